Background: an optimization exercise with open tools, aiming at small area and a short achievable clock period. Do not read the settings as production practice. Where RTL was checked, it was by simulation tests only, not by an equivalence proof against the original. Order is by start time. A run may have started before the one above it ended, and the first run may already hold edits. The series may have gaps, and a smaller design here may also do less where the tests do not look. For run 3, only the layout was checked, not whether the RTL still works. Power figures rest on the tool's default switching activity, not on a simulated workload.

## flow/design.v

```verilog
module fil_stage (
    input  wire               clk,
    input  wire               rst,
    input  wire               take,     
    input  wire               clear,    
    input  wire [3:0]         lm1,
    input  wire [4:0]         k_new,
    input  wire signed [23:0] x,
    output wire signed [23:0] y
);
    reg  [16*24-1:0]   hist;           
    reg  signed [27:0] sum;
    wire [4:0]         len     = {1'b0, lm1} + 5'd1;
    wire [4:0]         cnt     = (k_new < len) ? k_new : len;
    wire signed [23:0] x_old   = hist[24*lm1 +: 24];
    wire signed [27:0] sum_new = sum + {{4{x[23]}}, x} - {{4{x_old[23]}}, x_old};
    function signed [23:0] div_rhe;
        input signed [27:0] a;
        input [4:0]         n;
        reg [27:0] ua;
        reg [27:0] q;
        reg [5:0]  r;
        reg        up;
        integer    i;
        begin
            ua = a[27] ? -a : a;
            q  = 28'd0;
            r  = 6'd0;
            for (i = 27; i >= 0; i = i - 1) begin
                r = {r[4:0], ua[i]};
                if (r >= {1'b0, n}) begin
                    r    = r - {1'b0, n};
                    q[i] = 1'b1;
                end
            end
            up = ({r, 1'b0} > {2'b0, n}) || (({r, 1'b0} == {2'b0, n}) && q[0]);
            if (up)
                q = q + 28'd1;
            div_rhe = a[27] ? -q[23:0] : q[23:0];
        end
    endfunction
    assign y = div_rhe(sum_new, cnt);
    always @(posedge clk) begin
        if (rst || clear) begin
            sum  <= 28'sd0;
            hist <= {16*24{1'b0}};
        end else if (take) begin
            sum  <= sum_new;
            hist <= {hist[15*24-1:0], x};
        end
    end
endmodule
module fil_slot (
    input  wire        clk,
    input  wire        rst,           
    input  wire        in_valid,      
    input  wire [23:0] in_data,       
    input  wire        in_clip,
    input  wire        in_supply,
    input  wire        in_nv,
    input  wire        in_restart,    
    input  wire [1:0]  cfg_stages,    
    input  wire [3:0]  cfg_l1m1,
    input  wire [3:0]  cfg_l2m1,
    input  wire [3:0]  cfg_l3m1,
    input  wire [15:0] cfg_dm1,
    output reg         out_valid,
    output reg  [23:0] out_value,
    output reg         out_uns,
    output reg         out_clip,
    output reg         out_supply,
    output reg         out_nv
);
    reg [1:0]  set_stages;
    reg [3:0]  set_l1m1, set_l2m1, set_l3m1;
    reg [15:0] set_dm1;
    reg        first;        
    reg [4:0]  k;            
    reg [5:0]  m;            
    reg [15:0] dcnt;         
    reg [5:0]  age_c, age_s, age_n;   
    wire       restart = first || in_restart;
    wire       take    = in_valid && !restart;    
    wire       clear   = in_valid && restart;     
    wire [4:0] k_new   = (k == 5'd16) ? 5'd16 : k + 5'd1;
    wire signed [23:0] s1_out, s2_out, s3_out;
    fil_stage u_s1 (.clk(clk), .rst(rst), .take(take), .clear(clear),
                    .lm1(set_l1m1), .k_new(k_new), .x(in_data), .y(s1_out));
    fil_stage u_s2 (.clk(clk), .rst(rst), .take(take), .clear(clear),
                    .lm1(set_l2m1), .k_new(k_new), .x(s1_out), .y(s2_out));
    fil_stage u_s3 (.clk(clk), .rst(rst), .take(take), .clear(clear),
                    .lm1(set_l3m1), .k_new(k_new), .x(s2_out), .y(s3_out));
    reg signed [23:0] y;
    always @(*) begin
        case (set_stages)
            2'd0:    y = in_data;
            2'd1:    y = s1_out;
            2'd2:    y = s2_out;
            default: y = s3_out;
        endcase
    end
    wire [5:0] sup = 6'd1
                   + ((set_stages >= 2'd1) ? {2'b0, set_l1m1} : 6'd0)
                   + ((set_stages >= 2'd2) ? {2'b0, set_l2m1} : 6'd0)
                   + ((set_stages == 2'd3) ? {2'b0, set_l3m1} : 6'd0);
    function [5:0] age_next;
        input       mk;
        input [5:0] age;
        begin
            age_next = mk ? 6'd0 : ((age == 6'd63) ? 6'd63 : age + 6'd1);
        end
    endfunction
    wire [5:0] age_c_new = age_next(in_clip,   age_c);
    wire [5:0] age_s_new = age_next(in_supply, age_s);
    wire [5:0] age_n_new = age_next(in_nv,     age_n);
    wire [5:0] m_new = (m == 6'd63) ? 6'd63 : m + 6'd1;
    wire       dwrap = (dcnt == set_dm1);
    wire       keep  = restart || dwrap;
    wire       uns   = restart || (m_new < sup);
    always @(posedge clk) begin
        if (rst) begin
            first      <= 1'b1;
            set_stages <= 2'd1;
            set_l1m1   <= 4'd0;
            set_l2m1   <= 4'd0;
            set_l3m1   <= 4'd0;
            set_dm1    <= 16'd0;
            k          <= 5'd0;
            m          <= 6'd0;
            dcnt       <= 16'd0;
            age_c      <= 6'd63;
            age_s      <= 6'd63;
            age_n      <= 6'd63;
            out_valid  <= 1'b0;
            out_value  <= 24'd0;
            out_uns    <= 1'b0;
            out_clip   <= 1'b0;
            out_supply <= 1'b0;
            out_nv     <= 1'b0;
        end else begin
            out_valid <= in_valid && keep;
            if (in_valid && keep) begin
                out_value  <= y;
                out_uns    <= uns;
                out_clip   <= age_c_new < sup;
                out_supply <= age_s_new < sup;
                out_nv     <= age_n_new < sup;
            end
            if (clear) begin
                first <= 1'b0;
                k     <= 5'd0;
                m     <= 6'd0;
                dcnt  <= 16'd0;
                age_c <= 6'd63;
                age_s <= 6'd63;
                age_n <= 6'd63;
                if (in_restart) begin
                    set_stages <= cfg_stages;
                    set_l1m1   <= cfg_l1m1;
                    set_l2m1   <= cfg_l2m1;
                    set_l3m1   <= cfg_l3m1;
                    set_dm1    <= cfg_dm1;
                end
            end else if (take) begin
                k     <= k_new;
                m     <= m_new;
                dcnt  <= dwrap ? 16'd0 : dcnt + 16'd1;
                age_c <= age_c_new;
                age_s <= age_s_new;
                age_n <= age_n_new;
            end
        end
    end
endmodule
```

## flow/run.sh

```bash
#!/bin/bash
# synth_recipe.tcl (not shown) runs the flow's synth.tcl, then flattens the netlist and writes it again
# the make line also repeats each setting of config.mk as NAME=value (left out here)
make -C /OpenROAD-flow-scripts/flow DESIGN_CONFIG=/design/flow/config.mk WORK_HOME=/design/flow/orfs CLKGATE_MAP_FILE= SYNTH_SCRIPT=/design/flow/synth_recipe.tcl finish
```

## flow/config.mk

```make
export PLATFORM = sky130hd
export DESIGN_NAME = fil_slot
export DESIGN_NICKNAME = fil_slot
export VERILOG_FILES = /design/flow/design.v
export SDC_FILE = /design/flow/constraint.sdc
export NUM_CORES = 4
export LEC_CHECK = 0
export CAP_MARGIN = 20
export CORE_MARGIN = 2
export CORE_UTILIZATION = 40
export SLEW_MARGIN = 20
```

## flow/constraint.sdc

```tcl
create_clock -name core_clock -period 230.0 [get_ports {clk}]
set_input_delay 46.0000 -clock core_clock [delete_from_list [all_inputs] [get_ports {clk}]]
set_output_delay 46.0000 -clock core_clock [all_outputs]
set_load 0.01 [all_outputs]
```

==> reports/results.txt, run 1 <==
Post-Syn Instances: 10700
DPL Wire Length: 232000 µm
HP Class: register to register
worst hold margin: 461 ps
kind of critical path: primary input to register
Worst Path Buf+Inv: 55
vias in the first global route: 83800
synthesized cell area: 0.0942 mm²
first-pass GRT wire length: 487000 µm
standard-cell rows: 178
final WL: 316000 µm
worst r2r src: set_l1m1[1]
Final Hold Viols: 0
hold path cells: 2
non-filler cells, final: 14700
number of distinct library cells after synthesis: 150
initial antenna violation count: 11
post-place setup slack: -2340 ps
Initial Util: 0.401
Synth area leader: dfxtp_1
RR Endpoint: out_value[19]
largest net degree at the start of global routing: 133
r2r setup slk: 54450 ps
1st-pass router iterations: 8
ys async rst share: 0
CP Max Fanout: 23
worst setup path startpoint: in_data[12]
Overflow after GRT: 0
min-delay src: out_value[13]
final worst-path cycle share: 0.949
Slew Limit Fails: 0
simple logic cell fraction of the synthesized area: 0.153
Most common cell on crit path: a21o_1
GP Congestion: 0.968
final worst slack: 11680 ps
FF+latch count, synth: 1341
Clock transition at path regs: 70 ps
io pins: 90
Hold EP: out_value[13]
cell depth of the worst setup path: 919
Setup-failing EPs final: 0
share of cells above drive strength 1: 0.203
slowest CP cell: or4_4
YS warnings: 2
Starting DRT DRC Count: 7538
grt met3 use: 0.0379
fin util: 0.480
Max Fclk: 4.58 MHz
grt met2 use: 0.412
Total Routing Usage GR: 0.255
top_reg_cell synth: dfxtp_1
hold_buf cts: 0
sequential area share after synthesis: 0.285
Vias: 87300
post-synthesis mux area share: 0.111
clock latency on the worst-skew pair: 830 ps
xor and xnor area share after synthesis: 0.0492
clock skew: 53.6 ps
EDFF count, synth: 0
Core ar.: 0.235 mm²
Slowest Stage Delay on Critical Path: 560 ps
largest family of logic cells by synthesized area: compound AO/OA/AOI/OAI gates
Compound-Gate Fraction of Synth Area: 0.248
max_cap viols: 0
antenna viol nets, final: 0
GR met1 Demand/Resource: 0.342
CTS root buffer: clkbuf_16
CTS tree: built
CTS H-tree depth: 4
CP required: 230710 ps
placed insts: 14400
clock sinks: 1341
P&R area growth vs syn: 19.5%
Least-Margin Pin Slew: 1180 ps
Clock Path Buffers: 3
Crit. End Element: register
CP top delay family: compound AO/OA/AOI/OAI gates
critical path launch point type: primary input
CTS buffer count: 150
normalized max-slew margin: 0.207
Port Buffers: 89
largest cells by area after synthesis: dfxtp_1, a22oi_1, mux4_2
Net Count, Synth: 11400
R2R depth: 837
post-synth top area share: 0.285
# DRC: 0
GR peak layer: met2
routed vias/inst: 5.93
Die Y: 489 µm
Die Area: 0.239 mm²
routed len/inst: 21.4 µm
Die Wd: 489 µm
Adder-Cell Fraction of Synth Area: 0.110
crit path DAT: 219030 ps
Post-Syn Area per Cell: 8.85 µm²
crit path capture: out_value[19]
Final min period: 218320 ps
status: complete, no violations
Post-layout nets: 12300
[Yosys cell counts, drive strengths merged (46+ instances only)]
cell type and n:
o21ai 270, nand2b 92, mux2i 132, nor3 142, and2 88, and3 67, nor2 1685, a31oi 78
fa 166, o22ai 48, a21oi 602, o31ai 51, mux2 69, xnor2 322, o21bai 70, dfxtp 1341
nor4 61, or2 46, nand4 69, buf 97, clkbuf 547, a22oi 1241, nand3 145, nor2b 58
o211ai 64, a21o 281, xor2 206, a211oi 83, o21a 51, ha 566, mux4 367, or3 61
nand2 497, inv 423
[placed cells by master (no fill, tap or decap), types with 46 or more instances in the layout]
cell type / n
a211oi_1: 64
a21o_1: 276
a21oi_1: 555
a22oi_1: 1238
a31oi_1: 71
and2_1: 83
and3_1: 64
buf_4: 1199
clkbuf_16: 152
clkdlybuf4s50_1: 71
dfxtp_1: 1328
fa_1: 161
ha_1: 561
inv_1: 415
mux2_2: 65
mux2i_1: 85
mux4_2: 367
nand2_1: 485
nand2b_1: 90
nand3_1: 136
nand4_1: 69
nor2_1: 1667
nor2b_1: 54
nor3_1: 128
nor4_1: 46
o211ai_1: 55
o21a_1: 47
o21ai_0: 221
o21bai_1: 67
or3_1: 56
xnor2_1: 304
xor2_1: 201
[registers in the layout, indices dropped and copies added, names as in the netlist, 4 cells and up]
| name | flops |
|---|---|
| set_l2m1 | 4 |
| set_l3m1 | 4 |
| set_l1m1 | 4 |
| k | 5 |
| set_dm1 | 16 |
| age_n | 6 |
| out_value | 24 |
| age_c | 6 |
| u_s2.hist | 384 |
| u_s1.hist | 384 |
| m | 6 |
| u_s2.sum | 28 |
| u_s3.hist | 384 |
| u_s1.sum | 28 |
| dcnt | 16 |
| age_s | 6 |
| u_s3.sum | 28 |
[kinds of logic (layout without fill, tap and decap cells)]
logic type               count (synthesis)  in the layout
adder cells (fa/ha/maj)                732            732
buffers and inverters                 1068           1995
AND/OR/NAND/NOR                       3142           3143
AO/OA/AOI/OAI                         3271           3272
flip-flops                            1341           1341
XOR/XNOR                               528            528
other                                    0              4
multiplexers                           568            568
[area by class of cell]
cell class / instances / area, µm²
Antenna cell: 4 / 10.0
Clock buffer: 205 / 4290
Clock inverter: 65 / 985
Fill cell: 22300 / 122000
Inverter: 424 / 1600
Multi-Input combinational cell: 8243 / 64800
Sequential cell: 1341 / 26900
Tap cell: 3150 / 3940
Timing Repair Buffer: 1301 / 10100
[timing repair]
action | CTS | global route
pin swaps | 1 | 27
setup buffers | 1 | 73
gates cloned | 0 | 2
gates resized for setup | 23 | 295
endpoints found under the setup margin | 24 | 24
[metal layers]
layer | up-vias | share of wire
li1 | 41300 | -
met1 | 43200 | 0.45
met2 | 2323 | 0.46
met3 | 525 | 0.056
met4 | 0 | 0.042
met5 | - | 0
[metrics by stage]
step	instance area, µm²	TNS [ps]
4_1_cts	111000	0
3_5_place_dp	105000	-48760
2_1_floorplan	94200	0
3_3_place_gp	105000	0
6_report	113000	0
5_1_grt	113000	-7290
Power of run 1 is not shown: the default activity estimate is doubtful for this run.
==> run 2, diff against run 1 <==
==> flow/design.v (replaced) <==
module fil_stage (
    input  wire               clk,
    input  wire               rst,
    input  wire               v,        
    input  wire               e,        
    input  wire [4:0]         k,        
    input  wire [3:0]         lm1,      
    input  wire signed [23:0] x,
    output reg  [28:0]        b,        
    output wire [3:0]         nm1       
);
    reg  [16*24-1:0] hist;              
    reg              pc;                
    wire        g     = k > {1'b0, lm1};            
    wire [23:0] x_old = hist[24*lm1 +: 24];
    wire [28:0] base  = pc ? 29'd0 : b;
    wire [23:0] xo    = g ? x_old : 24'd0;
    wire [24:0] dx    = {x[23], x} - {xo[23], xo};
    wire [29:0] bsum  = {base, 1'b1} + {{3{dx[24]}}, dx, 1'b0, ~g};
    wire [28:0] b_new = bsum[29:1];
    assign nm1 = g ? lm1 : k[3:0];
    always @(posedge clk) begin
        if (rst) begin
            pc <= 1'b1;
        end else if (v) begin
            pc <= e;
            b  <= b_new;
        end
        if (v && !e)
            hist <= {hist[15*24-1:0], x};
    end
endmodule
module fil_div (
    input  wire [28:0] b,
    input  wire [3:0]  nm1,
    output wire [23:0] y
);
    wire [3:0] nn = ~nm1;
    function [4:0] step;                 
        input [3:0] r;
        input       bi;
        input [3:0] nn;
        reg [4:0] c;
        reg [3:0] s, t;
        reg       q;
        begin
            t    = {r[2:0], bi};
            c[0] = 1'b0;
            s[0] = t[0] ^ nn[0];
            c[1] = t[0] & nn[0];
            s[1] = t[1] ^ nn[1] ^ c[1];
            c[2] = (t[1] & nn[1]) | (t[1] & c[1]) | (nn[1] & c[1]);
            s[2] = t[2] ^ nn[2] ^ c[2];
            c[3] = (t[2] & nn[2]) | (t[2] & c[2]) | (nn[2] & c[2]);
            s[3] = t[3] ^ nn[3] ^ c[3];
            c[4] = (t[3] & nn[3]) | (t[3] & c[3]) | (nn[3] & c[3]);
            q    = r[3] | c[4];
            step = {q, q ? s : t};
        end
    endfunction
    wire [3:0]  r [0:28];
    wire [27:0] q;
    assign r[28] = b[28] ? nm1 : 4'd0;
    genvar i;
    generate
        for (i = 28; i >= 1; i = i - 1) begin : g
            assign {q[i-1], r[i-1]} = step(r[i], b[i], nn);
        end
    endgenerate
    wire tie = (r[0] == 4'd0) && !b[0];
    assign y = {q[23:1], q[0] & ~tie};
endmodule
module fil_slot (
    input  wire        clk,
    input  wire        rst,           
    input  wire        in_valid,      
    input  wire [23:0] in_data,       
    input  wire        in_clip,
    input  wire        in_supply,
    input  wire        in_nv,
    input  wire        in_restart,    
    input  wire [1:0]  cfg_stages,    
    input  wire [3:0]  cfg_l1m1,
    input  wire [3:0]  cfg_l2m1,
    input  wire [3:0]  cfg_l3m1,
    input  wire [15:0] cfg_dm1,
    output reg         out_valid,
    output reg  [23:0] out_value,
    output reg         out_uns,
    output reg         out_clip,
    output reg         out_supply,
    output reg         out_nv
);
    reg        v0, e0;
    reg [23:0] x0;
    reg [2:0]  mk0;
    reg [3:0]  c1_0, c2_0, c3_0;      
    reg [15:0] set_dm1;
    always @(posedge clk) begin
        v0   <= in_valid && !rst;
        e0   <= in_restart;
        x0   <= in_data;
        mk0  <= {in_nv, in_supply, in_clip};
        c1_0 <= (cfg_stages >= 2'd1) ? cfg_l1m1 : 4'd0;
        c2_0 <= (cfg_stages >= 2'd2) ? cfg_l2m1 : 4'd0;
        c3_0 <= (cfg_stages == 2'd3) ? cfg_l3m1 : 4'd0;
        if (rst)
            set_dm1 <= 16'd0;
        else if (in_valid && in_restart)
            set_dm1 <= cfg_dm1;
    end
    reg        first;
    reg [3:0]  l1, l2, l3;
    reg [4:0]  k;                     
    reg [5:0]  m;                     
    reg [15:0] dcnt;                  
    reg [5:0]  age_c, age_s, age_n;   
    wire       restart = first || e0;
    wire [4:0] k_new   = (k == 5'd16) ? 5'd16 : k + 5'd1;
    wire [5:0] sup = 6'd1 + {2'b0, l1} + {2'b0, l2} + {2'b0, l3};
    function [5:0] age_next;
        input       mk;
        input [5:0] age;
        begin
            age_next = mk ? 6'd0 : ((age == 6'd63) ? 6'd63 : age + 6'd1);
        end
    endfunction
    wire [5:0] age_c_new = age_next(mk0[0], age_c);
    wire [5:0] age_s_new = age_next(mk0[1], age_s);
    wire [5:0] age_n_new = age_next(mk0[2], age_n);
    wire [5:0] m_new     = (m == 6'd63) ? 6'd63 : m + 6'd1;
    wire       dz        = (dcnt == 16'd0);
    wire       keep      = restart || dz;
    wire [28:0] b1;
    wire [3:0]  n1;
    fil_stage u_s1 (.clk(clk), .rst(rst), .v(v0), .e(restart), .k(k), .lm1(l1),
                    .x(x0), .b(b1), .nm1(n1));
    reg        v1, e1, ov1;
    reg [4:0]  k1;
    reg [3:0]  l2_1, l3_1, n1_1;
    reg [3:0]  f1;                    
    always @(posedge clk) begin
        if (rst) begin
            first <= 1'b1;
            l1    <= 4'd0;
            l2    <= 4'd0;
            l3    <= 4'd0;
            k     <= 5'd0;
            age_c <= 6'd63;
            age_s <= 6'd63;
            age_n <= 6'd63;
        end else if (v0) begin
            if (restart) begin
                first <= 1'b0;
                k     <= 5'd0;
                m     <= 6'd0;
                dcnt  <= set_dm1;
                age_c <= 6'd63;
                age_s <= 6'd63;
                age_n <= 6'd63;
                if (e0) begin
                    l1 <= c1_0;
                    l2 <= c2_0;
                    l3 <= c3_0;
                end
            end else begin
                k     <= k_new;
                m     <= m_new;
                dcnt  <= dz ? set_dm1 : dcnt - 16'd1;
                age_c <= age_c_new;
                age_s <= age_s_new;
                age_n <= age_n_new;
            end
        end
        v1   <= v0 && !rst;
        ov1  <= v0 && keep && !rst;
        e1   <= restart;
        k1   <= k;
        l2_1 <= l2;
        l3_1 <= l3;
        n1_1 <= n1;
        f1   <= {age_n_new < sup, age_s_new < sup, age_c_new < sup,
                 restart || (m_new < sup)};
    end
    wire [23:0] y1;
    fil_div u_d1 (.b(b1), .nm1(n1_1), .y(y1));
    wire [28:0] b2;
    wire [3:0]  n2;
    fil_stage u_s2 (.clk(clk), .rst(rst), .v(v1), .e(e1), .k(k1), .lm1(l2_1),
                    .x(y1), .b(b2), .nm1(n2));
    reg        v2, e2, ov2;
    reg [4:0]  k2;
    reg [3:0]  l3_2, n2_2;
    reg [3:0]  f2;
    always @(posedge clk) begin
        v2   <= v1 && !rst;
        ov2  <= ov1 && !rst;
        e2   <= e1;
        k2   <= k1;
        l3_2 <= l3_1;
        n2_2 <= n2;
        f2   <= f1;
    end
    wire [23:0] y2;
    fil_div u_d2 (.b(b2), .nm1(n2_2), .y(y2));
    wire [28:0] b3;
    wire [3:0]  n3;
    fil_stage u_s3 (.clk(clk), .rst(rst), .v(v2), .e(e2), .k(k2), .lm1(l3_2),
                    .x(y2), .b(b3), .nm1(n3));
    reg        ov3;
    reg [3:0]  n3_3;
    reg [3:0]  f3;
    always @(posedge clk) begin
        ov3  <= ov2 && !rst;
        n3_3 <= n3;
        f3   <= f2;
    end
    wire [23:0] y3;
    fil_div u_d3 (.b(b3), .nm1(n3_3), .y(y3));
    always @(posedge clk) begin
        out_valid  <= ov3 && !rst;
        out_value  <= y3;
        {out_nv, out_supply, out_clip, out_uns} <= f3;
    end
endmodule
==> reports/results.txt, run 2 <==
status: complete, no violations
slowest CP cell: a221oi_2
GP Congestion: 0.891 (-7.9%)
Final min period: 64930 ps (-153390 ps)
Worst Path Buf+Inv: 68 (+24%)
EDFF count, synth: 1261 (+1261)
final worst-path cycle share: 0.282 (-0.667)
Port Buffers: 89 (unchanged)
n_diodes: 0 (-4)
worst setup path startpoint: n1_1[0]
worst vdd ir: 0.00804 mV
clock latency on the worst-skew pair: 790 ps (-40 ps)
ys async rst share: 0 (unchanged)
largest net degree at the start of global routing: 178 (+34%)
largest family of logic cells by synthesized area: multiplexers
HP Class: register to register
Adder-Cell Fraction of Synth Area: 0.119 (+0.00812)
sequential area share after synthesis: 0.561 (+0.276)
initial antenna violation count: 0 (-11)
Net Count, Synth: 5571 (-51%)
# DRC: 0 (unchanged)
Post-Syn Area per Cell: 14.9 µm² (+68%)
Final Hold Viols: 0 (unchanged)
RSZ-0062 raised after global routing: no
antenna viol nets, final: 0 (unchanged)
Max Fclk: 15.4 MHz (+240%)
commonest non-fill, non-tap cell in the layout: edfxtp_1
CTS H-tree depth: 4 (unchanged)
Vias: 41700 (-52%)
Post-Syn Instances: 4963 (-53%)
Clock transition at path regs: 60 ps (about the same)
Post-layout nets: 5729 (-53%)
simple logic cell fraction of the synthesized area: 0.0613 (-0.0915)
R2R depth: 284 (-66%)
Synth area leader: edfxtp_1
post-synthesis mux area share: 0.134 (+0.0231)
static leakage: 0.0286 µW
Core ar.: 0.183 mm² (-22%)
P&R area growth vs syn: 12.0%
post-synth top area share: 0.513 (+0.228)
setup TNS: 0 ps (unchanged)
routed vias/inst: 5.41 (-8.8%)
Most common cell on crit path: fa_1
worst r2r src: n1_1[0]
fillers: 16000 (-28%)
CP top delay family: adder cells
CP Max Fanout: 28 (+22%)
Die Area: 0.188 mm² (-21%)
design area: 0.0828 mm² (-27%)
Commonest cells post-synth: edfxtp_1, inv_1, mux4_2, ha_1, nand2_1
largest cells by area after synthesis: edfxtp_1, mux4_2, fa_1
count leader, synth: edfxtp_1
Max Used Layer: met4
most frequent cells in the layout: edfxtp_1, inv_1, mux4_2, ha_1, nand2_1
vias in the first global route: 42700 (-49%)
CP required: 230540 ps (-170 ps)
crit path DAT: 65470 ps (-153560 ps)
Least-Margin Pin Slew: 1120 ps (-54.7 ps)
min-delay src: l3_1[3]
Starting DRT DRC Count: 3373 (-55%)
1st-pass router iterations: 8 (unchanged)
Overflow after GRT: 0 (unchanged)
number of distinct library cells after synthesis: 123 (-18%)
share of cells above drive strength 1: 0.156 (-0.0476)
Slew Limit Fails: 0 (unchanged)
Crit. End Element: register
WL met2: 72300 µm (-50%)
kind of critical path: register to register
DPL Wire Length: 101000 µm (-56%)
Compound-Gate Fraction of Synth Area: 0.0741 (-0.174)
max_cap viols: 0 (unchanged)
Slowest Stage Delay on Critical Path: 840 ps (+280 ps)
io pins: 90 (unchanged)
xor and xnor area share after synthesis: 0.0205 (-0.0286)
top_reg_cell synth: edfxtp_1
clock sinks: 1439 (+7.3%)
routed len/inst: 19.8 µm (-7.8%)
Initial Util: 0.403 (+0.00171)
standard-cell rows: 157 (-12%)
normalized max-slew margin: 0.250 (+0.0437)
critical path launch point type: register
YS warnings: 3 (+1)
cell depth of the worst setup path: 284 (-69%)
Setup Fix Bufs, Post-CTS: 0 (-1)
Post-CTS Resized: 0 (-100%)
FF+latch count, synth: 1439 (+7.3%)
Die Wd: 434 µm (-11%)
synthesized cell area: 0.0739 mm² (-22%)
first-pass GRT wire length: 243000 µm (-50%)
hold_buf cts: 0 (unchanged)
CTS tree: built
Clock Path Buffers: 3 (unchanged)
hold path cells: 0 (-2)
wl on met1: 70400 µm (-50%)
Top Registers: u_s1.hist (384), u_s2.hist (384), u_s3.hist (384)
Setup-failing EPs final: 0 (unchanged)
met3 wire length: 6680 µm (-62%)
Die Y: 434 µm (-11%)
clock skew: 36.6 ps (-16.9 ps)
Placed Area: 0.0778 mm² (-26%)
power density cells: 7.53 mW/mm²
CTS root buffer: clkbuf_16
CTS buffer count: 151 (+0.67%)
final WL: 152000 µm (-52%)
Total Routing Usage GR: 0.162 (-0.0924)
[run 2: cell count changes after synthesis, moves of 274 or more]
cell / delta
ha_1: -274
a22oi_1: -1234
clkbuf_1: -461
a21oi_1: -348
edfxtp_1: +1261
nor2_1: -1517
dfxtp_1: -1163
[run 2: layer usage]
layer	GRT usage	vias to the layer above
met2	0.259	932
met4	0.0436	0
met3	0.0254	214
met1	0.230	21400
li1	-	19200
met5	0	-
[run 2: final timing paths]
check | endpoint | slack, ps
worst max-delay path | u_s2.b[28] | 165070
worst min-delay path | l3_2[3] | 330
worst max register to register | u_s2.b[28] | 165070
worst min register to register | l3_2[3] | 330
[run 2: metrics by stage]
stage | total power [µW] | hold slack [ps] | worst slack [ps] | utilization | std cells
finish | 624 | 326 | 165070 | 0.452 | 7714
CTS | 632 | 324 | 164960 | 0.452 | 7714
global placement | 382 | 310 | 165660 | 0.424 | 7432
global route | 652 | 335 | 160260 | 0.452 | 7714
detailed placement | 384 | 312 | 165360 | 0.424 | 7432
floorplan | 361 | 310 | 171570 | - | 4963
[run 2: cells by family after synthesis]
logic type / Yosys count
adders and majority gates: 547
AOI/OAI and AO/OA: 785
muxes: 527
xor gates and xnor gates: 170
DFF: 1439
and+or+nand+nor: 894
buffers and inverters: 601
[run 2: area by class of cell]
class                   count  area (µm²)  area share
flip-flops and latches   1439       41500       0.501
multi-input cells        2923       30200       0.365
clock buffers             191        4150      0.0501
well taps                2464        3080      0.0372
inverters                 464        1750      0.0212
repair buffers            142        1310      0.0159
clock inverters            91         837      0.0101
[run 2: power breakdown]
part           leakage, µW  internal [µW]  switching [µW]  total (µW)
clock network      0.00244            139             106         245
logic               0.0134           38.1            52.3        90.4
registers           0.0128            286            2.46         288
==> run 3, diff against run 2 <==
--- a/flow/design.v
+++ b/flow/design.v
@@ -35,40 +35,41 @@
     input  wire [3:0]  nm1,
     output wire [23:0] y
 );
-    wire [3:0] nn = ~nm1;
+    wire [3:0] a = ~nm1;
     function [4:0] step;                 
         input [3:0] r;
         input       bi;
-        input [3:0] nn;
+        input [3:0] a;                   
         reg [4:0] c;
         reg [3:0] s, t;
         reg       q;
         begin
             t    = {r[2:0], bi};
             c[0] = 1'b0;
-            s[0] = t[0] ^ nn[0];
-            c[1] = t[0] & nn[0];
-            s[1] = t[1] ^ nn[1] ^ c[1];
-            c[2] = (t[1] & nn[1]) | (t[1] & c[1]) | (nn[1] & c[1]);
-            s[2] = t[2] ^ nn[2] ^ c[2];
-            c[3] = (t[2] & nn[2]) | (t[2] & c[2]) | (nn[2] & c[2]);
-            s[3] = t[3] ^ nn[3] ^ c[3];
-            c[4] = (t[3] & nn[3]) | (t[3] & c[3]) | (nn[3] & c[3]);
+            s[0] = t[0] ^ a[0];
+            c[1] = t[0] & a[0];
+            s[1] = t[1] ^ a[1] ^ c[1];
+            c[2] = (t[1] & a[1]) | (t[1] & c[1]) | (a[1] & c[1]);
+            s[2] = t[2] ^ a[2] ^ c[2];
+            c[3] = (t[2] & a[2]) | (t[2] & c[2]) | (a[2] & c[2]);
+            s[3] = t[3] ^ a[3] ^ c[3];
+            c[4] = (t[3] & a[3]) | (t[3] & c[3]) | (a[3] & c[3]);
             q    = r[3] | c[4];
             step = {q, q ? s : t};
         end
     endfunction
-    wire [3:0]  r [0:28];
-    wire [27:0] q;
-    assign r[28] = b[28] ? nm1 : 4'd0;
+    wire [4:0]  r5 = b[28:24] + (b[28] ? {1'b0, nm1} + 5'd1 : 5'd0);
+    wire [3:0]  r [0:23];
+    wire [22:0] q;
+    assign r[23] = r5[3:0];
     genvar i;
     generate
-        for (i = 28; i >= 1; i = i - 1) begin : g
-            assign {q[i-1], r[i-1]} = step(r[i], b[i], nn);
+        for (i = 23; i >= 1; i = i - 1) begin : g
+            assign {q[i-1], r[i-1]} = step(r[i], b[i], a);
         end
     endgenerate
     wire tie = (r[0] == 4'd0) && !b[0];
-    assign y = {q[23:1], q[0] & ~tie};
+    assign y = {b[28], q[22:1], q[0] & ~tie};
 endmodule
 module fil_slot (
     input  wire        clk,
==> flow/flow/run.sh (new file) <==
#!/bin/bash
# The standard layout (standard.sh), except that synthesis maps the logic
# with an area-oriented ABC script (flow/abc.script) in place of ORFS's
# delay-oriented one.  Everything else - the synthesis passes, flattening,
# renaming, and all later steps - is standard.sh unchanged.
set -euo pipefail
W=$(pwd)
mkdir -p "$W/own"

# ORFS's synth.tcl, with the ABC script swapped right after the preamble
# has built the abc argument list.
sed "s|^source \$::env(SCRIPTS_DIR)/synth_preamble.tcl\$|&\nset abc_args [lreplace \$abc_args 1 1 $W/flow/abc.script]|" \
    "$FLOW_HOME/scripts/synth.tcl" > "$W/own/synth.tcl"
grep -q "lreplace \$abc_args 1 1" "$W/own/synth.tcl"

# The standard flow's synthesis script, sourcing that copy
sed "s|\$::env(SCRIPTS_DIR)/synth.tcl|$W/own/synth.tcl|" "$W/synth_recipe.tcl" > "$W/own/synth_recipe.tcl"
grep -q "$W/own/synth.tcl" "$W/own/synth_recipe.tcl"

# standard.sh, using that synthesis script
sed "s|$W/synth_recipe.tcl|$W/own/synth_recipe.tcl|g" "$W/standard.sh" > "$W/own/standard.sh"
grep -q "$W/own/synth_recipe.tcl" "$W/own/standard.sh"

bash "$W/own/standard.sh" > "$W/flow.log" 2>&1
==> flow/flow/abc.script (new file) <==
strash
dch
map -a
topo
==> flow/standard.sh (new file) <==
#!/bin/bash
# synth_recipe.tcl (not shown) runs the flow's synth.tcl, then flattens the netlist and writes it again
# the make line also repeats each setting of config.mk as NAME=value (left out here)
make -C /OpenROAD-flow-scripts/flow DESIGN_CONFIG=/design/flow/config.mk WORK_HOME=/design/flow/orfs CLKGATE_MAP_FILE= SYNTH_SCRIPT=/design/flow/synth_recipe.tcl "${@:-finish}"
removed: flow/run.sh
==> reports/results.txt, run 3 <==
CTS H-tree depth: 4 (unchanged)
P&R area growth vs syn: 13.8%
Post-Syn Instances: 5902 (+19%)
Synth area leader: edfxtp_1
routed vias/inst: 5.33 (-1.4%)
Post-layout nets: 6785 (+18%)
static leakage: 0.0286 µW (about the same)
Post-Syn Area per Cell: 11.7 µm² (-21%)
CTS buffer count: 159 (+5.3%)
post-synthesis mux area share: 0.0126 (-0.121)
Placed Area: 0.0737 mm² (-5.2%)
CP required: 230520 ps (-20 ps)
Crit. End Element: register
hold_buf cts: 0 (unchanged)
simple logic cell fraction of the synthesized area: 0.0931 (+0.0318)
fillers: 15600 (-2.6%)
Final Hold Viols: 0 (unchanged)
Starting DRT DRC Count: 4054 (+20%)
CP Max Fanout: 9 (-68%)
synthesized cell area: 0.0693 mm² (-6.2%)
crit path DAT: 48770 ps (-16700 ps)
Clock transition at path regs: 60 ps (about the same)
# DRC: 0 (unchanged)
Port Buffers: 89 (unchanged)
sequential area share after synthesis: 0.598 (+0.0373)
most frequent cells in the layout: edfxtp_1, nand2_1, a21oi_1, clkinv_1, o21ai_0
Seq. cell area: 0.0415 mm² (about the same)
vias in the first global route: 45400 (+6.4%)
EDFF count, synth: 1261 (unchanged)
RSZ-0062 raised after global routing: no
Least-Margin Pin Slew: 1070 ps (-51.0 ps)
GP Congestion: 0.820 (-8.0%)
Compound-Gate Fraction of Synth Area: 0.134 (+0.0600)
clock sinks: 1439 (unchanged)
share of cells above drive strength 1: 0.0529 (-0.103)
first-pass GRT wire length: 248000 µm (+2.2%)
xor and xnor area share after synthesis: 0.0231 (+0.00261)
normalized max-slew margin: 0.284 (+0.0340)
number of distinct library cells after synthesis: 38 (-69%)
CTS tree: built
final WL: 153000 µm (+0.24%)
fin util: 0.459 (+0.00695)
CTS root buffer: clkbuf_16
largest cells by area after synthesis: edfxtp_1, fa_1, a21oi_1
Slew Limit Fails: 0 (unchanged)
Die Area: 0.177 mm² (-6.2%)
Net Count, Synth: 6464 (+16%)
Total Routing Usage GR: 0.173 (+0.0110)
slowest CP cell: a2111oi_1
Most common cell on crit path: fa_1
YS warnings: 3 (unchanged)
area of the multi-input gates: 0.0261 mm² (-13%)
Slowest Stage Delay on Critical Path: 750 ps (-90 ps)
setup TNS: 0 ps (unchanged)
kind of critical path: register to register
FF+latch count, synth: 1439 (unchanged)
Die Y: 420 µm (-3.1%)
routed len/inst: 17.6 µm (-11%)
worst vdd ir: 0.00653 mV (-19%)
Vias: 46200 (+11%)
antenna viol nets, final: 0 (unchanged)
Initial Util: 0.403 (about the same)
Overflow after GRT: 0 (unchanged)
HP Class: register to register
Top Registers: u_s1.hist (384), u_s2.hist (384), u_s3.hist (384)
Setup-failing EPs final: 0 (unchanged)
Max Fclk: 20.7 MHz (+35%)
clock latency on the worst-skew pair: 800 ps (about the same)
power density cells: 8.65 mW/mm² (+15%)
initial antenna violation count: 0 (unchanged)
io pins: 90 (unchanged)
Post-CTS Resized: 0 (unchanged)
Commonest cells post-synth: edfxtp_1, nand2_1, a21oi_1, clkinv_1, o21ai_0
status: complete, no violations
max_cap viols: 0 (unchanged)
ys async rst share: 0 (unchanged)
final worst-path cycle share: 0.210 (-0.0725)
clock skew: 71.6 ps (+35.0 ps)
Clock Path Buffers: 3 (unchanged)
n_diodes: 0 (unchanged)
Die Wd: 420 µm (-3.1%)
top_reg_cell synth: edfxtp_1
largest net degree at the start of global routing: 187 (+5.1%)
critical path launch point type: register
Adder-Cell Fraction of Synth Area: 0.114 (-0.00476)
design area: 0.0788 mm² (-4.8%)
commonest non-fill, non-tap cell in the layout: edfxtp_1
Final min period: 48250 ps (-16680 ps)
standard-cell rows: 152 (-3.2%)
1st-pass router iterations: 6 (-2)
post-synth top area share: 0.547 (+0.0341)
Setup Fix Bufs, Post-CTS: 0 (unchanged)
count leader, synth: edfxtp_1
Core ar.: 0.172 mm² (-6.2%)
DPL Wire Length: 97900 µm (-3.5%)
largest family of logic cells by synthesized area: compound AO/OA/AOI/OAI gates
-- run 3: cell types whose count changed after synthesis, sizes merged, moves of 147 or more --
cell    before   now
clkinv       1   466
o21ai       93   319
inv        463     0
nand2      280  1128
a21oi      252   850
mux4       359     0
nor2       167   314
-- run 3: logic make-up after synthesis --
group                      count (synthesis)
and+or+nand+nor                         1637
AOI/OAI and AO/OA                       1589
DFF                                     1439
adders and majority gates                501
buffers and inverters                    466
xor gates and xnor gates                 183
muxes                                     87
-- run 3: path summary, 6_finish.rpt --
| check | depth (start not counted) | to | from | slack (ps) |
|---|---|---|---|---|
| worst max-delay path | 234 | u_s3.b[28] | u_s2.b[28] | 181750 |
| worst min-delay path | 0 | f2[2] | f1[2] | 330 |
| worst max register to register | 234 | u_s3.b[28] | u_s2.b[28] | 181750 |
| worst min register to register | 0 | f2[2] | f1[2] | 330 |
-- run 3: cell type report --
type | instances | share of cell area
Clock buffer | 216 | 0.0550
Clock inverter | 72 | 0.0100
Inverter | 466 | 0.0225
Multi-Input combinational cell | 3997 | 0.331
Sequential cell | 1439 | 0.526
Tap cell | 2310 | 0.0367
Timing Repair Buffer | 160 | 0.0187
-- run 3: metrics by stage --
step | std cells | total power (µW) | setup WS, ps | hold WS [ps]
CTS | 8660 | 690 | 181450 | 326
global placement | 8372 | 434 | 181820 | 313
global route | 8660 | 719 | 177370 | 332
detailed placement | 8372 | 437 | 181820 | 312
floorplan | 5902 | 400 | 181380 | 310
finish | 8660 | 682 | 181750 | 325
-- run 3: report_power, final --
part | leakage [µW] | switching (µW) | internal, µW
Combinational | 0.0133 | 87.8 | 51.5
Sequential | 0.0128 | 3.09 | 288
Clock | 0.00249 | 105 | 146
Total | 0.0286 | 196 | 486
-- run 3: per-layer routing --
layer	GRT usage	up-vias	wire length (µm)
li1	-	22200	-
met1	0.250	22700	73000
met2	0.273	1052	69700
met3	0.0267	209	7070
met4	0.0444	0	3000
met5	0	-	0
-- run 3: worst max-delay path: cells and delay by family (launching register included) --
| family | cells | cell delay (ps) |
|---|---|---|
| AOI/OAI and AO/OA | 56 | 10410 |
| DFF | 1 | 490 |
| buffers and inverters | 50 | 3860 |
| and+or+nand+nor | 53 | 9440 |
| adders and majority gates | 73 | 23280 |
| xor gates and xnor gates | 2 | 450 |
==> run 4, diff against run 3 <==
--- a/flow/design.v
+++ b/flow/design.v
@@ -9,28 +9,38 @@
     output reg  [28:0]        b,        
     output wire [3:0]         nm1       
 );
-    reg  [16*24-1:0] hist;              
+    reg  [16*24-1:0] hist_n;            
     reg              pc;                
     wire        g     = k > {1'b0, lm1};            
-    wire [23:0] x_old = hist[24*lm1 +: 24];
+    wire [15:0] tap   = 16'd1 << lm1;
+    reg  [23:0] x_old;
+    integer j;
+    always @(*) begin
+        x_old = 24'd0;
+        for (j = 0; j < 16; j = j + 1)
+            x_old = x_old | (~hist_n[24*j +: 24] & {24{tap[j]}});
+    end
     wire [28:0] base  = pc ? 29'd0 : b;
     wire [23:0] xo    = g ? x_old : 24'd0;
-    wire [24:0] dx    = {x[23], x} - {xo[23], xo};
-    wire [29:0] bsum  = {base, 1'b1} + {{3{dx[24]}}, dx, 1'b0, ~g};
-    wire [28:0] b_new = bsum[29:1];
+    wire [28:0] p     = base + {{4{~xo[23]}}, ~xo, ~g};
+    wire [28:0] xs    = {{4{x[23]}}, x, 1'b1};
+    wire [29:0] bsum  = {p[28:1], 1'b1} + {xs[28:1], 1'b1};
+    wire [28:0] b_new = {bsum[28:1], p[0]};
     assign nm1 = g ? lm1 : k[3:0];
     always @(posedge clk) begin
-        if (rst) begin
+        if (rst)
             pc <= 1'b1;
-        end else if (v) begin
+        else if (v)
             pc <= e;
+        if (v)
             b  <= b_new;
-        end
         if (v && !e)
-            hist <= {hist[15*24-1:0], x};
+            hist_n <= {hist_n[15*24-1:0], ~x};
     end
 endmodule
-module fil_div (
+module fil_div #(
+    parameter NFAST = 0                  
+) (
     input  wire [28:0] b,
     input  wire [3:0]  nm1,
     output wire [23:0] y
@@ -58,6 +68,27 @@
             step = {q, q ? s : t};
         end
     endfunction
+    function [4:0] step_fast;
+        input [3:0] r;
+        input       bi;
+        input [3:0] a;
+        reg [3:0] t, s, c;
+        reg       q, c4;
+        begin
+            t    = {r[2:0], bi};
+            c[0] = 1'b0;
+            c[1] = t[0] & a[0];
+            c[2] = (t[1] & a[1]) | ((t[1] | a[1]) & t[0] & a[0]);
+            c[3] = (t[2] & a[2]) | ((t[2] | a[2]) & (t[1] & a[1]))
+                 | ((t[2] | a[2]) & (t[1] | a[1]) & t[0] & a[0]);
+            c4   = (t[3] & a[3]) | ((t[3] | a[3]) & (t[2] & a[2]))
+                 | ((t[3] | a[3]) & (t[2] | a[2]) & (t[1] & a[1]))
+                 | ((t[3] | a[3]) & (t[2] | a[2]) & (t[1] | a[1]) & t[0] & a[0]);
+            q    = r[3] | c4;
+            s    = t ^ a ^ c;
+            step_fast = {q, q ? s : t};
+        end
+    endfunction
     wire [4:0]  r5 = b[28:24] + (b[28] ? {1'b0, nm1} + 5'd1 : 5'd0);
     wire [3:0]  r [0:23];
     wire [22:0] q;
@@ -65,7 +96,11 @@
     genvar i;
     generate
         for (i = 23; i >= 1; i = i - 1) begin : g
-            assign {q[i-1], r[i-1]} = step(r[i], b[i], a);
+            if (i > 23 - NFAST) begin : f
+                assign {q[i-1], r[i-1]} = step_fast(r[i], b[i], a);
+            end else begin : c
+                assign {q[i-1], r[i-1]} = step(r[i], b[i], a);
+            end
         end
     endgenerate
     wire tie = (r[0] == 4'd0) && !b[0];
@@ -97,18 +132,20 @@
     reg [2:0]  mk0;
     reg [3:0]  c1_0, c2_0, c3_0;      
     reg [15:0] set_dm1;
-    always @(posedge clk) begin
-        v0   <= in_valid && !rst;
-        e0   <= in_restart;
-        x0   <= in_data;
-        mk0  <= {in_nv, in_supply, in_clip};
-        c1_0 <= (cfg_stages >= 2'd1) ? cfg_l1m1 : 4'd0;
-        c2_0 <= (cfg_stages >= 2'd2) ? cfg_l2m1 : 4'd0;
-        c3_0 <= (cfg_stages == 2'd3) ? cfg_l3m1 : 4'd0;
-        if (rst)
+    reg        rst_r;
+    always @(posedge clk) begin
+        rst_r <= rst;
+        v0    <= in_valid && !rst;
+        e0    <= in_restart;
+        x0    <= in_data;
+        mk0   <= {in_nv, in_supply, in_clip};
+        c1_0  <= (cfg_stages >= 2'd1) ? cfg_l1m1 : 4'd0;
+        c2_0  <= (cfg_stages >= 2'd2) ? cfg_l2m1 : 4'd0;
+        c3_0  <= (cfg_stages == 2'd3) ? cfg_l3m1 : 4'd0;
+        if (in_valid && in_restart)
+            set_dm1 <= cfg_dm1;
+        else if (rst_r)
             set_dm1 <= 16'd0;
-        else if (in_valid && in_restart)
-            set_dm1 <= cfg_dm1;
     end
     reg        first;
     reg [3:0]  l1, l2, l3;
@@ -134,14 +171,14 @@
     wire       keep      = restart || dz;
     wire [28:0] b1;
     wire [3:0]  n1;
-    fil_stage u_s1 (.clk(clk), .rst(rst), .v(v0), .e(restart), .k(k), .lm1(l1),
+    fil_stage u_s1 (.clk(clk), .rst(rst_r), .v(v0), .e(restart), .k(k), .lm1(l1),
                     .x(x0), .b(b1), .nm1(n1));
     reg        v1, e1, ov1;
     reg [4:0]  k1;
     reg [3:0]  l2_1, l3_1, n1_1;
     reg [3:0]  f1;                    
     always @(posedge clk) begin
-        if (rst) begin
+        if (rst_r) begin
             first <= 1'b1;
             l1    <= 4'd0;
             l2    <= 4'd0;
@@ -184,10 +221,10 @@
                  restart || (m_new < sup)};
     end
     wire [23:0] y1;
-    fil_div u_d1 (.b(b1), .nm1(n1_1), .y(y1));
+    fil_div #(.NFAST(8)) u_d1 (.b(b1), .nm1(n1_1), .y(y1));
     wire [28:0] b2;
     wire [3:0]  n2;
-    fil_stage u_s2 (.clk(clk), .rst(rst), .v(v1), .e(e1), .k(k1), .lm1(l2_1),
+    fil_stage u_s2 (.clk(clk), .rst(rst_r), .v(v1), .e(e1), .k(k1), .lm1(l2_1),
                     .x(y1), .b(b2), .nm1(n2));
     reg        v2, e2, ov2;
     reg [4:0]  k2;
@@ -203,10 +240,10 @@
         f2   <= f1;
     end
     wire [23:0] y2;
-    fil_div u_d2 (.b(b2), .nm1(n2_2), .y(y2));
+    fil_div #(.NFAST(8)) u_d2 (.b(b2), .nm1(n2_2), .y(y2));
     wire [28:0] b3;
     wire [3:0]  n3;
-    fil_stage u_s3 (.clk(clk), .rst(rst), .v(v2), .e(e2), .k(k2), .lm1(l3_2),
+    fil_stage u_s3 (.clk(clk), .rst(rst_r), .v(v2), .e(e2), .k(k2), .lm1(l3_2),
                     .x(y2), .b(b3), .nm1(n3));
     reg        ov3;
     reg [3:0]  n3_3;
@@ -217,7 +254,7 @@
         f3   <= f2;
     end
     wire [23:0] y3;
-    fil_div u_d3 (.b(b3), .nm1(n3_3), .y(y3));
+    fil_div #(.NFAST(3)) u_d3 (.b(b3), .nm1(n3_3), .y(y3));
     always @(posedge clk) begin
         out_valid  <= ov3 && !rst;
         out_value  <= y3;
--- a/flow/flow/run.sh
+++ b/flow/flow/run.sh
@@ -1,8 +1,10 @@
 #!/bin/bash
-# The standard layout (standard.sh), except that synthesis maps the logic
-# with an area-oriented ABC script (flow/abc.script) in place of ORFS's
-# delay-oriented one.  Everything else - the synthesis passes, flattening,
-# renaming, and all later steps - is standard.sh unchanged.
+# The standard layout (standard.sh), except that
+#  - synthesis maps the logic with an area-oriented ABC script
+#    (flow/abc.script) in place of ORFS's delay-oriented one; the synthesis
+#    passes, flattening and renaming are unchanged;
+#  - the port buffers are buf_2 cells (ORFS picks a delay cell);
+#  - clock tree synthesis adds no dummy loads.
 set -euo pipefail
 W=$(pwd)
 mkdir -p "$W/own"
@@ -21,4 +23,7 @@
 sed "s|$W/synth_recipe.tcl|$W/own/synth_recipe.tcl|g" "$W/standard.sh" > "$W/own/standard.sh"
 grep -q "$W/own/synth_recipe.tcl" "$W/own/standard.sh"
 
-bash "$W/own/standard.sh" > "$W/flow.log" 2>&1
+bash "$W/own/standard.sh" \
+    "BUFFER_PORTS_ARGS=-buffer_cell sky130_fd_sc_hd__buf_2" \
+    "CTS_ARGS=-sink_clustering_enable -repair_clock_nets -dont_use_dummy_load" \
+    finish > "$W/flow.log" 2>&1
--- a/flow/config.mk
+++ b/flow/config.mk
@@ -7,5 +7,5 @@
 export LEC_CHECK = 0
 export CAP_MARGIN = 20
 export CORE_MARGIN = 2
-export CORE_UTILIZATION = 40
+export CORE_UTILIZATION = 60
 export SLEW_MARGIN = 20
==> reports/results.txt, run 4 <==
Final min period: 47200 ps (-1050 ps)
routed vias/inst: 6.13 (+15%)
initial antenna violation count: 5 (+5)
Core ar.: 0.112 mm² (-35%)
largest net degree at the start of global routing: 189 (+1.1%)
CTS root buffer: clkbuf_16
Synth area leader: edfxtp_1
worst setup path startpoint: out_value[6]
clock skew: 91.7 ps (+20.1 ps)
routed len/inst: 23.0 µm (+30%)
top_reg_cell synth: edfxtp_1
P&R area growth vs syn: 10.1%
RR Endpoint: u_s3.b[27]
Commonest cells post-synth: edfxtp_1, clkinv_1, nand2_1, o22ai_1, nor2_1
Clock transition at path regs: 60 ps (about the same)
DPL Wire Length: 110000 µm (+12%)
ys async rst share: 0 (unchanged)
Crit. End Element: output pin
post-synthesis mux area share: 0.00829 (-0.00429)
R2R depth: 239 (+2.1%)
largest cells by area after synthesis: edfxtp_1, ha_1, dfxtp_1
fillers: 8380 (-46%)
count leader, synth: edfxtp_1
Die Area: 0.115 mm² (-35%)
Clock Path Buffers: 3 (unchanged)
area of the multi-input gates: 0.0239 mm² (-8.7%)
FF+latch count, synth: 1440 (+0.069%)
worst r2r src: n2_2[1]
Setup-failing EPs final: 0 (unchanged)
Tot Pwr: 694 µW (+1.8%)
Slowest Stage Delay on Critical Path: 340 ps (-410 ps)
status: complete, no violations
vias in the first global route: 42400 (-6.6%)
static leakage: 0.0265 µW (-7.5%)
Final Hold Viols: 0 (unchanged)
Hold EP: f3[1]
xor and xnor area share after synthesis: 0.0322 (+0.00910)
kind of critical path: register to output pin
1st-pass router iterations: 6 (unchanged)
Port Buffers: 89 (unchanged)
Top Registers: u_s1.hist_n (384), u_s2.hist_n (384), u_s3.hist_n (384)
antenna viol nets, final: 0 (unchanged)
most frequent cells in the layout: edfxtp_1, clkinv_1, nand2_1, o22ai_1, nor2_1
RSZ-0062 raised after global routing: no
normalized max-slew margin: 0.251 (-0.0332)
CP Max Fanout: 1 (-8)
Net Count, Synth: 6055 (-6.3%)
clock sinks: 1440 (+0.069%)
standard-cell rows: 123 (-19%)
HP Class: register to register
commonest non-fill, non-tap cell in the layout: edfxtp_1
CTS tree: built
Max Fclk: 21.2 MHz (+2.2%)
io pins: 90 (unchanged)
Vias: 44500 (-3.7%)
Starting DRT DRC Count: 4461 (+10%)
Least-Margin Pin Slew: 1120 ps (+49.8 ps)
final WL: 167000 µm (+9.2%)
Setup Fix Bufs, Post-CTS: 0 (unchanged)
final worst-path cycle share: 0.205 (-0.00458)
Cell Chain, Critical Path: buf_2
share of cells above drive strength 1: 0.0718 (+0.0189)
Total Routing Usage GR: 0.289 (+0.116)
synthesized cell area: 0.0676 mm² (-2.3%)
Post-CTS Resized: 0 (unchanged)
Worst Path Buf+Inv: 1 (-98%)
clock latency on the worst-skew pair: 770 ps (-30 ps)
Post-Syn Instances: 5426 (-8.1%)
# DRC: 0 (unchanged)
first-pass GRT wire length: 254000 µm (+2.6%)
number of distinct library cells after synthesis: 46 (+21%)
sequential area share after synthesis: 0.615 (+0.0170)
GP Congestion: 0.871 (+6.2%)
hold_buf cts: 0 (unchanged)
min-delay src: f2[1]
Die Wd: 340 µm (-19%)
r2r setup slk: 185570 ps (+3820 ps)
largest family of logic cells by synthesized area: adder cells
power density cells: 9.32 mW/mm² (+7.7%)
CTS H-tree depth: 4 (unchanged)
hold path cells: 0 (unchanged)
CP required: 184000 ps (-46520 ps)
Post-layout nets: 6382 (-5.9%)
Seq. cell area: 0.0416 mm² (+0.39%)
slowest CP cell: dfxtp_1
Overflow after GRT: 0 (unchanged)
simple logic cell fraction of the synthesized area: 0.0837 (-0.00945)
CTS buffer count: 150 (-5.7%)
Post-Syn Area per Cell: 12.5 µm² (+6.2%)
YS warnings: 4 (+1)
post-synth top area share: 0.567 (+0.0202)
Die Y: 340 µm (-19%)
max_cap viols: 0 (unchanged)
CP top delay family: flip-flops
critical path launch point type: register
Initial Util: 0.603 (+0.200)
crit path DAT: 1200 ps (-47570 ps)
Adder-Cell Fraction of Synth Area: 0.123 (+0.00924)
Compound-Gate Fraction of Synth Area: 0.104 (-0.0296)
setup TNS: 0 ps (unchanged)
EDFF count, synth: 1277 (+1.3%)
Slew Limit Fails: 0 (unchanged)
worst vdd ir: 0.00740 mV (+13%)
-- run 4: cell count changes after synthesis, moves of 120 or more --
cell	change
o21ai_0	-134
a21oi_1	-508
a32o_1	-129
nor4_1	+122
nor2_1	+137
a22oi_1	-145
ha_1	+120
o22ai_1	+468
nand2_1	-562
clkinv_1	+132
-- run 4: cell type report --
class	instances	area share
Multi-Input combinational cell	3388	0.320
Timing Repair Buffer	175	0.0154
Tap cell	1500	0.0252
Sequential cell	1440	0.559
Inverter	598	0.0301
Clock buffer	150	0.0504
Antenna cell	1	0.0000336
-- run 4: how the worst max path moves through the flow --
stage	cells after the start	end	slack, ps
3_5_place_dp	3	set_dm1[10]	182600
4_1_cts	1	out_value[6]	182750
5_1_grt	243	u_s3.b[27]	181330
2_1_floorplan	2	set_dm1[0]	182930
6_report	1	out_value[6]	182800
3_3_place_gp	3	set_dm1[10]	182620
-- run 4: per-stage QoR --
step | std cells | setup slack (ps) | hold WS (ps) | util | area [µm²]
after floorplan | 5426 | 182930 | 310 | - | 67600
after global placement | 7099 | 182620 | 311 | 0.630 | 70700
after detailed placement | 7100 | 182600 | 314 | 0.630 | 70700
after CTS | 7250 | 182750 | 314 | 0.664 | 74500
after global routing | 7251 | 181330 | 323 | 0.664 | 74500
final | 7252 | 182800 | 315 | 0.664 | 74500
-- run 4: kinds of logic (layout without fill, tap and decap cells) --
kind of cell / Yosys count / count (layout)
flip-flops: 1440 / 1440
AND/OR/NAND/NOR: 1332 / 1332
AO/OA/AOI/OAI: 1183 / 1183
buffers and inverters: 598 / 923
adder cells (fa/ha/maj): 568 / 568
XOR/XNOR: 249 / 249
multiplexers: 56 / 56
other: 0 / 1
-- run 4: per-layer routing --
metal	GRT usage	wire length [µm]
met4	0.0768	3720
met2	0.444	75500
met5	0	34
met1	0.435	74300
met3	0.0425	13300
-- run 4: where the power goes --
group	leakage (µW)	total (µW)	internal (µW)	switching (µW)
sequential	0.0129	297	293	4.00
clock	0.00185	204	114	90.5
combinational	0.0117	193	73.2	120
total	0.0265	694	480	214
==> run 5, diff against run 4 <==
--- a/flow/flow/run.sh
+++ b/flow/flow/run.sh
@@ -4,7 +4,8 @@
 #    (flow/abc.script) in place of ORFS's delay-oriented one; the synthesis
 #    passes, flattening and renaming are unchanged;
 #  - the port buffers are buf_2 cells (ORFS picks a delay cell);
-#  - clock tree synthesis adds no dummy loads.
+#  - clock tree synthesis adds no dummy loads and clusters up to 25 sinks
+#    within 80 um under each leaf buffer (fewer, fuller leaf buffers).
 set -euo pipefail
 W=$(pwd)
 mkdir -p "$W/own"
@@ -25,5 +26,5 @@
 
 bash "$W/own/standard.sh" \
     "BUFFER_PORTS_ARGS=-buffer_cell sky130_fd_sc_hd__buf_2" \
-    "CTS_ARGS=-sink_clustering_enable -repair_clock_nets -dont_use_dummy_load" \
+    "CTS_ARGS=-sink_clustering_enable -repair_clock_nets -dont_use_dummy_load -sink_clustering_size 25 -sink_clustering_max_diameter 80" \
     finish > "$W/flow.log" 2>&1
==> reports/results.txt, run 5 <==
Crit. End Element: output pin
top_reg_cell synth: edfxtp_1
Overflow after GRT: 0 (unchanged)
vias in the first global route: 41600 (-1.8%)
largest net degree at the start of global routing: 189 (unchanged)
synthesized cell area: 0.0676 mm² (unchanged)
Port Buffers: 89 (unchanged)
count leader, synth: edfxtp_1
Commonest cells post-synth: edfxtp_1, clkinv_1, nand2_1, o22ai_1, nor2_1
Net Count, Synth: 6055 (unchanged)
FF+latch count, synth: 1440 (unchanged)
GP Congestion: 0.871 (unchanged)
max_cap viols: 0 (unchanged)
Die Area: 0.115 mm² (unchanged)
largest cells by area after synthesis: edfxtp_1, ha_1, dfxtp_1
# DRC: 0 (unchanged)
Starting DRT DRC Count: 4568 (+2.4%)
non-filler cells, final: 7175 (-1.1%)
Top Registers: u_s1.hist_n (384), u_s2.hist_n (384), u_s3.hist_n (384)
CTS H-tree depth: 3 (-1)
CP required: 184000 ps (about the same)
share of cells above drive strength 1: 0.0592 (-0.0126)
io pins: 90 (unchanged)
Clock Path Buffers: 3 (unchanged)
Setup Fix Bufs, Post-CTS: 0 (unchanged)
RR Endpoint: u_s3.b[27]
Die Wd: 340 µm (unchanged)
first-pass GRT wire length: 251000 µm (-1.3%)
CTS root buffer: clkbuf_16
clock latency on the worst-skew pair: 690 ps (-80 ps)
most frequent cells in the layout: edfxtp_1, clkinv_1, nand2_1, o22ai_1, nor2_1
Worst Path Buf+Inv: 1 (unchanged)
crit path DAT: 1130 ps (-70 ps)
HP Class: register to register
Setup-failing EPs final: 0 (unchanged)
status: complete, no violations
Final Hold Viols: 0 (unchanged)
Final min period: 47130 ps (-70.0 ps)
slowest CP cell: dfxtp_1
P&R area growth vs syn: 7.29%
power density cells: 8.60 mW/mm² (-7.7%)
hold path cells: 0 (unchanged)
Clock transition at path regs: 90 ps (+30 ps)
commonest non-fill, non-tap cell in the layout: edfxtp_1
sequential area share after synthesis: 0.615 (unchanged)
DPL Wire Length: 110000 µm (unchanged)
Initial Util: 0.603 (unchanged)
number of distinct library cells after synthesis: 46 (unchanged)
Slew Limit Fails: 0 (unchanged)
Post-CTS Resized: 0 (unchanged)
CP top delay family: flip-flops
Post-layout nets: 6305 (-1.2%)
Post-Syn Instances: 5426 (unchanged)
worst r2r src: n2_2[1]
Placed Area: 0.0707 mm² (unchanged)
CP Max Fanout: 1 (unchanged)
placed insts: 7100 (unchanged)
initial antenna violation count: 4 (-1)
Core ar.: 0.112 mm² (unchanged)
routed vias/inst: 6.14 (+0.12%)
setup TNS: 0 ps (unchanged)
Cell Chain, Critical Path: buf_2
Total Routing Usage GR: 0.284 (-0.00467)
Max Fclk: 21.2 MHz (+0.15%)
fin util: 0.647 (-0.0172)
Least-Margin Pin Slew: 1090 ps (-30.9 ps)
clock sinks: 1440 (unchanged)
Hold EP: f3[1]
EDFF count, synth: 1277 (unchanged)
normalized max-slew margin: 0.272 (+0.0206)
R2R depth: 235 (-1.7%)
static leakage: 0.0255 µW (-3.6%)
routed len/inst: 23.0 µm (-0.12%)
kind of critical path: register to output pin
Synth area leader: edfxtp_1
min-delay src: f2[1]
final WL: 165000 µm (-1.2%)
Post-Syn Area per Cell: 12.5 µm² (unchanged)
Vias: 44100 (-0.94%)
antenna viol nets, final: 0 (unchanged)
ys async rst share: 0 (unchanged)
Die Y: 340 µm (unchanged)
post-synth top area share: 0.567 (unchanged)
RSZ-0062 raised after global routing: no
YS warnings: 4 (unchanged)
design area: 0.0726 mm² (-2.6%)
r2r setup slk: 185740 ps (+170 ps)
hold_buf cts: 0 (unchanged)
final worst-path cycle share: 0.205 (-0.000304)
worst vdd ir: 0.00772 mV (+4.4%)
CTS buffer count: 73 (-51%)
clock skew: 87.6 ps (-4.06 ps)
standard-cell rows: 123 (unchanged)
CTS tree: built
critical path launch point type: register
Slowest Stage Delay on Critical Path: 320 ps (-20 ps)
1st-pass router iterations: 5 (-1)
Tot Pwr: 624 µW (-10%)
==> run 5: cell counts after synthesis <==
Identical to the previous run, type by type.
==> run 5: through the flow <==
stage          hold slack [ps]  setup WS [ps]
2_1_floorplan              310         182930
3_3_place_gp               311         182620
3_5_place_dp               314         182600
4_1_cts                    325         182830
5_1_grt                    332         181360
6_report                   321         182870
==> run 5: area by class of cell <==
cell class	instances	area (µm²)
antenna	1	2.50
clock buffer	73	1830
fill	8596	39600
inverter	598	2240
multi-input combinational	3388	23900
sequential	1440	41600
tap	1500	1880
timing repair buffer	175	1150
==> run 5: cell families after synthesis <==
kind of cell,share of synthesized area
xor+xnor,0.0322
compound gates,0.104
fa+ha+maj,0.123
simple gates,0.0837
flops,0.615
buf+inv,0.0332
mux,0.00829
==> run 5: worst max-delay path by stage <==
| stage | startpoint | end | slack (ps) | cells past startpoint |
|---|---|---|---|---|
| 6_report | out_value[12] | out_value[12] | 182870 | 1 |
| 5_1_grt | n2_2[1] | u_s3.b[27] | 181360 | 243 |
| 4_1_cts | out_value[12] | out_value[12] | 182830 | 1 |
| 3_5_place_dp | in_valid | set_dm1[10] | 182600 | 3 |
| 3_3_place_gp | in_valid | set_dm1[10] | 182620 | 3 |
| 2_1_floorplan | in_valid | set_dm1[0] | 182930 | 2 |
==> run 5: per-layer routing <==
metal | global-route usage | part of all wire
met1 | 0.433 | 0.45
met2 | 0.442 | 0.45
met3 | 0.0363 | 0.079
met4 | 0.0612 | 0.021
met5 | 0 | 0.00020
==> run 5: power by group <==
group	switching (µW)	internal (µW)
logic	119	73.1
clock network	78.3	56.9
registers	4.00	292
==> run 6, diff against run 5 <==
--- a/flow/flow/run.sh
+++ b/flow/flow/run.sh
@@ -4,8 +4,7 @@
 #    (flow/abc.script) in place of ORFS's delay-oriented one; the synthesis
 #    passes, flattening and renaming are unchanged;
 #  - the port buffers are buf_2 cells (ORFS picks a delay cell);
-#  - clock tree synthesis adds no dummy loads and clusters up to 25 sinks
-#    within 80 um under each leaf buffer (fewer, fuller leaf buffers).
+#  - clock tree synthesis adds no dummy loads.
 set -euo pipefail
 W=$(pwd)
 mkdir -p "$W/own"
@@ -26,5 +25,5 @@
 
 bash "$W/own/standard.sh" \
     "BUFFER_PORTS_ARGS=-buffer_cell sky130_fd_sc_hd__buf_2" \
-    "CTS_ARGS=-sink_clustering_enable -repair_clock_nets -dont_use_dummy_load -sink_clustering_size 25 -sink_clustering_max_diameter 80" \
+    "CTS_ARGS=-sink_clustering_enable -repair_clock_nets -dont_use_dummy_load -sink_clustering_size 28 -sink_clustering_max_diameter 90" \
     finish > "$W/flow.log" 2>&1
--- a/flow/config.mk
+++ b/flow/config.mk
@@ -7,5 +7,5 @@
 export LEC_CHECK = 0
 export CAP_MARGIN = 20
 export CORE_MARGIN = 2
-export CORE_UTILIZATION = 60
+export CORE_UTILIZATION = 70
 export SLEW_MARGIN = 20
==> reports/results.txt, run 6 <==
status: complete, no violations
clock sinks: 1440 (unchanged)
Worst Path Buf+Inv: 1 (unchanged)
GP Congestion: 0.897 (+3.0%)
worst vdd ir: 0.00820 mV (+6.2%)
Die Y: 315 µm (-7.3%)
YS warnings: 4 (unchanged)
crit path DAT: 1160 ps (+30 ps)
count leader, synth: edfxtp_1
synthesized cell area: 0.0676 mm² (unchanged)
FF+latch count, synth: 1440 (unchanged)
CP Max Fanout: 1 (unchanged)
HP Class: register to register
CTS root buffer: clkbuf_16
CTS tree: built
DPL Wire Length: 106000 µm (-3.8%)
Net Count, Synth: 6055 (unchanged)
share of cells above drive strength 1: 0.0559 (-0.00335)
vias in the first global route: 42200 (+1.4%)
# DRC: 0 (unchanged)
1st-pass router iterations: 6 (+1)
largest cells by area after synthesis: edfxtp_1, ha_1, dfxtp_1
P&R area growth vs syn: 6.36%
io pins: 90 (unchanged)
antenna viol nets, final: 0 (unchanged)
CTS H-tree depth: 2 (-1)
sequential area share after synthesis: 0.615 (unchanged)
number of distinct library cells after synthesis: 46 (unchanged)
Starting DRT DRC Count: 5584 (+22%)
Port Buffers: 89 (unchanged)
worst hold margin: 329 ps (+7.95 ps)
EDFF count, synth: 1277 (unchanged)
Core ar.: 0.0963 mm² (-14%)
Setup Fix Bufs, Post-CTS: 0 (unchanged)
Clock transition at path regs: 110 ps (+20 ps)
routed vias/inst: 6.42 (+4.5%)
Synth area leader: edfxtp_1
Slew Limit Fails: 0 (unchanged)
Die Area: 0.0991 mm² (-14%)
setup TNS: 0 ps (unchanged)
CTS buffer count: 60 (-18%)
Cell Chain, Critical Path: buf_2
clock latency on the worst-skew pair: 720 ps (+30 ps)
Overflow after GRT: 0 (unchanged)
CP top delay family: flip-flops
most frequent cells in the layout: edfxtp_1, clkinv_1, nand2_1, o22ai_1, nor2_1
Max Fclk: 21.2 MHz (about the same)
Crit. End Element: output pin
routed len/inst: 22.9 µm (-0.36%)
Post-layout nets: 6287 (-0.29%)
Die Wd: 315 µm (-7.3%)
Setup-failing EPs final: 0 (unchanged)
final WL: 159000 µm (-3.7%)
post-synth top area share: 0.567 (unchanged)
largest net degree at the start of global routing: 199 (+5.3%)
slowest CP cell: dfxtp_1
Commonest cells post-synth: edfxtp_1, clkinv_1, nand2_1, o22ai_1, nor2_1
Slowest Stage Delay on Critical Path: 330 ps (about the same)
Post-CTS Resized: 0 (unchanged)
top_reg_cell synth: edfxtp_1
Vias: 44500 (+1.0%)
commonest non-fill, non-tap cell in the layout: edfxtp_1
Post-Syn Instances: 5426 (unchanged)
initial antenna violation count: 6 (+2)
hold_buf cts: 0 (unchanged)
Final Hold Viols: 0 (unchanged)
Clock Path Buffers: 3 (unchanged)
Post-Syn Area per Cell: 12.5 µm² (unchanged)
kind of critical path: register to output pin
Least-Margin Pin Slew: 1100 ps (+11.5 ps)
RSZ-0062 raised after global routing: no
critical path launch point type: register
normalized max-slew margin: 0.264 (-0.00769)
first-pass GRT wire length: 243000 µm (-3.2%)
fillers: 6330 (-26%)
Total Routing Usage GR: 0.321 (+0.0366)
CP required: 184000 ps (about the same)
ys async rst share: 0 (unchanged)
Initial Util: 0.703 (+0.0996)
static leakage: 0.0253 µW (-0.74%)
final worst-path cycle share: 0.205 (about the same)
max_cap viols: 0 (unchanged)
Final min period: 47160 ps (+33.0 ps)
clock skew: 62.7 ps (-25.0 ps)
Top Registers: u_s1.hist_n (384), u_s2.hist_n (384), u_s3.hist_n (384)
standard-cell rows: 114 (-7.3%)
power density cells: 8.48 mW/mm² (-1.4%)
run 6: area by class of cell:
type	count	area [µm²]	share of cell area
clock buffer	60	1500	0.0209
timing repair buffer	170	1120	0.0156
sequential	1440	41600	0.578
tap	1276	1600	0.0222
multi-input combinational	3388	23900	0.332
antenna	1	2.50	0.0000348
inverter	598	2240	0.0312
run 6: layer usage:
layer  track usage  part of all wire  vias up
met5             0           0.00017        -
met4        0.0903             0.028        4
met3        0.0461             0.097      273
met2         0.511              0.47     2239
met1         0.469              0.41    21700
li1              -                 -    20300
run 6: logic make-up (layout without fill, tap and decap cells):
group | Yosys count | count (layout) | share of synthesized area
adder cells (fa/ha/maj) | 568 | 568 | 0.123
AO/OA/AOI/OAI | 1183 | 1183 | 0.104
buffers and inverters | 598 | 828 | 0.0332
XOR/XNOR | 249 | 249 | 0.0322
AND/OR/NAND/NOR | 1332 | 1332 | 0.0837
flip-flops | 1440 | 1440 | 0.615
multiplexers | 56 | 56 | 0.00829
other | 0 | 1 | 0
run 6: final timing paths:
check | startpoint | to | slack, ps | cells after the start
hold reg to reg | f3[3] | out_nv | 330 | 0
hold / removal | f3[3] | out_nv | 330 | 0
setup reg to reg | n2_2[1] | u_s3.b[27] | 185870 | 241
setup / recovery | out_value[20] | out_value[20] | 182840 | 1
run 6: where the power goes:
group          leakage (µW)  total [µW]  switching [µW]  internal [µW]
combinational        0.0117         193             119           73.1
sequential           0.0129         296            4.05            292
clock              0.000739         121            74.1           46.6
run 6: metrics by stage:
| step | cell area (µm²) | setup WS (ps) | std cells | util | power (µW) |
|---|---|---|---|---|---|
| 2_1_floorplan | 67600 | 182930 | 5426 | - | 447 |
| 3_3_place_gp | 70400 | 182570 | 6871 | 0.731 | 486 |
| 3_5_place_dp | 70400 | 182500 | 6871 | 0.731 | 494 |
| 4_1_cts | 71900 | 182790 | 6931 | 0.747 | 611 |
| 5_1_grt | 71900 | 181670 | 6932 | 0.747 | 648 |
| 6_report | 71900 | 182840 | 6933 | 0.747 | 610 |
==> run 7, diff against run 6 <==
--- a/flow/design.v
+++ b/flow/design.v
@@ -1,4 +1,6 @@
-module fil_stage (
+module fil_stage #(
+    parameter FAST = 1                  
+) (
     input  wire               clk,
     input  wire               rst,
     input  wire               v,        
@@ -11,21 +13,43 @@
 );
     reg  [16*24-1:0] hist_n;            
     reg              pc;                
+    function [28:0] radd;
+        input [28:0] a;
+        input [28:0] bb;
+        input        ci;
+        reg          c;
+        integer      i;
+        begin
+            c = ci;
+            for (i = 0; i < 29; i = i + 1) begin
+                radd[i] = a[i] ^ bb[i] ^ c;
+                c       = (a[i] & bb[i]) | (a[i] & c) | (bb[i] & c);
+            end
+        end
+    endfunction
     wire        g     = k > {1'b0, lm1};            
-    wire [15:0] tap   = 16'd1 << lm1;
-    reg  [23:0] x_old;
+    wire [15:0] tap   = g ? 16'd1 << lm1 : 16'd0;
+    reg  [23:0] xo;
     integer j;
     always @(*) begin
-        x_old = 24'd0;
+        xo = 24'd0;
         for (j = 0; j < 16; j = j + 1)
-            x_old = x_old | (~hist_n[24*j +: 24] & {24{tap[j]}});
+            xo = xo | (~hist_n[24*j +: 24] & {24{tap[j]}});
     end
     wire [28:0] base  = pc ? 29'd0 : b;
-    wire [23:0] xo    = g ? x_old : 24'd0;
-    wire [28:0] p     = base + {{4{~xo[23]}}, ~xo, ~g};
-    wire [28:0] xs    = {{4{x[23]}}, x, 1'b1};
-    wire [29:0] bsum  = {p[28:1], 1'b1} + {xs[28:1], 1'b1};
-    wire [28:0] b_new = {bsum[28:1], p[0]};
+    wire [28:0] p     = radd(base, {{4{~xo[23]}}, ~xo, ~g}, 1'b0);
+    wire [28:0] xs    = {{5{x[23]}}, x};
+    wire [27:0] hi;
+    generate
+        if (FAST) begin : fa
+            wire [28:0] s = {p[28:1], 1'b1} + {xs[27:0], 1'b1};
+            assign hi = s[28:1];
+        end else begin : ra
+            wire [28:0] s = radd({1'b0, p[28:1]}, {1'b0, xs[27:0]}, 1'b1);
+            assign hi = s[27:0];
+        end
+    endgenerate
+    wire [28:0] b_new = {hi, p[0]};
     assign nm1 = g ? lm1 : k[3:0];
     always @(posedge clk) begin
         if (rst)
@@ -171,7 +195,7 @@
     wire       keep      = restart || dz;
     wire [28:0] b1;
     wire [3:0]  n1;
-    fil_stage u_s1 (.clk(clk), .rst(rst_r), .v(v0), .e(restart), .k(k), .lm1(l1),
+    fil_stage #(.FAST(0)) u_s1 (.clk(clk), .rst(rst_r), .v(v0), .e(restart), .k(k), .lm1(l1),
                     .x(x0), .b(b1), .nm1(n1));
     reg        v1, e1, ov1;
     reg [4:0]  k1;
@@ -254,7 +278,7 @@
         f3   <= f2;
     end
     wire [23:0] y3;
-    fil_div #(.NFAST(3)) u_d3 (.b(b3), .nm1(n3_3), .y(y3));
+    fil_div #(.NFAST(0)) u_d3 (.b(b3), .nm1(n3_3), .y(y3));
     always @(posedge clk) begin
         out_valid  <= ov3 && !rst;
         out_value  <= y3;
--- a/flow/flow/run.sh
+++ b/flow/flow/run.sh
@@ -4,7 +4,8 @@
 #    (flow/abc.script) in place of ORFS's delay-oriented one; the synthesis
 #    passes, flattening and renaming are unchanged;
 #  - the port buffers are buf_2 cells (ORFS picks a delay cell);
-#  - clock tree synthesis adds no dummy loads.
+#  - clock tree synthesis adds no dummy loads and clusters up to 28 sinks
+#    within 90 um under each leaf buffer (fewer, fuller leaf buffers).
 set -euo pipefail
 W=$(pwd)
 mkdir -p "$W/own"
==> reports/results.txt, run 7 <==
min-delay src: f3[1]
max_cap viols: 0 (unchanged)
crit path DAT: 1170 ps (about the same)
most frequent cells in the layout: edfxtp_1, clkinv_1, nand2_1, nor2_1, ha_1
share of cells above drive strength 1: 0.0609 (+0.00507)
CP Max Fanout: 1 (unchanged)
P&R area growth vs syn: 6.30% (about the same)
critical path launch point type: register
normalized max-slew margin: 0.273 (+0.00927)
Post-CTS Resized: 0 (unchanged)
Vias: 41000 (-7.9%)
Starting DRT DRC Count: 4694 (-16%)
Least-Margin Pin Slew: 1090 ps (-13.9 ps)
RR Endpoint: u_s3.b[28]
post-place setup slack: 182570 ps (+67.0 ps)
CTS H-tree depth: 2 (unchanged)
worst vdd ir: 0.00881 mV (+7.4%)
placed insts: 6495 (-5.5%)
Total Routing Usage GR: 0.301 (-0.0203)
CTS buffer count: 59 (-1.7%)
Synth area leader: edfxtp_1
CP top delay family: flip-flops
HP Class: register to register
static leakage: 0.0243 µW (-4.0%)
CTS tree: built
EDFF count, synth: 1277 (unchanged)
1st-pass router iterations: 6 (unchanged)
io pins: 90 (unchanged)
FF+latch count, synth: 1440 (unchanged)
count leader, synth: edfxtp_1
Overflow after GRT: 0 (unchanged)
antenna viol nets, final: 0 (unchanged)
GP Congestion: 0.873 (-2.7%)
Crit. End Element: output pin
final WL: 146000 µm (-8.3%)
Worst Path Buf+Inv: 1 (unchanged)
YS warnings: 5 (+1)
slowest CP cell: dfxtp_1
setup TNS: 0 ps (unchanged)
routed vias/inst: 6.25 (-2.6%)
top_reg_cell synth: edfxtp_1
fin util: 0.753 (+0.00525)
power density cells: 10.4 mW/mm² (+23%)
vias in the first global route: 39700 (-5.9%)
status: complete, no violations
Clock Path Buffers: 3 (unchanged)
post-synth top area share: 0.580 (+0.0127)
commonest non-fill, non-tap cell in the layout: edfxtp_1
standard-cell rows: 112 (-1.8%)
Post-Syn Instances: 5068 (-6.6%)
largest net degree at the start of global routing: 150 (-25%)
largest cells by area after synthesis: edfxtp_1, fa_1, ha_1
Core ar.: 0.0935 mm² (-2.9%)
kind of critical path: register to output pin
synthesized cell area: 0.0662 mm² (-2.2%)
routed len/inst: 22.2 µm (-3.0%)
Setup Fix Bufs, Post-CTS: 0 (unchanged)
Die Y: 311 µm (-1.1%)
r2r setup slk: 186610 ps (+740 ps)
number of distinct library cells after synthesis: 38 (-17%)
Port Buffers: 89 (unchanged)
worst r2r src: n2_2[1]
CP required: 184000 ps (about the same)
Final min period: 47170 ps (+12.0 ps)
RSZ-0062 raised after global routing: no
first-pass GRT wire length: 225000 µm (-7.4%)
clock latency on the worst-skew pair: 720 ps (about the same)
Initial Util: 0.708 (+0.00528)
# DRC: 0 (unchanged)
sequential area share after synthesis: 0.629 (+0.0138)
clock skew: 85.2 ps (+22.6 ps)
Cell Chain, Critical Path: buf_2
Die Area: 0.0970 mm² (-2.2%)
Hold EP: out_clip
non-filler cells, final: 6555 (-5.5%)
CTS root buffer: clkbuf_16
Slowest Stage Delay on Critical Path: 330 ps (about the same)
Clock transition at path regs: 100 ps (about the same)
R2R depth: 254 (+5.4%)
hold path cells: 0 (unchanged)
Max Fclk: 21.2 MHz (about the same)
hold_buf cts: 0 (unchanged)
Top Registers: u_s1.hist_n (384), u_s2.hist_n (384), u_s3.hist_n (384)
Net Count, Synth: 5684 (-6.1%)
Post-Syn Area per Cell: 13.1 µm² (+4.7%)
Setup-failing EPs final: 0 (unchanged)
initial antenna violation count: 3 (-3)
final worst slack: 182830 ps (-12.0 ps)
Post-layout nets: 5918 (-5.9%)
Slew Limit Fails: 0 (unchanged)
Tot Pwr: 734 µW (+20%)
final worst-path cycle share: 0.205 (about the same)
Die Wd: 311 µm (-1.1%)
ys async rst share: 0 (unchanged)
clock sinks: 1440 (unchanged)
Commonest cells post-synth: edfxtp_1, clkinv_1, nand2_1, nor2_1, ha_1
DPL Wire Length: 97100 µm (-8.4%)
Final Hold Viols: 0 (unchanged)
## run 7: cell count changes after synthesis, sizes merged, moves of 85 or more
cell	change
o221ai	+106
nor3	+85
o22ai	-244
ha	-125
fa	+112
xor2	-92
## run 7: worst max path at each step
stage                       start             to  slack, ps  cells past startpoint
floorplan                in_valid     set_dm1[0]     182930                      2
global placement         in_valid     set_dm1[0]     182650                      3
detailed placement       in_valid     set_dm1[0]     182570                      3
CTS                 out_value[16]  out_value[16]     182790                      1
global route              n2_2[1]     u_s3.b[28]     182190                    258
finish                  out_valid      out_valid     182830                      1
## run 7: through the flow
stage,cell area [µm²],hold slack [ps]
2_1_floorplan,66200,310
3_3_place_gp,68900,311
3_5_place_dp,68900,313
4_1_cts,70300,338
5_1_grt,70300,342
6_report,70300,337
## run 7: layer usage
metal  vias to the layer above  GRT usage  share of wire
met1                     20300      0.444           0.42
met3                       222     0.0454          0.087
met4                         2     0.0967          0.032
met5                         -          0       0.000089
li1                      18800          -              -
met2                      1735      0.469           0.46
## run 7: cells by family (layout without fill, tap and decap cells)
kind of cell / Yosys count / after routing / share of synthesized area
XOR/XNOR: 141 / 141 / 0.0187
multiplexers: 54 / 54 / 0.00817
other: 0 / 1 / 0
flip-flops: 1440 / 1440 / 0.629
AO/OA/AOI/OAI: 912 / 912 / 0.0879
AND/OR/NAND/NOR: 1376 / 1376 / 0.0869
adder cells (fa/ha/maj): 555 / 555 / 0.136
buffers and inverters: 590 / 822 / 0.0335
## run 7: power by group
part / switching (µW) / leakage (µW) / internal [µW]
logic: 187 / 0.0107 / 120
registers: 8.62 / 0.0129 / 299
clock network: 73.6 / 0.000727 / 45.9
total: 269 / 0.0243 / 465
## run 7: cell type report
cell class | count | area [µm²]
sequential | 1440 | 41600
fill | 6081 | 23100
multi-input combinational | 3038 | 22400
inverter | 590 | 2210
tap | 1254 | 1570
clock buffer | 59 | 1480
timing repair buffer | 173 | 1090
antenna | 1 | 2.50
==> run 8, diff against run 7 <==
--- a/flow/config.mk
+++ b/flow/config.mk
@@ -8,4 +8,5 @@
 export CAP_MARGIN = 20
 export CORE_MARGIN = 2
 export CORE_UTILIZATION = 70
+export GPL_TIMING_DRIVEN = 0
 export SLEW_MARGIN = 20
==> reports/results.txt, run 8 <==
Starting DRT DRC Count: 4689 (-0.11%)
Commonest cells post-synth: edfxtp_1, clkinv_1, nand2_1, nor2_1, ha_1
Least-Margin Pin Slew: 1160 ps (+65.8 ps)
commonest non-fill, non-tap cell in the layout: edfxtp_1
ys async rst share: 0 (unchanged)
RSZ-0062 raised after global routing: no
status: complete, no violations
DPL Wire Length: 98900 µm (+1.9%)
min-delay src: f2[3]
CP required: 184000 ps (about the same)
final worst-path cycle share: 0.205 (about the same)
initial antenna violation count: 1 (-2)
Initial Util: 0.708 (unchanged)
fin util: 0.765 (+0.0127)
largest cells by area after synthesis: edfxtp_1, fa_1, ha_1
CTS tree: built
count leader, synth: edfxtp_1
standard-cell rows: 112 (unchanged)
CTS buffer count: 59 (unchanged)
Total Routing Usage GR: 0.301 (+0.000851)
synthesized cell area: 0.0662 mm² (unchanged)
EDFF count, synth: 1277 (unchanged)
max_cap viols: 0 (unchanged)
Die Y: 311 µm (unchanged)
setup TNS: 0 ps (unchanged)
FF+latch count, synth: 1440 (unchanged)
routed vias/inst: 6.26 (about the same)
first-pass GRT wire length: 227000 µm (+0.89%)
design area: 0.0715 mm² (+1.7%)
Post-layout nets: 5910 (-0.14%)
worst setup path startpoint: out_value[20]
final WL: 145000 µm (-0.13%)
Post-Syn Area per Cell: 13.1 µm² (unchanged)
Setup-failing EPs final: 0 (unchanged)
Cell Chain, Critical Path: buf_2
worst r2r src: n2_2[1]
Die Area: 0.0970 mm² (unchanged)
n_diodes: 0 (-1)
Die Wd: 311 µm (unchanged)
crit path DAT: 1210 ps (+40 ps)
Post-Syn Instances: 5068 (unchanged)
worst hold margin: 323 ps (-14.7 ps)
Overflow after GRT: 0 (unchanged)
Port Buffers: 89 (unchanged)
critical path launch point type: register
CTS root buffer: clkbuf_16
antenna viol nets, final: 0 (unchanged)
io pins: 90 (unchanged)
hold_buf cts: 0 (unchanged)
number of distinct library cells after synthesis: 38 (unchanged)
Final min period: 47210 ps (+39.0 ps)
HP Class: register to register
YS warnings: 5 (unchanged)
Worst Path Buf+Inv: 1 (unchanged)
1st-pass router iterations: 6 (unchanged)
clock latency on the worst-skew pair: 720 ps (about the same)
Clock Path Buffers: 3 (unchanged)
Slew Limit Fails: 0 (unchanged)
CP Max Fanout: 1 (unchanged)
Post-CTS Resized: 0 (unchanged)
clock sinks: 1440 (unchanged)
Tot Pwr: 737 µW (+0.36%)
GP Congestion: 0.848 (-2.9%)
Synth area leader: edfxtp_1
normalized max-slew margin: 0.225 (-0.0486)
Slowest Stage Delay on Critical Path: 360 ps (+30 ps)
Core ar.: 0.0935 mm² (unchanged)
Max Fclk: 21.2 MHz (about the same)
# DRC: 0 (unchanged)
kind of critical path: register to output pin
P&R area growth vs syn: 8.10%
top_reg_cell synth: edfxtp_1
Top Registers: u_s1.hist_n (384), u_s2.hist_n (384), u_s3.hist_n (384)
Setup Fix Bufs, Post-CTS: 0 (unchanged)
largest net degree at the start of global routing: 47 (-69%)
Final Hold Viols: 0 (unchanged)
static leakage: 0.0247 µW (+1.7%)
Net Count, Synth: 5684 (unchanged)
power density cells: 10.3 mW/mm² (-1.3%)
clock skew: 82.0 ps (-3.22 ps)
slowest CP cell: dfxtp_1
Placed Area: 0.0697 mm² (+1.3%)
Crit. End Element: output pin
most frequent cells in the layout: edfxtp_1, clkinv_1, nand2_1, nor2_1, ha_1
post-synth top area share: 0.580 (unchanged)
routed len/inst: 22.2 µm (about the same)
vias in the first global route: 40200 (+1.0%)
Clock transition at path regs: 100 ps (about the same)
Vias: 41000 (-0.041%)
CTS H-tree depth: 2 (unchanged)
worst vdd ir: 0.00906 mV (+2.9%)
CP top delay family: flip-flops
share of cells above drive strength 1: 0.0652 (+0.00425)
sequential area share after synthesis: 0.629 (unchanged)
==> run 8: per-stage QoR <==
stage | setup slack, ps | instances
final | 182790 | 6546
after global routing | 181860 | 6546
after CTS | 182760 | 6533
after detailed placement | 182550 | 6474
after global placement | 182550 | 6411
after floorplan | 182930 | 5068
==> run 8: worst paths after layout <==
kind,endpoint,slack [ps],depth (start not counted)
worst min register to register,f3[3],320,0
worst max register to register,u_s3.b[28],186160,254
worst min-delay path,f3[3],320,0
worst max-delay path,out_value[20],182790,1
==> run 8: layer usage <==
metal | GRT usage | up-vias | part of all wire
li1 | - | 18800 | -
met1 | 0.438 | 20200 | 0.42
met2 | 0.478 | 1707 | 0.47
met3 | 0.0419 | 250 | 0.079
met4 | 0.102 | 0 | 0.034
met5 | 0 | - | 0
==> run 8: final cells by class <==
type | count | area, µm²
repair buffers | 165 | 2240
multi-input cells | 3038 | 22400
fillers | 5846 | 21900
inverters | 590 | 2240
clock buffers | 59 | 1480
well taps | 1254 | 1570
flip-flops and latches | 1440 | 41600
==> run 8: cell families (layout without fill, tap and decap cells) <==
logic type	Yosys count	after routing	synth area share
AO/OA/AOI/OAI	912	912	0.0879
flip-flops	1440	1440	0.629
buffers and inverters	590	814	0.0335
AND/OR/NAND/NOR	1376	1376	0.0869
XOR/XNOR	141	141	0.0187
multiplexers	54	54	0.00817
adder cells (fa/ha/maj)	555	555	0.136
==> run 8: power by group <==
part	internal (µW)	switching (µW)	total, µW
sequential	299	8.61	308
combinational	121	188	309
clock	45.9	74.2	120
==> run 9, diff against run 8 <==
--- a/flow/design.v
+++ b/flow/design.v
@@ -173,12 +173,12 @@
     end
     reg        first;
     reg [3:0]  l1, l2, l3;
-    reg [4:0]  k;                     
-    reg [5:0]  m;                     
+    reg [5:0]  k;                     
     reg [15:0] dcnt;                  
     reg [5:0]  age_c, age_s, age_n;   
     wire       restart = first || e0;
-    wire [4:0] k_new   = (k == 5'd16) ? 5'd16 : k + 5'd1;
+    wire [5:0] k_new   = (k == 6'd63) ? 6'd63 : k + 6'd1;
+    wire [4:0] ks      = {k[5] | k[4], k[3:0]};
     wire [5:0] sup = 6'd1 + {2'b0, l1} + {2'b0, l2} + {2'b0, l3};
     function [5:0] age_next;
         input       mk;
@@ -190,12 +190,11 @@
     wire [5:0] age_c_new = age_next(mk0[0], age_c);
     wire [5:0] age_s_new = age_next(mk0[1], age_s);
     wire [5:0] age_n_new = age_next(mk0[2], age_n);
-    wire [5:0] m_new     = (m == 6'd63) ? 6'd63 : m + 6'd1;
     wire       dz        = (dcnt == 16'd0);
     wire       keep      = restart || dz;
     wire [28:0] b1;
     wire [3:0]  n1;
-    fil_stage #(.FAST(0)) u_s1 (.clk(clk), .rst(rst_r), .v(v0), .e(restart), .k(k), .lm1(l1),
+    fil_stage #(.FAST(0)) u_s1 (.clk(clk), .rst(rst_r), .v(v0), .e(restart), .k(ks), .lm1(l1),
                     .x(x0), .b(b1), .nm1(n1));
     reg        v1, e1, ov1;
     reg [4:0]  k1;
@@ -207,15 +206,14 @@
             l1    <= 4'd0;
             l2    <= 4'd0;
             l3    <= 4'd0;
-            k     <= 5'd0;
+            k     <= 6'd0;
             age_c <= 6'd63;
             age_s <= 6'd63;
             age_n <= 6'd63;
         end else if (v0) begin
             if (restart) begin
                 first <= 1'b0;
-                k     <= 5'd0;
-                m     <= 6'd0;
+                k     <= 6'd0;
                 dcnt  <= set_dm1;
                 age_c <= 6'd63;
                 age_s <= 6'd63;
@@ -227,7 +225,6 @@
                 end
             end else begin
                 k     <= k_new;
-                m     <= m_new;
                 dcnt  <= dz ? set_dm1 : dcnt - 16'd1;
                 age_c <= age_c_new;
                 age_s <= age_s_new;
@@ -237,15 +234,15 @@
         v1   <= v0 && !rst;
         ov1  <= v0 && keep && !rst;
         e1   <= restart;
-        k1   <= k;
+        k1   <= ks;
         l2_1 <= l2;
         l3_1 <= l3;
         n1_1 <= n1;
         f1   <= {age_n_new < sup, age_s_new < sup, age_c_new < sup,
-                 restart || (m_new < sup)};
+                 restart || (k_new < sup)};
     end
     wire [23:0] y1;
-    fil_div #(.NFAST(8)) u_d1 (.b(b1), .nm1(n1_1), .y(y1));
+    fil_div #(.NFAST(4)) u_d1 (.b(b1), .nm1(n1_1), .y(y1));
     wire [28:0] b2;
     wire [3:0]  n2;
     fil_stage u_s2 (.clk(clk), .rst(rst_r), .v(v1), .e(e1), .k(k1), .lm1(l2_1),
@@ -264,7 +261,7 @@
         f2   <= f1;
     end
     wire [23:0] y2;
-    fil_div #(.NFAST(8)) u_d2 (.b(b2), .nm1(n2_2), .y(y2));
+    fil_div #(.NFAST(4)) u_d2 (.b(b2), .nm1(n2_2), .y(y2));
     wire [28:0] b3;
     wire [3:0]  n3;
     fil_stage u_s3 (.clk(clk), .rst(rst_r), .v(v2), .e(e2), .k(k2), .lm1(l3_2),
--- a/flow/config.mk
+++ b/flow/config.mk
@@ -8,5 +8,4 @@
 export CAP_MARGIN = 20
 export CORE_MARGIN = 2
 export CORE_UTILIZATION = 70
-export GPL_TIMING_DRIVEN = 0
 export SLEW_MARGIN = 20
==> reports/results.txt, run 9 <==
status: complete, no violations
commonest non-fill, non-tap cell in the layout: edfxtp_1
CP required: 184000 ps (about the same)
fin util: 0.749 (-0.0166)
standard-cell rows: 112 (unchanged)
grt met3 use: 0.0408 (-0.00115)
Vias: 40200 (-1.8%)
Starting DRT DRC Count: 4701 (+0.26%)
largest cells by area after synthesis: edfxtp_1, fa_1, dfxtp_1
CTS H-tree depth: 2 (unchanged)
# DRC: 0 (unchanged)
kind of critical path: register to output pin
static leakage: 0.0240 µW (-2.9%)
clock sinks: 1435 (-0.35%)
Slew Limit Fails: 0 (unchanged)
antenna viol nets, final: 0 (unchanged)
grt met2 use: 0.478 (about the same)
top_reg_cell synth: edfxtp_1
Worst Path Buf+Inv: 1 (unchanged)
Least-Margin Pin Slew: 1190 ps (+30.8 ps)
EDFF count, synth: 1271 (-0.47%)
sequential area share after synthesis: 0.635 (+0.00579)
Initial Util: 0.703 (-0.00494)
Clock transition at path regs: 100 ps (about the same)
number of distinct library cells after synthesis: 38 (unchanged)
Crit. End Element: output pin
io pins: 90 (unchanged)
CP top delay family: flip-flops
GP Congestion: 0.863 (+1.9%)
Overflow after GRT: 0 (unchanged)
Clock Path Buffers: 3 (unchanged)
largest net degree at the start of global routing: 204 (+330%)
clock skew: 73.7 ps (-8.26 ps)
RSZ-0062 raised after global routing: no
max_cap viols: 0 (unchanged)
worst vdd ir: 0.00659 mV (-27%)
normalized max-slew margin: 0.209 (-0.0158)
share of cells above drive strength 1: 0.0646 (-0.000558)
Die Y: 309 µm (-0.64%)
Post-Syn Area per Cell: 13.2 µm² (+1.1%)
FF+latch count, synth: 1435 (-0.35%)
GR met1 Demand/Resource: 0.455 (+0.0172)
first-pass GRT wire length: 222000 µm (-2.3%)
GR peak layer: met2
Final Hold Viols: 0 (unchanged)
Total Routing Usage GR: 0.305 (+0.00349)
n_diodes: 0 (unchanged)
power density cells: 8.52 mW/mm² (-17%)
hold_buf cts: 0 (unchanged)
DPL Wire Length: 93500 µm (-5.5%)
1st-pass router iterations: 6 (unchanged)
Synth area leader: edfxtp_1
Post-layout nets: 5771 (-2.4%)
Cell Chain, Critical Path: buf_2
final WL: 144000 µm (-1.1%)
Setup-failing EPs final: 0 (unchanged)
Post-Syn Instances: 4950 (-2.3%)
clock latency on the worst-skew pair: 720 ps (about the same)
Final min period: 47160 ps (-50.0 ps)
Post-CTS Resized: 0 (unchanged)
CP Max Fanout: 1 (unchanged)
Die Area: 0.0958 mm² (-1.3%)
Setup Fix Bufs, Post-CTS: 0 (unchanged)
most frequent cells in the layout: edfxtp_1, clkinv_1, nand2_1, nor2_1, fa_1
count leader, synth: edfxtp_1
vias in the first global route: 38700 (-3.6%)
CTS root buffer: clkbuf_16
CTS buffer count: 60 (+1.7%)
YS warnings: 5 (unchanged)
Net Count, Synth: 5536 (-2.6%)
routed vias/inst: 6.25 (-0.15%)
post-synth top area share: 0.584 (+0.00484)
HP Class: register to register
slowest CP cell: dfxtp_1
Die Wd: 309 µm (-0.64%)
Port Buffers: 89 (unchanged)
Core ar.: 0.0929 mm² (-0.60%)
critical path launch point type: register
Commonest cells post-synth: edfxtp_1, clkinv_1, nand2_1, nor2_1, fa_1
final worst-path cycle share: 0.205 (-0.000217)
P&R area growth vs syn: 6.50%
Top Registers: u_s1.hist_n (384), u_s2.hist_n (384), u_s3.hist_n (384)
crit path DAT: 1160 ps (-50 ps)
Slowest Stage Delay on Critical Path: 330 ps (-30 ps)
ys async rst share: 0 (unchanged)
Max Fclk: 21.2 MHz (+0.11%)
initial antenna violation count: 0 (-1)
routed len/inst: 22.3 µm (+0.54%)
synthesized cell area: 0.0653 mm² (-1.3%)
CTS tree: built
setup TNS: 0 ps (unchanged)
run 9: cell count changes after synthesis, sizes merged, moves of 8 or more:
cell,before,now
or2,33,51
clkinv,590,564
xor2,80,72
a211oi,18,10
o21ai,139,110
nor2,514,493
o21a,6,14
fa,274,297
a21oi,269,281
ha,281,228
xnor2,61,33
run 9: cell type report:
type,instances,area [µm²]
Multi-Input combinational cell,2951,21800
Clock buffer,60,1500
Inverter,564,2120
Fill cell,6040,23400
Timing Repair Buffer,173,1150
Sequential cell,1435,41500
Tap cell,1254,1570
run 9: kinds of logic after synthesis:
group / after synthesis / synth area share
xor+xnor: 105 / 0.0141
fa+ha+maj: 525 / 0.135
compound gates: 891 / 0.0867
buf+inv: 564 / 0.0324
mux: 58 / 0.00889
flops: 1435 / 0.635
simple gates: 1372 / 0.0885
run 9: per-stage QoR:
| stage | total power [µW] | std cells | setup WS (ps) | hold WS (ps) | cell area (µm²) |
|---|---|---|---|---|---|
| floorplan | 435 | 4950 | 182930 | 310 | 65300 |
| global placement | 469 | 6374 | 182650 | 311 | 68000 |
| detailed placement | 477 | 6374 | 182630 | 312 | 68000 |
| CTS | 595 | 6434 | 182790 | 315 | 69500 |
| global route | 629 | 6437 | 182280 | 314 | 69600 |
| finish | 592 | 6437 | 182840 | 313 | 69600 |
run 9: metal layers:
| layer | part of all wire | up-vias | routed length (µm) |
|---|---|---|---|
| met5 | 0 | - | 0 |
| met4 | 0.029 | 0 | 4200 |
| met3 | 0.084 | 204 | 12000 |
| met2 | 0.46 | 1755 | 66600 |
| met1 | 0.42 | 19900 | 60900 |
| li1 | - | 18300 | - |
run 9: where the power goes:
part,total [µW],switching [µW],internal [µW]
registers,297,5.21,292
clock network,121,74.3,46.6
logic,175,107,67.3
total,592,187,406
run 9: worst paths after layout:
path / from / endpoint / slack, ps / cells past startpoint
worst max-delay path: out_nv / out_nv / 182840 / 1
worst min-delay path: f2[1] / f3[1] / 310 / 0
worst max register to register: u_s1.b[28] / u_s2.b[27] / 186290 / 239
worst min register to register: f2[1] / f3[1] / 310 / 0
run 9: worst register-to-register path, delay by kind of cell, from the launching register on:
kind / cells / cell delay (ps)
compound gates: 44 / 8050
fa+ha+maj: 65 / 18940
simple gates: 76 / 10330
buf+inv: 53 / 5450
xor+xnor: 1 / 80
flops: 1 / 620
==> run 10, diff against run 9 <==
==> flow/flow/abc.script (replaced) <==
strash
dch
map -a
strash
dch
map -a
strash
dch
map -a
topo
==> reports/results.txt, run 10 <==
DPL Wire Length: 94400 µm (+1.0%)
Die Area: 0.0947 mm² (-1.1%)
kind of critical path: register to output pin
synthesized cell area: 0.0646 mm² (-1.2%)
routed len/inst: 23.5 µm (+5.1%)
Cell Chain, Critical Path: buf_2
n_diodes: 0 (unchanged)
clock skew: 86.3 ps (+12.5 ps)
CP top delay family: flip-flops
Max Fclk: 21.2 MHz (about the same)
Post-layout nets: 5614 (-2.7%)
final WL: 146000 µm (+1.4%)
CP required: 184000 ps (about the same)
static leakage: 0.0236 µW (-1.8%)
Tot Pwr: 589 µW (-0.63%)
largest family of logic cells by synthesized area: adder cells
EDFF count, synth: 1271 (unchanged)
top_reg_cell synth: edfxtp_1
antenna viol nets, final: 0 (unchanged)
number of distinct library cells after synthesis: 39 (+2.6%)
max_cap viols: 0 (unchanged)
hold path cells: 0 (unchanged)
CTS buffer count: 59 (-1.7%)
most frequent cells in the layout: edfxtp_1, nand2_1, clkinv_1, o22ai_1, fa_1
share of cells above drive strength 1: 0.0569 (-0.00773)
io pins: 90 (unchanged)
Crit. End Element: output pin
# DRC: 0 (unchanged)
clock sinks: 1435 (unchanged)
Synth area leader: edfxtp_1
setup TNS: 0 ps (unchanged)
commonest non-fill, non-tap cell in the layout: edfxtp_1
non-filler cells, final: 6212 (-3.5%)
sequential area share after synthesis: 0.642 (+0.00742)
Initial Util: 0.705 (+0.00239)
normalized max-slew margin: 0.259 (+0.0502)
Slowest Stage Delay on Critical Path: 330 ps (about the same)
vias in the first global route: 38800 (+0.34%)
GP Congestion: 0.853 (-1.2%)
fillers: 5814 (-3.7%)
R2R depth: 254 (+6.3%)
final worst-path cycle share: 0.205 (about the same)
Die Wd: 308 µm (-0.57%)
critical path launch point type: register
Starting DRT DRC Count: 4908 (+4.4%)
placed insts: 6153 (-3.5%)
hold_buf cts: 0 (unchanged)
CTS tree: built
Slew Limit Fails: 0 (unchanged)
Commonest cells post-synth: edfxtp_1, nand2_1, clkinv_1, o22ai_1, fa_1
CP Max Fanout: 1 (unchanged)
largest cells by area after synthesis: edfxtp_1, fa_1, dfxtp_1
Core ar.: 0.0915 mm² (-1.5%)
Post-Syn Instances: 4796 (-3.1%)
simple logic cell fraction of the synthesized area: 0.0757 (-0.0128)
Port Buffers: 89 (unchanged)
crit path DAT: 1160 ps (about the same)
Die Y: 308 µm (-0.57%)
power density cells: 8.58 mW/mm² (+0.71%)
Setup-failing EPs final: 0 (unchanged)
post-synthesis mux area share: 0.00930 (+0.000414)
Post-CTS Resized: 0 (unchanged)
standard-cell rows: 111 (-0.89%)
Overflow after GRT: 0 (unchanged)
CTS root buffer: clkbuf_16
slowest CP cell: dfxtp_1
first-pass GRT wire length: 223000 µm (+0.63%)
status: complete, no violations
Final min period: 47160 ps (+1.00 ps)
initial antenna violation count: 2 (+2)
CTS H-tree depth: 2 (unchanged)
clock latency on the worst-skew pair: 730 ps (about the same)
cell depth of the worst setup path: 1 (unchanged)
Clock Path Buffers: 3 (unchanged)
FF+latch count, synth: 1435 (unchanged)
post-synth top area share: 0.591 (+0.00683)
Final Hold Viols: 0 (unchanged)
Adder-Cell Fraction of Synth Area: 0.136 (+0.00157)
HP Class: register to register
Setup Fix Bufs, Post-CTS: 0 (unchanged)
Top Registers: u_s1.hist_n (384), u_s2.hist_n (384), u_s3.hist_n (384)
Worst Path Buf+Inv: 1 (unchanged)
Total Routing Usage GR: 0.311 (+0.00613)
xor and xnor area share after synthesis: 0.0134 (-0.000649)
Post-Syn Area per Cell: 13.5 µm² (+2.0%)
1st-pass router iterations: 9 (+3)
P&R area growth vs syn: 6.31%
Net Count, Synth: 5382 (-2.8%)
ys async rst share: 0 (unchanged)
routed vias/inst: 6.42 (+2.8%)
Least-Margin Pin Slew: 1100 ps (-89.6 ps)
largest net degree at the start of global routing: 192 (-5.9%)
Compound-Gate Fraction of Synth Area: 0.0904 (+0.00363)
count leader, synth: edfxtp_1
Vias: 39900 (-0.78%)
worst vdd ir: 0.00696 mV (+5.5%)
RSZ-0062 raised after global routing: no
Clock transition at path regs: 100 ps (about the same)
YS warnings: 5 (unchanged)
run 10: cell count changes after synthesis, moves of 26 or more:
cell,previous run,this run
o22a_2,35,1
nor2_1,493,281
o221ai_1,128,29
a21oi_1,281,211
nor3_1,119,44
nand2_1,549,575
o22ai_1,248,521
run 10: cell families (layout without fill, tap and decap cells):
kind of cell               Yosys count  count (layout)
muxes                               60              60
adders and majority gates          525             525
AOI/OAI and AO/OA                  972             972
buffers and inverters              565             795
xor gates and xnor gates            99              99
and+or+nand+nor                   1140            1140
DFF                               1435            1435
run 10: worst register-to-register path: cells and delay by family (launching register included):
| family | cells | cell delay [ps] |
|---|---|---|
| fa+ha+maj | 65 | 18490 |
| compound gates | 42 | 7090 |
| buf+inv | 59 | 6560 |
| xor+xnor | 1 | 70 |
| simple gates | 87 | 11670 |
| flops | 1 | 650 |
run 10: path summary, 6_finish.rpt:
path                   start    endpoint  slack (ps)
hold / removal         f2[2]       f3[2]         340
setup reg to reg  u_s2.b[28]  u_s3.b[27]      185290
setup / recovery      out_nv      out_nv      182840
hold reg to reg        f2[2]       f3[2]         340
run 10: metal layers:
metal / vias to the layer above / track usage / part of all wire / wire (µm)
met5: - / 0 / 0.000041 / 6
met4: 2 / 0.0872 / 0.029 / 4200
met3: 237 / 0.0622 / 0.098 / 14300
met2: 1960 / 0.480 / 0.46 / 67700
met1: 19700 / 0.460 / 0.41 / 59600
li1: 18000 / - / - / -
run 10: per-stage QoR:
stage / setup slack, ps / area [µm²] / hold slack (ps) / util
6_report: 182840 / 68600 / 337 / 0.750
5_1_grt: 181280 / 68600 / 343 / 0.750
4_1_cts: 182790 / 68600 / 338 / 0.750
3_5_place_dp: 182500 / 67200 / 312 / 0.734
3_3_place_gp: 182540 / 67200 / 313 / 0.734
2_1_floorplan: 182930 / 64600 / 310 / -
run 10: layout make-up:
type / count / area, µm² / area share
multi-input cells: 2796 / 21000 / 0.306
inverters: 565 / 2120 / 0.0309
well taps: 1186 / 1480 / 0.0216
repair buffers: 171 / 1090 / 0.0158
clock buffers: 59 / 1480 / 0.0215
flip-flops and latches: 1435 / 41500 / 0.604
run 10: where the power goes:
part	internal, µW	switching (µW)
clock network	45.9	74.1
registers	291	5.21
logic	66.0	106
total	403	185
==> run 11, diff against run 10 <==
--- a/flow/design.v
+++ b/flow/design.v
@@ -242,7 +242,7 @@
                  restart || (k_new < sup)};
     end
     wire [23:0] y1;
-    fil_div #(.NFAST(4)) u_d1 (.b(b1), .nm1(n1_1), .y(y1));
+    fil_div #(.NFAST(0)) u_d1 (.b(b1), .nm1(n1_1), .y(y1));
     wire [28:0] b2;
     wire [3:0]  n2;
     fil_stage u_s2 (.clk(clk), .rst(rst_r), .v(v1), .e(e1), .k(k1), .lm1(l2_1),
@@ -261,7 +261,7 @@
         f2   <= f1;
     end
     wire [23:0] y2;
-    fil_div #(.NFAST(4)) u_d2 (.b(b2), .nm1(n2_2), .y(y2));
+    fil_div #(.NFAST(2)) u_d2 (.b(b2), .nm1(n2_2), .y(y2));
     wire [28:0] b3;
     wire [3:0]  n3;
     fil_stage u_s3 (.clk(clk), .rst(rst_r), .v(v2), .e(e2), .k(k2), .lm1(l3_2),
==> reports/results.txt, run 11 <==
Starting DRT DRC Count: 4987 (+1.6%)
RSZ-0062 raised after global routing: no
CTS buffer count: 59 (unchanged)
final worst-path cycle share: 0.205 (about the same)
P&R area growth vs syn: 6.36% (about the same)
kind of critical path: register to output pin
Overflow after GRT: 0 (unchanged)
first-pass GRT wire length: 221000 µm (-0.73%)
antenna viol nets, final: 0 (unchanged)
worst r2r src: u_s2.b[28]
n_diodes: 0 (unchanged)
min-delay src: l3_1[2]
Commonest cells post-synth: edfxtp_1, nand2_1, clkinv_1, o22ai_1, fa_1
Core ar.: 0.0912 mm² (-0.30%)
normalized max-slew margin: 0.225 (-0.0338)
Port Buffers: 89 (unchanged)
Final Hold Viols: 0 (unchanged)
largest net degree at the start of global routing: 188 (-2.1%)
Setup-failing EPs final: 0 (unchanged)
synthesized cell area: 0.0642 mm² (-0.61%)
clock skew: 86.9 ps (+0.679 ps)
share of cells above drive strength 1: 0.0552 (-0.00174)
Post-Syn Area per Cell: 13.5 µm² (+0.57%)
number of distinct library cells after synthesis: 38 (-2.6%)
Post-Syn Instances: 4740 (-1.2%)
Max Fclk: 21.2 MHz (about the same)
Clock Path Buffers: 3 (unchanged)
1st-pass router iterations: 6 (-3)
Slowest Stage Delay on Critical Path: 330 ps (about the same)
max_cap viols: 0 (unchanged)
standard-cell rows: 111 (unchanged)
vias in the first global route: 38000 (-2.2%)
Synth area leader: edfxtp_1
CTS root buffer: clkbuf_16
critical path launch point type: register
Post-layout nets: 5541 (-1.3%)
sequential area share after synthesis: 0.646 (+0.00393)
Net Count, Synth: 5312 (-1.3%)
commonest non-fill, non-tap cell in the layout: edfxtp_1
ys async rst share: 0 (unchanged)
Slew Limit Fails: 0 (unchanged)
DPL Wire Length: 92600 µm (-1.9%)
CTS H-tree depth: 2 (unchanged)
crit path DAT: 1170 ps (about the same)
Die Y: 307 µm (-0.30%)
worst setup path startpoint: out_nv
Initial Util: 0.703 (-0.00216)
Clock transition at path regs: 100 ps (about the same)
setup TNS: 0 ps (unchanged)
Top Registers: u_s1.hist_n (384), u_s2.hist_n (384), u_s3.hist_n (384)
GP Congestion: 0.841 (-1.4%)
io pins: 90 (unchanged)
CTS tree: built
status: complete, no violations
Least-Margin Pin Slew: 1160 ps (+65.0 ps)
HP Class: register to register
clock latency on the worst-skew pair: 740 ps (about the same)
Die Area: 0.0941 mm² (-0.60%)
Cell Chain, Critical Path: buf_2
Total Routing Usage GR: 0.310 (-0.00151)
Post-CTS Resized: 0 (unchanged)
EDFF count, synth: 1271 (unchanged)
top_reg_cell synth: edfxtp_1
hold_buf cts: 0 (unchanged)
CP required: 184000 ps (about the same)
# DRC: 0 (unchanged)
clock sinks: 1435 (unchanged)
count leader, synth: edfxtp_1
most frequent cells in the layout: edfxtp_1, nand2_1, clkinv_1, o22ai_1, fa_1
CP Max Fanout: 1 (unchanged)
Worst Path Buf+Inv: 1 (unchanged)
initial antenna violation count: 0 (-2)
FF+latch count, synth: 1435 (unchanged)
post-synth top area share: 0.595 (+0.00362)
slowest CP cell: dfxtp_1
worst hold margin: 331 ps (-5.91 ps)
routed vias/inst: 6.41 (-0.26%)
Crit. End Element: output pin
YS warnings: 5 (unchanged)
Setup Fix Bufs, Post-CTS: 0 (unchanged)
routed len/inst: 23.5 µm (+0.21%)
largest cells by area after synthesis: edfxtp_1, fa_1, dfxtp_1
final WL: 145000 µm (-0.75%)
Final min period: 47170 ps (+7.00 ps)
Die Wd: 307 µm (-0.30%)
Vias: 39400 (-1.2%)
CP top delay family: flip-flops
[run 11: cell count changes after synthesis, sizes merged, moves of 12 or more]
cell    change
nor3       +16
xor2       -14
fa         +19
or2        -14
clkinv     -14
o22a       +12
ha         -33
o21a       -13
o21ai      -21
nand3      +15
nand2      +23
[run 11: metrics by stage]
| step | setup slack (ps) | utilization | area, µm² | instances |
|---|---|---|---|---|
| 2_1_floorplan | 182930 | - | 64200 | 4740 |
| 6_report | 182830 | 0.748 | 68200 | 6153 |
| 3_5_place_dp | 182480 | 0.731 | 66700 | 6093 |
| 4_1_cts | 182790 | 0.748 | 68200 | 6152 |
| 5_1_grt | 181950 | 0.748 | 68200 | 6153 |
| 3_3_place_gp | 182520 | 0.731 | 66700 | 6093 |
[run 11: path summary, 6_finish.rpt]
kind	end	slack [ps]	cells past startpoint
worst max-delay path	out_nv	182830	1
worst min-delay path	l3_2[2]	330	0
worst max register to register	u_s3.b[28]	185940	254
worst min register to register	l3_2[2]	330	0
[run 11: kinds of logic after synthesis]
logic type,synth area share
adders and majority gates,0.137
xor gates and xnor gates,0.0108
and+or+nand+nor,0.0767
AOI/OAI and AO/OA,0.0877
DFF,0.646
buffers and inverters,0.0322
muxes,0.00998
[run 11: layout make-up]
class,instances,area (µm²)
Clock buffer,59,1480
Inverter,551,2070
Timing Repair Buffer,168,1090
Sequential cell,1435,41500
Multi-Input combinational cell,2754,20700
Tap cell,1186,1480
Fill cell,5812,23000
[run 11: layer usage]
metal  track usage  vias up  part of all wire
li1              -    17800                 -
met1         0.480    19500              0.42
met2         0.478     1970              0.46
met3        0.0380      218             0.093
met4        0.0771        0             0.024
met5       0.00258        -                 0
Power of run 11 is not shown: default switching activity piles up to over one toggle a cycle in this logic, so the estimate is an artifact.
==> run 12, diff against run 11 <==
--- a/flow/config.mk
+++ b/flow/config.mk
@@ -7,5 +7,5 @@
 export LEC_CHECK = 0
 export CAP_MARGIN = 20
 export CORE_MARGIN = 2
-export CORE_UTILIZATION = 70
+export CORE_UTILIZATION = 78
 export SLEW_MARGIN = 20
==> reports/results.txt, run 12 <==
most frequent cells in the layout: edfxtp_1, nand2_1, clkinv_1, o22ai_1, fa_1
FF+latch count, synth: 1435 (unchanged)
DPL Wire Length: 94900 µm (+2.5%)
CP Max Fanout: 1 (unchanged)
Net Count, Synth: 5312 (unchanged)
Cell Chain, Critical Path: buf_2
Final min period: 47110 ps (-54.0 ps)
Core ar.: 0.0817 mm² (-10%)
design area: 0.0681 mm² (-0.16%)
1st-pass router iterations: 6 (unchanged)
YS warnings: 5 (unchanged)
Post-Syn Instances: 4740 (unchanged)
Crit. End Element: output pin
critical path launch point type: register
Synth area leader: edfxtp_1
normalized max-slew margin: 0.261 (+0.0356)
GP Congestion: 0.862 (+2.5%)
Max Fclk: 21.2 MHz (+0.11%)
Slowest Stage Delay on Critical Path: 320 ps (about the same)
max_cap viols: 0 (unchanged)
GR met1 Demand/Resource: 0.523 (+0.0431)
P&R area growth vs syn: 6.18%
number of distinct library cells after synthesis: 38 (unchanged)
final WL: 149000 µm (+3.1%)
Die Area: 0.0846 mm² (-10%)
Hold EP: l3_2[1]
min-delay src: l3_1[1]
Commonest cells post-synth: edfxtp_1, nand2_1, clkinv_1, o22ai_1, fa_1
Top Registers: u_s1.hist_n (384), u_s2.hist_n (384), u_s3.hist_n (384)
Setup Fix Bufs, Post-CTS: 0 (unchanged)
n_diodes: 0 (unchanged)
post-synth top area share: 0.595 (unchanged)
largest cells by area after synthesis: edfxtp_1, fa_1, dfxtp_1
RSZ-0062 raised after global routing: no
status: complete, no violations
Clock transition at path regs: 110 ps (about the same)
Vias: 40900 (+3.7%)
clock latency on the worst-skew pair: 700 ps (-40 ps)
largest net degree at the start of global routing: 216 (+15%)
Total Routing Usage GR: 0.355 (+0.0453)
Worst Path Buf+Inv: 1 (unchanged)
CTS tree: built
Overflow after GRT: 0 (unchanged)
RR Endpoint: u_s3.b[28]
Initial Util: 0.785 (+0.0820)
io pins: 90 (unchanged)
Post-layout nets: 5542 (+0.018%)
final worst-path cycle share: 0.205 (-0.000235)
routed vias/inst: 6.77 (+5.7%)
grt met3 use: 0.0606 (+0.0226)
first-pass GRT wire length: 228000 µm (+3.1%)
antenna viol nets, final: 0 (unchanged)
sequential area share after synthesis: 0.646 (unchanged)
CTS root buffer: clkbuf_16
Post-Syn Area per Cell: 13.5 µm² (unchanged)
R2R depth: 260 (+2.4%)
slowest CP cell: dfxtp_1
Die Y: 291 µm (-5.2%)
worst r2r src: u_s2.b[28]
HP Class: register to register
Placed Area: 0.0666 mm² (-0.22%)
standard-cell rows: 105 (-5.4%)
kind of critical path: register to output pin
CP top delay family: flip-flops
Post-CTS Resized: 0 (unchanged)
setup TNS: 0 ps (unchanged)
r2r setup slk: 184780 ps (-1160 ps)
ys async rst share: 0 (unchanged)
synthesized cell area: 0.0642 mm² (unchanged)
Starting DRT DRC Count: 5592 (+12%)
CTS H-tree depth: 2 (unchanged)
CP required: 184000 ps (about the same)
CTS buffer count: 59 (unchanged)
Least-Margin Pin Slew: 1110 ps (-53.4 ps)
top_reg_cell synth: edfxtp_1
clock skew: 112 ps (+25.3 ps)
Setup-failing EPs final: 0 (unchanged)
hold path cells: 0 (unchanged)
Port Buffers: 89 (unchanged)
Clock Path Buffers: 3 (unchanged)
grt met2 use: 0.554 (+0.0768)
initial antenna violation count: 3 (+3)
routed len/inst: 24.7 µm (+5.0%)
count leader, synth: edfxtp_1
crit path DAT: 1110 ps (-60 ps)
Slew Limit Fails: 0 (unchanged)
share of cells above drive strength 1: 0.0556 (+0.000391)
vias in the first global route: 40200 (+5.8%)
GR peak layer: met2
Final Hold Viols: 0 (unchanged)
commonest non-fill, non-tap cell in the layout: edfxtp_1
hold_buf cts: 0 (unchanged)
Die Wd: 291 µm (-5.2%)
EDFF count, synth: 1271 (unchanged)
fin util: 0.834 (+0.0859)
# DRC: 0 (unchanged)
clock sinks: 1435 (unchanged)
[run 12: cell counts after synthesis]
Identical to the previous run, type by type.
[run 12: how the worst max path moves through the flow]
stage / end / start / cells after the start
2_1_floorplan: set_dm1[0] / in_valid / 2
3_3_place_gp: set_dm1[0] / in_valid / 3
3_5_place_dp: set_dm1[0] / in_restart / 3
4_1_cts: out_value[0] / out_value[0] / 1
5_1_grt: u_s3.b[28] / u_s2.b[28] / 260
6_report: out_value[0] / out_value[0] / 1
[run 12: layout make-up]
class / instances / area, µm²
flip-flops and latches: 1435 / 41500
multi-input cells: 2754 / 20700
fillers: 4209 / 13600
inverters: 551 / 2070
clock buffers: 59 / 1480
well taps: 1070 / 1340
repair buffers: 169 / 1120
[run 12: cell families after synthesis]
group,Yosys count,synth area share
adders and majority gates,511,0.137
xor gates and xnor gates,79,0.0108
AOI/OAI and AO/OA,938,0.0877
DFF,1435,0.646
and+or+nand+nor,1162,0.0767
muxes,64,0.00998
buffers and inverters,551,0.0322
[run 12: per-layer routing]
metal / part of all wire / vias to the layer above / routed length, µm
li1: - / 17800 / -
met1: 0.38 / 19900 / 56200
met2: 0.47 / 2892 / 69800
met3: 0.12 / 338 / 18300
met4: 0.033 / 2 / 4910
met5: 0.000080 / - / 12
[run 12: stage by stage]
| step | setup slack (ps) | hold WS [ps] | std cells |
|---|---|---|---|
| 2_1_floorplan | 182930 | 310 | 4740 |
| 3_3_place_gp | 182520 | 310 | 5977 |
| 3_5_place_dp | 182470 | 312 | 5977 |
| 4_1_cts | 182860 | 336 | 6036 |
| 5_1_grt | 181170 | 338 | 6038 |
| 6_report | 182890 | 333 | 6038 |
Power of run 12 is left out for the same reason.
==> run 13, diff against run 12 <==
--- a/flow/design.v
+++ b/flow/design.v
@@ -8,7 +8,7 @@
     input  wire [4:0]         k,        
     input  wire [3:0]         lm1,      
     input  wire signed [23:0] x,
-    output reg  [28:0]        b,        
+    output reg  [28:1]        b,        
     output wire [3:0]         nm1       
 );
     reg  [16*24-1:0] hist_n;            
@@ -36,7 +36,8 @@
         for (j = 0; j < 16; j = j + 1)
             xo = xo | (~hist_n[24*j +: 24] & {24{tap[j]}});
     end
-    wire [28:0] base  = pc ? 29'd0 : b;
+    wire        n0    = g ? ~lm1[0] : k[0];
+    wire [28:0] base  = {pc ? 28'd0 : b, n0};
     wire [28:0] p     = radd(base, {{4{~xo[23]}}, ~xo, ~g}, 1'b0);
     wire [28:0] xs    = {{5{x[23]}}, x};
     wire [27:0] hi;
@@ -57,7 +58,7 @@
         else if (v)
             pc <= e;
         if (v)
-            b  <= b_new;
+            b  <= b_new[28:1];
         if (v && !e)
             hist_n <= {hist_n[15*24-1:0], ~x};
     end
@@ -65,7 +66,7 @@
 module fil_div #(
     parameter NFAST = 0                  
 ) (
-    input  wire [28:0] b,
+    input  wire [28:1] b,               
     input  wire [3:0]  nm1,
     output wire [23:0] y
 );
@@ -127,7 +128,7 @@
             end
         end
     endgenerate
-    wire tie = (r[0] == 4'd0) && !b[0];
+    wire tie = (r[0] == 4'd0) && nm1[0];
     assign y = {b[28], q[22:1], q[0] & ~tie};
 endmodule
 module fil_slot (
@@ -192,7 +193,7 @@
     wire [5:0] age_n_new = age_next(mk0[2], age_n);
     wire       dz        = (dcnt == 16'd0);
     wire       keep      = restart || dz;
-    wire [28:0] b1;
+    wire [28:1] b1;
     wire [3:0]  n1;
     fil_stage #(.FAST(0)) u_s1 (.clk(clk), .rst(rst_r), .v(v0), .e(restart), .k(ks), .lm1(l1),
                     .x(x0), .b(b1), .nm1(n1));
@@ -243,7 +244,7 @@
     end
     wire [23:0] y1;
     fil_div #(.NFAST(0)) u_d1 (.b(b1), .nm1(n1_1), .y(y1));
-    wire [28:0] b2;
+    wire [28:1] b2;
     wire [3:0]  n2;
     fil_stage u_s2 (.clk(clk), .rst(rst_r), .v(v1), .e(e1), .k(k1), .lm1(l2_1),
                     .x(y1), .b(b2), .nm1(n2));
@@ -261,8 +262,8 @@
         f2   <= f1;
     end
     wire [23:0] y2;
-    fil_div #(.NFAST(2)) u_d2 (.b(b2), .nm1(n2_2), .y(y2));
-    wire [28:0] b3;
+    fil_div #(.NFAST(0)) u_d2 (.b(b2), .nm1(n2_2), .y(y2));
+    wire [28:1] b3;
     wire [3:0]  n3;
     fil_stage u_s3 (.clk(clk), .rst(rst_r), .v(v2), .e(e2), .k(k2), .lm1(l3_2),
                     .x(y2), .b(b3), .nm1(n3));
--- a/flow/config.mk
+++ b/flow/config.mk
@@ -7,5 +7,5 @@
 export LEC_CHECK = 0
 export CAP_MARGIN = 20
 export CORE_MARGIN = 2
-export CORE_UTILIZATION = 78
+export CORE_UTILIZATION = 70
 export SLEW_MARGIN = 20
==> reports/results.txt, run 13 <==
status: complete, no violations
Clock transition at path regs: 110 ps (about the same)
CP required: 184000 ps (about the same)
Seq. cell area: 0.0414 mm² (-0.22%)
Commonest cells post-synth: edfxtp_1, nand2_1, o22ai_1, clkinv_1, fa_1
normalized max-slew margin: 0.281 (+0.0201)
Clock Path Buffers: 3 (unchanged)
Total Routing Usage GR: 0.315 (-0.0400)
hold_buf cts: 0 (unchanged)
Slew Limit Fails: 0 (unchanged)
share of cells above drive strength 1: 0.0549 (-0.000613)
setup TNS: 0 ps (unchanged)
Cell Chain, Critical Path: buf_2
Placed Area: 0.0663 mm² (-0.40%)
Post-layout nets: 5461 (-1.5%)
Post-Syn Instances: 4668 (-1.5%)
GP Congestion: 0.838 (-2.8%)
routed vias/inst: 6.51 (-3.8%)
vias in the first global route: 38200 (-5.0%)
Post-CTS Resized: 0 (unchanged)
final WL: 146000 µm (-2.3%)
design area: 0.0678 mm² (-0.50%)
Setup-failing EPs final: 0 (unchanged)
slowest CP cell: dfxtp_1
io pins: 90 (unchanged)
most frequent cells in the layout: edfxtp_1, nand2_1, o22ai_1, clkinv_1, fa_1
clock skew: 60.9 ps (-51.4 ps)
standard-cell rows: 110 (+4.8%)
ys async rst share: 0 (unchanged)
count leader, synth: edfxtp_1
post-synth top area share: 0.597 (+0.00230)
Starting DRT DRC Count: 5344 (-4.4%)
Post-Syn Area per Cell: 13.7 µm² (+0.91%)
Net Count, Synth: 5231 (-1.5%)
max_cap viols: 0 (unchanged)
kind of critical path: register to output pin
Least-Margin Pin Slew: 1080 ps (-30.1 ps)
worst hold margin: 335 ps (+2.50 ps)
FF+latch count, synth: 1432 (-0.21%)
P&R area growth vs syn: 6.31%
Port Buffers: 89 (unchanged)
non-filler cells, final: 6072 (+0.56%)
largest net degree at the start of global routing: 188 (-13%)
fillers: 5722 (+36%)
Die Area: 0.0935 mm² (+11%)
number of distinct library cells after synthesis: 37 (-2.6%)
Final Hold Viols: 0 (unchanged)
Final min period: 47180 ps (+61.0 ps)
largest cells by area after synthesis: edfxtp_1, fa_1, o22ai_1
final worst-path cycle share: 0.205 (+0.000265)
area of the multi-input gates: 0.0204 mm² (-1.3%)
sequential area share after synthesis: 0.649 (+0.00262)
Initial Util: 0.707 (-0.0779)
YS warnings: 4 (-1)
RSZ-0062 raised after global routing: no
n_diodes: 0 (unchanged)
Top Registers: u_s1.hist_n (384), u_s2.hist_n (384), u_s3.hist_n (384)
CTS tree: built
worst setup path startpoint: out_value[9]
worst r2r src: u_s2.b[28]
critical path launch point type: register
Max Fclk: 21.2 MHz (-0.13%)
Slowest Stage Delay on Critical Path: 350 ps (+30 ps)
synthesized cell area: 0.0638 mm² (-0.62%)
CP top delay family: flip-flops
Die Y: 306 µm (+5.2%)
Vias: 39600 (-3.2%)
initial antenna violation count: 2 (-1)
# DRC: 0 (unchanged)
clock latency on the worst-skew pair: 700 ps (about the same)
Synth area leader: edfxtp_1
routed len/inst: 24.0 µm (-2.9%)
Core ar.: 0.0901 mm² (+10%)
first-pass GRT wire length: 223000 µm (-2.2%)
Die Wd: 306 µm (+5.2%)
crit path DAT: 1170 ps (+60 ps)
min-delay src: f1[3]
antenna viol nets, final: 0 (unchanged)
top_reg_cell synth: edfxtp_1
Crit. End Element: output pin
CTS buffer count: 58 (-1.7%)
commonest non-fill, non-tap cell in the layout: edfxtp_1
placed insts: 6014 (+0.62%)
CP Max Fanout: 1 (unchanged)
1st-pass router iterations: 5 (-1)
EDFF count, synth: 1268 (-0.24%)
Setup Fix Bufs, Post-CTS: 0 (unchanged)
Worst Path Buf+Inv: 1 (unchanged)
CTS H-tree depth: 2 (unchanged)
HP Class: register to register
Overflow after GRT: 0 (unchanged)
CTS root buffer: clkbuf_16
clock sinks: 1432 (-0.21%)
DPL Wire Length: 92400 µm (-2.7%)
-- run 13: cell types whose count changed after synthesis, sizes merged, moves of 5 or more --
cell    before  now
o211ai       7    1
fa         316  321
o221ai      22   10
xor2        60   67
nor3        60   32
clkinv     551  542
nand3       76   89
nor2       278  214
o22ai      512  569
o22a        13    1
ha         195  181
nor4       116  122
o21ai      112  101
-- run 13: layer usage --
| layer | vias to the layer above | track usage | wire length [µm] |
|---|---|---|---|
| met5 | - | 0 | 0 |
| met4 | 0 | 0.0757 | 3670 |
| met3 | 221 | 0.0468 | 14500 |
| met2 | 2070 | 0.486 | 67300 |
| met1 | 19700 | 0.483 | 60200 |
| li1 | 17600 | - | - |
-- run 13: final timing paths --
kind                       end  slack [ps]  depth (start not counted)
setup / recovery  out_value[9]      182830                          1
hold / removal           f2[3]         340                          0
setup reg to reg    u_s3.b[28]      185070                        261
hold reg to reg          f2[3]         340                          0
-- run 13: logic make-up (layout without fill, tap and decap cells) --
kind of cell | Yosys count | in the layout | synth area share
compound gates | 955 | 955 | 0.0887
xor+xnor | 83 | 83 | 0.0114
fa+ha+maj | 502 | 502 | 0.136
buf+inv | 542 | 770 | 0.0319
flops | 1432 | 1432 | 0.649
mux | 64 | 64 | 0.0100
simple gates | 1090 | 1090 | 0.0730
-- run 13: layout make-up --
cell class / instances / share of cell area
Tap cell: 1176 / 0.0217
Multi-Input combinational cell: 2694 / 0.301
Clock buffer: 58 / 0.0214
Sequential cell: 1432 / 0.610
Inverter: 542 / 0.0300
Timing Repair Buffer: 170 / 0.0158
-- run 13: metrics by stage --
step	worst slack (ps)	utilization
4_1_cts	182800	0.752
3_5_place_dp	182470	0.736
5_1_grt	181000	0.752
2_1_floorplan	182930	-
3_3_place_gp	182500	0.736
6_report	182830	0.752
Power of run 13 is not shown: the default activity estimate is doubtful for this run.

afterwards: timing with drivers on the ports:
Ports are ideal in the flow. The routed layouts listed here were re-timed in OpenROAD.
Step 1 (the two cells are an assumption about what drives the block):
set clk [get_ports {clk}]
set_driving_cell -lib_cell sky130_fd_sc_hd__clkbuf_16 $clk
set_driving_cell -lib_cell sky130_fd_sc_hd__buf_2 [delete_from_list [all_inputs] $clk]
Step 2 also shifts input and output timing later by t, the mid clock arrival at the registers, as if the neighbouring blocks saw the same clock.
Three values: ideal, step 1, step 2; two values: the first two.
run	t, ns	setup WS [ns]	worst hold slack (ns)	latest minus earliest clock arrival (ns)	worst register clock-pin slew, ns
run 1	0.889	11.682 / 11.721 / 10.832	0.461 / 0.461 / 0.461	0.056 / 0.056	0.07 / 0.07
run 2	0.856	165.072 / 165.072 / 165.072	0.326 / 0.326 / 0.326	0.038 / 0.038	0.07 / 0.07
run 3	0.847	181.750 / 181.750 / 181.750	0.325 / 0.325 / 0.325	0.072 / 0.072	0.06 / 0.06
run 4	0.802	182.804 / 182.726 / 182.656	0.315 / 0.315 / 0.315	0.101 / 0.101	0.06 / 0.06
run 5	0.719	182.874 / 182.804 / 182.668	0.321 / 0.321 / 0.321	0.089 / 0.089	0.10 / 0.10
run 6	0.754	182.841 / 182.773 / 182.565	0.329 / 0.329 / 0.329	0.062 / 0.063	0.11 / 0.11
run 7	0.744	182.829 / 182.761 / 182.541	0.337 / 0.337 / 0.337	0.087 / 0.087	0.11 / 0.11
run 8	0.760	182.790 / 182.713 / 182.618	0.323 / 0.323 / 0.323	0.082 / 0.083	0.11 / 0.11
run 9	0.760	182.840 / 182.766 / 182.669	0.313 / 0.313 / 0.313	0.074 / 0.073	0.11 / 0.11
run 10	0.750	182.839 / 182.771 / 182.570	0.337 / 0.337 / 0.337	0.088 / 0.088	0.11 / 0.11
run 11	0.765	182.832 / 182.759 / 182.543	0.331 / 0.331 / 0.331	0.087 / 0.086	0.11 / 0.11
run 12	0.718	182.886 / 182.815 / 182.555	0.333 / 0.333 / 0.333	0.113 / 0.113	0.11 / 0.11
run 13	0.746	182.825 / 182.756 / 182.562	0.335 / 0.335 / 0.335	0.073 / 0.074	0.11 / 0.11
After both steps every run listed still meets setup and hold. The setup slack of run 1, which loses most, moves by +0.039 ns with the drivers and by -0.850 ns with both steps.
